From an optimization exercise on the open Yosys and OpenROAD flow, aimed at small area, a short achievable clock period and few clock cycles per item; shortcuts taken in it are not production practice. In this exercise RTL edits were held to simulation tests only and were not proved equivalent to the original. Runs are listed by start time; runs that overlapped did not see each other's results, and the first one shown may already differ from the original design. Some runs may be left out. An edit can pass the tests and still lose a function that they never use. Power and IR drop assume default switching activity.

## flow/run.sh

```bash
#!/bin/bash
# synth_recipe.tcl (not shown) runs the flow's synth.tcl, then flattens the netlist and writes it again
# the make line also repeats each setting of config.mk as NAME=value (left out here)
make -C /OpenROAD-flow-scripts/flow DESIGN_CONFIG=/design/flow/config.mk WORK_HOME=/design/flow/orfs CLKGATE_MAP_FILE= SYNTH_SCRIPT=/design/flow/synth_recipe.tcl finish
```

## flow/config.mk

```make
export PLATFORM = sky130hd
export DESIGN_NAME = sha2_digest
export DESIGN_NICKNAME = sha2_digest
export VERILOG_FILES = /design/flow/design.v
export SDC_FILE = /design/flow/constraint.sdc
export NUM_CORES = 4
export LEC_CHECK = 0
export CAP_MARGIN = 20
export CORE_MARGIN = 2
export CORE_UTILIZATION = 30
export PLACE_DENSITY = 0.35
export SLEW_MARGIN = 20
export SYNTH_MEMORY_MAX_BITS = 8192
```

## flow/constraint.sdc

```tcl
create_clock -name core_clock -period 10.0 [get_ports {clk}]
set_input_delay 2.0000 -clock core_clock [delete_from_list [all_inputs] [get_ports {clk}]]
set_output_delay 2.0000 -clock core_clock [all_outputs]
set_load 0.01 [all_outputs]
```

## flow/design.v

```verilog
module sha2_digest (
  input  wire         clk,
  input  wire         rst,         
  input  wire         start,       
  input  wire [1:0]   alg,         
  input  wire [47:0]  msg_len,     
  input  wire         in_valid,
  input  wire [63:0]  in_data,     
  output wire         in_ready,
  output wire         done,
  output wire [511:0] digest       
);
  localparam [1:0] ALG_384 = 2'd0, ALG_256 = 2'd1, ALG_512 = 2'd2, ALG_512_256 = 2'd3;
  localparam [1:0] S_IDLE = 2'd0, S_LOAD = 2'd1, S_ROUND = 2'd2, S_UPDATE = 2'd3;
  function automatic [63:0] k512 (input [6:0] t);
    reg [63:0] k;
    begin
      case (t)
      7'd0: k = 64'h428a2f98d728ae22;
      7'd1: k = 64'h7137449123ef65cd;
      7'd2: k = 64'hb5c0fbcfec4d3b2f;
      7'd3: k = 64'he9b5dba58189dbbc;
      7'd4: k = 64'h3956c25bf348b538;
      7'd5: k = 64'h59f111f1b605d019;
      7'd6: k = 64'h923f82a4af194f9b;
      7'd7: k = 64'hab1c5ed5da6d8118;
      7'd8: k = 64'hd807aa98a3030242;
      7'd9: k = 64'h12835b0145706fbe;
      7'd10: k = 64'h243185be4ee4b28c;
      7'd11: k = 64'h550c7dc3d5ffb4e2;
      7'd12: k = 64'h72be5d74f27b896f;
      7'd13: k = 64'h80deb1fe3b1696b1;
      7'd14: k = 64'h9bdc06a725c71235;
      7'd15: k = 64'hc19bf174cf692694;
      7'd16: k = 64'he49b69c19ef14ad2;
      7'd17: k = 64'hefbe4786384f25e3;
      7'd18: k = 64'h0fc19dc68b8cd5b5;
      7'd19: k = 64'h240ca1cc77ac9c65;
      7'd20: k = 64'h2de92c6f592b0275;
      7'd21: k = 64'h4a7484aa6ea6e483;
      7'd22: k = 64'h5cb0a9dcbd41fbd4;
      7'd23: k = 64'h76f988da831153b5;
      7'd24: k = 64'h983e5152ee66dfab;
      7'd25: k = 64'ha831c66d2db43210;
      7'd26: k = 64'hb00327c898fb213f;
      7'd27: k = 64'hbf597fc7beef0ee4;
      7'd28: k = 64'hc6e00bf33da88fc2;
      7'd29: k = 64'hd5a79147930aa725;
      7'd30: k = 64'h06ca6351e003826f;
      7'd31: k = 64'h142929670a0e6e70;
      7'd32: k = 64'h27b70a8546d22ffc;
      7'd33: k = 64'h2e1b21385c26c926;
      7'd34: k = 64'h4d2c6dfc5ac42aed;
      7'd35: k = 64'h53380d139d95b3df;
      7'd36: k = 64'h650a73548baf63de;
      7'd37: k = 64'h766a0abb3c77b2a8;
      7'd38: k = 64'h81c2c92e47edaee6;
      7'd39: k = 64'h92722c851482353b;
      7'd40: k = 64'ha2bfe8a14cf10364;
      7'd41: k = 64'ha81a664bbc423001;
      7'd42: k = 64'hc24b8b70d0f89791;
      7'd43: k = 64'hc76c51a30654be30;
      7'd44: k = 64'hd192e819d6ef5218;
      7'd45: k = 64'hd69906245565a910;
      7'd46: k = 64'hf40e35855771202a;
      7'd47: k = 64'h106aa07032bbd1b8;
      7'd48: k = 64'h19a4c116b8d2d0c8;
      7'd49: k = 64'h1e376c085141ab53;
      7'd50: k = 64'h2748774cdf8eeb99;
      7'd51: k = 64'h34b0bcb5e19b48a8;
      7'd52: k = 64'h391c0cb3c5c95a63;
      7'd53: k = 64'h4ed8aa4ae3418acb;
      7'd54: k = 64'h5b9cca4f7763e373;
      7'd55: k = 64'h682e6ff3d6b2b8a3;
      7'd56: k = 64'h748f82ee5defb2fc;
      7'd57: k = 64'h78a5636f43172f60;
      7'd58: k = 64'h84c87814a1f0ab72;
      7'd59: k = 64'h8cc702081a6439ec;
      7'd60: k = 64'h90befffa23631e28;
      7'd61: k = 64'ha4506cebde82bde9;
      7'd62: k = 64'hbef9a3f7b2c67915;
      7'd63: k = 64'hc67178f2e372532b;
      7'd64: k = 64'hca273eceea26619c;
      7'd65: k = 64'hd186b8c721c0c207;
      7'd66: k = 64'heada7dd6cde0eb1e;
      7'd67: k = 64'hf57d4f7fee6ed178;
      7'd68: k = 64'h06f067aa72176fba;
      7'd69: k = 64'h0a637dc5a2c898a6;
      7'd70: k = 64'h113f9804bef90dae;
      7'd71: k = 64'h1b710b35131c471b;
      7'd72: k = 64'h28db77f523047d84;
      7'd73: k = 64'h32caab7b40c72493;
      7'd74: k = 64'h3c9ebe0a15c9bebc;
      7'd75: k = 64'h431d67c49c100d4c;
      7'd76: k = 64'h4cc5d4becb3e42b6;
      7'd77: k = 64'h597f299cfc657e2a;
      7'd78: k = 64'h5fcb6fab3ad6faec;
      7'd79: k = 64'h6c44198c4a475817;
      default: k = 64'h0;
      endcase
      k512 = k;
    end
  endfunction
  function automatic [31:0] k256 (input [5:0] t);
    reg [31:0] k;
    begin
      case (t)
      6'd0: k = 32'h428a2f98;
      6'd1: k = 32'h71374491;
      6'd2: k = 32'hb5c0fbcf;
      6'd3: k = 32'he9b5dba5;
      6'd4: k = 32'h3956c25b;
      6'd5: k = 32'h59f111f1;
      6'd6: k = 32'h923f82a4;
      6'd7: k = 32'hab1c5ed5;
      6'd8: k = 32'hd807aa98;
      6'd9: k = 32'h12835b01;
      6'd10: k = 32'h243185be;
      6'd11: k = 32'h550c7dc3;
      6'd12: k = 32'h72be5d74;
      6'd13: k = 32'h80deb1fe;
      6'd14: k = 32'h9bdc06a7;
      6'd15: k = 32'hc19bf174;
      6'd16: k = 32'he49b69c1;
      6'd17: k = 32'hefbe4786;
      6'd18: k = 32'h0fc19dc6;
      6'd19: k = 32'h240ca1cc;
      6'd20: k = 32'h2de92c6f;
      6'd21: k = 32'h4a7484aa;
      6'd22: k = 32'h5cb0a9dc;
      6'd23: k = 32'h76f988da;
      6'd24: k = 32'h983e5152;
      6'd25: k = 32'ha831c66d;
      6'd26: k = 32'hb00327c8;
      6'd27: k = 32'hbf597fc7;
      6'd28: k = 32'hc6e00bf3;
      6'd29: k = 32'hd5a79147;
      6'd30: k = 32'h06ca6351;
      6'd31: k = 32'h14292967;
      6'd32: k = 32'h27b70a85;
      6'd33: k = 32'h2e1b2138;
      6'd34: k = 32'h4d2c6dfc;
      6'd35: k = 32'h53380d13;
      6'd36: k = 32'h650a7354;
      6'd37: k = 32'h766a0abb;
      6'd38: k = 32'h81c2c92e;
      6'd39: k = 32'h92722c85;
      6'd40: k = 32'ha2bfe8a1;
      6'd41: k = 32'ha81a664b;
      6'd42: k = 32'hc24b8b70;
      6'd43: k = 32'hc76c51a3;
      6'd44: k = 32'hd192e819;
      6'd45: k = 32'hd6990624;
      6'd46: k = 32'hf40e3585;
      6'd47: k = 32'h106aa070;
      6'd48: k = 32'h19a4c116;
      6'd49: k = 32'h1e376c08;
      6'd50: k = 32'h2748774c;
      6'd51: k = 32'h34b0bcb5;
      6'd52: k = 32'h391c0cb3;
      6'd53: k = 32'h4ed8aa4a;
      6'd54: k = 32'h5b9cca4f;
      6'd55: k = 32'h682e6ff3;
      6'd56: k = 32'h748f82ee;
      6'd57: k = 32'h78a5636f;
      6'd58: k = 32'h84c87814;
      6'd59: k = 32'h8cc70208;
      6'd60: k = 32'h90befffa;
      6'd61: k = 32'ha4506ceb;
      6'd62: k = 32'hbef9a3f7;
      6'd63: k = 32'hc67178f2;
      default: k = 32'h0;
      endcase
      k256 = k;
    end
  endfunction
  function automatic [63:0] rotr64 (input [63:0] x, input integer n);
    rotr64 = (x >> n) | (x << (64 - n));
  endfunction
  function automatic [31:0] rotr32 (input [31:0] x, input integer n);
    rotr32 = (x >> n) | (x << (32 - n));
  endfunction
  function automatic [63:0] bswap64 (input [63:0] x);
    integer i;
    begin
      for (i = 0; i < 8; i = i + 1)
        bswap64[8*i +: 8] = x[8*(7-i) +: 8];
    end
  endfunction
  function automatic [31:0] bswap32 (input [31:0] x);
    bswap32 = {x[7:0], x[15:8], x[23:16], x[31:24]};
  endfunction
  reg [1:0]  state;
  reg        done_q;
  reg [1:0]  alg_q;
  reg [47:0] len_q;
  reg [45:0] data_words;    
  reg [45:0] last_word;     
  reg [45:0] word_idx;      
  reg [3:0]  blk_idx;       
  reg [6:0]  rnd;
  reg [63:0] hs [0:7];
  reg [63:0] a, b, c, d, e, f, g, h;
  reg [63:0] w [0:15];
  wire mode256 = (alg_q == ALG_256);
  wire need_data  = (word_idx < data_words);
  wire tail_word  = (word_idx == data_words - 46'd1) && (len_q[2:0] != 3'd0);
  wire pad_word0  = (word_idx == data_words) && (len_q[2:0] == 3'd0);
  wire is_last    = (word_idx == last_word);
  reg [63:0] msg_word;      
  integer j;
  always @(*) begin
    msg_word = 64'h0;
    if (need_data) begin
      for (j = 0; j < 8; j = j + 1) begin
        if (!tail_word || (j < len_q[2:0]))
          msg_word[8*(7-j) +: 8] = in_data[8*j +: 8];
        else if (j == len_q[2:0])
          msg_word[8*(7-j) +: 8] = 8'h80;
      end
    end else if (is_last) begin
      msg_word = {13'b0, len_q, 3'b000};
    end else if (pad_word0) begin
      msg_word = 64'h8000_0000_0000_0000;
    end
  end
  assign in_ready = (state == S_LOAD) && need_data;
  wire   word_take = (state == S_LOAD) && (!need_data || in_valid);
  wire   blk_full  = mode256 ? (blk_idx == 4'd7) : (blk_idx == 4'd15);
  reg [63:0] t1, t2, new_a, new_e, w_next;
  always @(*) begin
    if (mode256) begin
      t1 = {32'b0, h[31:0]
                   + (rotr32(e[31:0], 6) ^ rotr32(e[31:0], 11) ^ rotr32(e[31:0], 25))
                   + ((e[31:0] & f[31:0]) ^ (~e[31:0] & g[31:0]))
                   + k256(rnd[5:0])
                   + w[0][31:0]};
      t2 = {32'b0, (rotr32(a[31:0], 2) ^ rotr32(a[31:0], 13) ^ rotr32(a[31:0], 22))
                   + ((a[31:0] & b[31:0]) ^ (a[31:0] & c[31:0]) ^ (b[31:0] & c[31:0]))};
      new_a  = {32'b0, t1[31:0] + t2[31:0]};
      new_e  = {32'b0, d[31:0] + t1[31:0]};
      w_next = {32'b0, (rotr32(w[14][31:0], 17) ^ rotr32(w[14][31:0], 19) ^ (w[14][31:0] >> 10))
                       + w[9][31:0]
                       + (rotr32(w[1][31:0], 7) ^ rotr32(w[1][31:0], 18) ^ (w[1][31:0] >> 3))
                       + w[0][31:0]};
    end else begin
      t1 = h
         + (rotr64(e, 14) ^ rotr64(e, 18) ^ rotr64(e, 41))
         + ((e & f) ^ (~e & g))
         + k512(rnd)
         + w[0];
      t2 = (rotr64(a, 28) ^ rotr64(a, 34) ^ rotr64(a, 39))
         + ((a & b) ^ (a & c) ^ (b & c));
      new_a  = t1 + t2;
      new_e  = d + t1;
      w_next = (rotr64(w[14], 19) ^ rotr64(w[14], 61) ^ (w[14] >> 6))
             + w[9]
             + (rotr64(w[1], 1) ^ rotr64(w[1], 8) ^ (w[1] >> 7))
             + w[0];
    end
  end
  wire last_rnd = mode256 ? (rnd == 7'd63) : (rnd == 7'd79);
  function automatic [63:0] iv (input [1:0] sel, input [2:0] i);
    begin
      case ({sel, i})
        {ALG_384, 3'd0}: iv = 64'hcbbb9d5dc1059ed8;
        {ALG_384, 3'd1}: iv = 64'h629a292a367cd507;
        {ALG_384, 3'd2}: iv = 64'h9159015a3070dd17;
        {ALG_384, 3'd3}: iv = 64'h152fecd8f70e5939;
        {ALG_384, 3'd4}: iv = 64'h67332667ffc00b31;
        {ALG_384, 3'd5}: iv = 64'h8eb44a8768581511;
        {ALG_384, 3'd6}: iv = 64'hdb0c2e0d64f98fa7;
        {ALG_384, 3'd7}: iv = 64'h47b5481dbefa4fa4;
        {ALG_256, 3'd0}: iv = 64'h6a09e667;
        {ALG_256, 3'd1}: iv = 64'hbb67ae85;
        {ALG_256, 3'd2}: iv = 64'h3c6ef372;
        {ALG_256, 3'd3}: iv = 64'ha54ff53a;
        {ALG_256, 3'd4}: iv = 64'h510e527f;
        {ALG_256, 3'd5}: iv = 64'h9b05688c;
        {ALG_256, 3'd6}: iv = 64'h1f83d9ab;
        {ALG_256, 3'd7}: iv = 64'h5be0cd19;
        {ALG_512, 3'd0}: iv = 64'h6a09e667f3bcc908;
        {ALG_512, 3'd1}: iv = 64'hbb67ae8584caa73b;
        {ALG_512, 3'd2}: iv = 64'h3c6ef372fe94f82b;
        {ALG_512, 3'd3}: iv = 64'ha54ff53a5f1d36f1;
        {ALG_512, 3'd4}: iv = 64'h510e527fade682d1;
        {ALG_512, 3'd5}: iv = 64'h9b05688c2b3e6c1f;
        {ALG_512, 3'd6}: iv = 64'h1f83d9abfb41bd6b;
        {ALG_512, 3'd7}: iv = 64'h5be0cd19137e2179;
        {ALG_512_256, 3'd0}: iv = 64'h22312194fc2bf72c;
        {ALG_512_256, 3'd1}: iv = 64'h9f555fa3c84c64c2;
        {ALG_512_256, 3'd2}: iv = 64'h2393b86b6f53b151;
        {ALG_512_256, 3'd3}: iv = 64'h963877195940eabd;
        {ALG_512_256, 3'd4}: iv = 64'h96283ee2a88effe3;
        {ALG_512_256, 3'd5}: iv = 64'hbe5e1e2553863992;
        {ALG_512_256, 3'd6}: iv = 64'h2b0199fc2c85b8aa;
        {ALG_512_256, 3'd7}: iv = 64'h0eb72ddc81c52ca2;
        default: iv = 64'h0;
      endcase
    end
  endfunction
  integer i;
  always @(posedge clk) begin
    if (rst) begin
      state  <= S_IDLE;
      done_q <= 1'b0;
    end else if (start) begin
      state      <= S_LOAD;
      done_q     <= 1'b0;
      alg_q      <= alg;
      len_q      <= msg_len;
      data_words <= ({1'b0, msg_len} + 49'd7) >> 3;
      if (alg == ALG_256)
        last_word <= ((({1'b0, msg_len} + 49'd72) >> 6) << 3) - 49'd1;
      else
        last_word <= ((({1'b0, msg_len} + 49'd144) >> 7) << 4) - 49'd1;
      word_idx   <= 46'd0;
      blk_idx    <= 4'd0;
      for (i = 0; i < 8; i = i + 1)
        hs[i] <= iv(alg, i[2:0]);
    end else begin
      case (state)
        S_LOAD: begin
          if (word_take) begin
            if (mode256) begin
              for (i = 0; i < 14; i = i + 1)
                w[i] <= w[i+2];
              w[14] <= {32'b0, msg_word[63:32]};
              w[15] <= {32'b0, msg_word[31:0]};
            end else begin
              for (i = 0; i < 15; i = i + 1)
                w[i] <= w[i+1];
              w[15] <= msg_word;
            end
            word_idx <= word_idx + 46'd1;
            blk_idx  <= blk_idx + 4'd1;
            if (blk_full) begin
              blk_idx <= 4'd0;
              rnd     <= 7'd0;
              a <= hs[0]; b <= hs[1]; c <= hs[2]; d <= hs[3];
              e <= hs[4]; f <= hs[5]; g <= hs[6]; h <= hs[7];
              state   <= S_ROUND;
            end
          end
        end
        S_ROUND: begin
          h <= g; g <= f; f <= e; e <= new_e;
          d <= c; c <= b; b <= a; a <= new_a;
          for (i = 0; i < 15; i = i + 1)
            w[i] <= w[i+1];
          w[15] <= w_next;
          rnd <= rnd + 7'd1;
          if (last_rnd)
            state <= S_UPDATE;
        end
        S_UPDATE: begin
          if (mode256) begin
            hs[0] <= {32'b0, hs[0][31:0] + a[31:0]}; hs[1] <= {32'b0, hs[1][31:0] + b[31:0]};
            hs[2] <= {32'b0, hs[2][31:0] + c[31:0]}; hs[3] <= {32'b0, hs[3][31:0] + d[31:0]};
            hs[4] <= {32'b0, hs[4][31:0] + e[31:0]}; hs[5] <= {32'b0, hs[5][31:0] + f[31:0]};
            hs[6] <= {32'b0, hs[6][31:0] + g[31:0]}; hs[7] <= {32'b0, hs[7][31:0] + h[31:0]};
          end else begin
            hs[0] <= hs[0] + a; hs[1] <= hs[1] + b; hs[2] <= hs[2] + c; hs[3] <= hs[3] + d;
            hs[4] <= hs[4] + e; hs[5] <= hs[5] + f; hs[6] <= hs[6] + g; hs[7] <= hs[7] + h;
          end
          if (word_idx > last_word) begin
            state  <= S_IDLE;
            done_q <= 1'b1;
          end else begin
            state  <= S_LOAD;
          end
        end
        default: ;
      endcase
    end
  end
  reg [511:0] result;
  integer n;
  always @(*) begin
    result = 512'h0;
    if (done_q) begin
      case (alg_q)
        ALG_256:
          for (n = 0; n < 8; n = n + 1)
            result[32*n +: 32] = bswap32(hs[n][31:0]);
        ALG_384:
          for (n = 0; n < 6; n = n + 1)
            result[64*n +: 64] = bswap64(hs[n]);
        ALG_512:
          for (n = 0; n < 8; n = n + 1)
            result[64*n +: 64] = bswap64(hs[n]);
        default:
          for (n = 0; n < 4; n = n + 1)
            result[64*n +: 64] = bswap64(hs[n]);
      endcase
    end
  end
  assign done   = done_q;
  assign digest = result;
endmodule
```

==> results of run 1 <==
## cells in the mapped netlist, types with 35 or more instances
| cell | number | area [um^2] |
|---|---|---|
| a211o_1 | 45 | 394 |
| a211oi_1 | 129 | 968 |
| a21boi_0 | 300 | 2250 |
| a21o_1 | 656 | 4920 |
| a21oi_1 | 1052 | 5270 |
| a221oi_1 | 59 | 517 |
| a22o_1 | 63 | 552 |
| a22oi_1 | 40 | 300 |
| a31oi_1 | 157 | 982 |
| and2_1 | 232 | 1450 |
| and3_1 | 245 | 1530 |
| buf_1 | 43 | 161 |
| clkbuf_1 | 994 | 3730 |
| dfxtp_1 | 99 | 1980 |
| edfxtp_1 | 2244 | 67400 |
| fa_1 | 578 | 11600 |
| ha_1 | 1013 | 12700 |
| inv_1 | 1190 | 4470 |
| mux2_2 | 424 | 4770 |
| mux2i_1 | 104 | 1040 |
| nand2_1 | 4076 | 15300 |
| nand2b_1 | 136 | 851 |
| nand3_1 | 297 | 1490 |
| nand4_1 | 179 | 1120 |
| nor2_1 | 788 | 2960 |
| nor2b_1 | 120 | 751 |
| nor3_1 | 222 | 1110 |
| nor4_1 | 48 | 300 |
| o211ai_1 | 83 | 623 |
| o21a_1 | 100 | 751 |
| o21ai_0 | 1140 | 5710 |
| o21bai_1 | 162 | 1220 |
| o22ai_1 | 47 | 294 |
| o31ai_1 | 87 | 653 |
| or2_2 | 35 | 219 |
| or3_1 | 67 | 419 |
| xnor2_1 | 1161 | 10200 |
| xor2_1 | 608 | 5330 |
## where the power goes
group	internal, mW	switching [mW]	leakage [nW]
registers	11.5	0.899	21.6
clock network	6.54	5.04	4.91
logic	13.2	24.0	58.8
total	31.2	30.0	85.3
## area by class of cell
| type | instances | area [um^2] |
|---|---|---|
| fill | 63000 | 392000 |
| multi-input combinational | 15000 | 104000 |
| sequential | 2343 | 69400 |
| timing repair buffer | 1348 | 12100 |
| tap | 8036 | 10100 |
| clock buffer | 417 | 8440 |
| inverter | 1198 | 4510 |
| clock inverter | 164 | 1690 |
| antenna | 56 | 140 |
## worst min-delay path: cells and delay by family, from the launching register on
family / cells / cell delay (ns)
and+or+nand+nor: 2 / 0.10
DFF: 1 / 0.34
## through the flow
stage                     TNS (ns)  total power [mW]  instances
final                            0              61.2      28600
after global routing             0              64.6      28500
after CTS                        0              60.5      28500
after detailed placement    -0.124              48.5      27900
after global placement     -0.0942              49.0      27900
after floorplan                  -              34.9      19600
## cells in the final DEF (no fill, tap or decap), types with 630 or more instances in the layout
master	count
inv_1	1190
buf_4	682
nor2_1	779
a21o_1	653
edfxtp_1	2244
o21ai_0	1126
a21oi_1	1047
clkdlybuf4s50_1	630
nand2_1	4067
ha_1	1009
xnor2_1	1156
## routing by layer
layer  share of wire (%)  global-route usage [%]  vias up  wire (um)
met5               0.017                       0        -        175
met4                 5.0                    13.5       30      51800
met3                 6.8                    5.16     1219      70300
met2                  42                    47.8     6168     431000
met1                  46                    47.5    80200     477000
li1                    -                       -    70000          -
## sequential cells by signal, summed over array words and instances, names as in the netlist, 7 cells and up, named ones only
name / flops
data_words: 46
e: 64
rnd: 7
f: 64
b: 64
hs: 512
len_q: 48
g: 64
last_word: 43
c: 64
h: 64
d: 64
w: 1024
word_idx: 46
a: 64
## worst paths after layout
check                           start             endpoint  slack [ns]  cells past startpoint
setup / recovery      e[19]$_DFFE_PP_      a[63]$_DFFE_PP_        0.49                     36
setup reg to reg      e[19]$_DFFE_PP_      a[63]$_DFFE_PP_        0.49                     36
hold reg to reg   w[12][12]$_DFFE_PP_  w[10][12]$_DFFE_PP_        0.51                      2
hold / removal    w[12][12]$_DFFE_PP_  w[10][12]$_DFFE_PP_        0.51                      2
## what timing repair did
| action | 4_1_cts | 5_1_grt |
|---|---|---|
| pin swaps | 0 | 1 |
| setup buffers | 0 | 2 |
| setup endpoints to repair | 3 | 5 |
| gates resized for setup | 2 | 11 |
| hold buffers | 0 | 0 |
## kinds of logic (layout without fill, tap and decap cells)
kind of cell    after synthesis  count (layout)  share of synthesized area (%)
compound gates             4526            4526                           16.1
xor+xnor                   1769            1769                           8.55
fa+ha+maj                  1594            1594                           13.4
buf+inv                    2257            3127                           4.70
flops                      2343            2343                           38.3
mux                         528             528                           3.21
other cells                   0              56                              0
simple gates               6576            6576                           15.8
==> flow_summary.toml, run 1 <==
[timing]
timing.clock.skew_ns = 0.104
max_freq_ghz = 0.105
fin_hold_ws_ns = 0.506
final.setup.worst_slack_ns = 0.490
slew_headroom_pct = 10.4
min_period_ns = 9.51
tightest_slew_ns = 1.34
rsz0062_at_grt = "no"
finalSetupViolations = 0
fin_crit_sh_pct = 95.1
slew_viol_final = 0
finalHoldViolations = 0

[final_layout]
syn_to_final_growth_pct = 16.0
final_area_um2 = 210000
final_nets = 21900
drive_above_1_share_pct = 8.57
utilization_pct = 34.9

[synth]
syn_area_per_cell_um2 = 9.25
synthCells = 19600
async_reset_ff_share_pct = 0
synth_edf_count = 2244
synth.distinct_cells = 101
ys_ff_latch = 2343
ys.warnings.count = 3
synth-seq-area-share_pct = 38.3
synth_fp_nets = 21300
synth_area_um2 = 181000
ys_dominant_reg_cell = "edfxtp_1"

[pwr]
powerDensity_nw_per_um2 = 291
ir_worst_vdd_mv = 0.275
p_leak_nw = 85.3

[setup_path]
crit_path_start_kind = "register"
cpLargestDelayFamily = "compound AO/OA/AOI/OAI gates"
endpoint_kind = "register"
cp.required_ns = 10.69
crit_path_top_delay_cell = "fa_1"
worstSetupPathType = "reg -> reg"
crit_buf_inv = 5
critical_path_arrival_ns = 10.20
worstPathMaxFanout = 4
max_stage_delay_ns = 0.58

[detailed_routing]
firstDrtPassIters = 8
drt_wl_total_mm = 1030
ant_nets = 0
via_count = 158000
drt-initial-drc-count = 17800
wire_per_inst_um = 36.1
viasPerCell = 5.52
drc_errors = 0

[clocking]
cts-root-buf = "clkbuf_16"
htreeDepth = 5
cts_tree = "built"
cts-buffers-inserted = 321
clk_pin_slew_ns = 0.06
clk_latency_ns = 1.02
cts_sinks = 2343
cts_buffer_depth = 4

[grt]
track_usage_pct = 32.6
grt_max_degree = 191
grt_pass1_vias = 151000
grt_pass1_wl_mm = 1370
antenna_found_initial = 145
grt-ovfl-total = 0

[floorplanning]
die_w_um = 781
ios = 632
initial_core_util_pct = 30.1
die-area_um2 = 610000
die_y_um = 781
num_rows = 285
coreArea_um2 = 602000

[placed_design]
dp_hpwl_mm = 817
dpl_cell_area_um2 = 200000
io_buffers = 631
routabilityCongestion = 1.01
dp_slack_ns = -0.124

[hold_path]
hp-class = "reg -> reg"

[status]
outcome = "finished clean"

[flow_run]
maxCapViolations = 0
Testbench counts, summed over its fixed seeds: cycles 105,162, bytes 107,673.
==> run 2, diff against run 1 <==
==> flow/design.v (replaced) <==
module sha2_digest (
  input  wire         clk,
  input  wire         rst,         
  input  wire         start,       
  input  wire [1:0]   alg,         
  input  wire [47:0]  msg_len,     
  input  wire         in_valid,
  input  wire [63:0]  in_data,     
  output wire         in_ready,
  output wire         done,
  output wire [511:0] digest       
);
  localparam [1:0] ALG_384 = 2'd0, ALG_256 = 2'd1, ALG_512 = 2'd2, ALG_512_256 = 2'd3;
  localparam [1:0] S_FILL1 = 2'd0, S_FILL2 = 2'd1, S_ROUND = 2'd2, S_UPDATE = 2'd3;
  function automatic [63:0] krom (input [6:0] j);
    reg [63:0] k;
    begin
      case (j)
      7'd1: k = 64'h428a2f98d728ae22;
      7'd2: k = 64'h7137449123ef65cd;
      7'd3: k = 64'hb5c0fbcfec4d3b2f;
      7'd4: k = 64'he9b5dba58189dbbc;
      7'd5: k = 64'h3956c25bf348b538;
      7'd6: k = 64'h59f111f1b605d019;
      7'd7: k = 64'h923f82a4af194f9b;
      7'd8: k = 64'hab1c5ed5da6d8118;
      7'd9: k = 64'hd807aa98a3030242;
      7'd10: k = 64'h12835b0145706fbe;
      7'd11: k = 64'h243185be4ee4b28c;
      7'd12: k = 64'h550c7dc3d5ffb4e2;
      7'd13: k = 64'h72be5d74f27b896f;
      7'd14: k = 64'h80deb1fe3b1696b1;
      7'd15: k = 64'h9bdc06a725c71235;
      7'd16: k = 64'hc19bf174cf692694;
      7'd17: k = 64'he49b69c19ef14ad2;
      7'd18: k = 64'hefbe4786384f25e3;
      7'd19: k = 64'h0fc19dc68b8cd5b5;
      7'd20: k = 64'h240ca1cc77ac9c65;
      7'd21: k = 64'h2de92c6f592b0275;
      7'd22: k = 64'h4a7484aa6ea6e483;
      7'd23: k = 64'h5cb0a9dcbd41fbd4;
      7'd24: k = 64'h76f988da831153b5;
      7'd25: k = 64'h983e5152ee66dfab;
      7'd26: k = 64'ha831c66d2db43210;
      7'd27: k = 64'hb00327c898fb213f;
      7'd28: k = 64'hbf597fc7beef0ee4;
      7'd29: k = 64'hc6e00bf33da88fc2;
      7'd30: k = 64'hd5a79147930aa725;
      7'd31: k = 64'h06ca6351e003826f;
      7'd32: k = 64'h142929670a0e6e70;
      7'd33: k = 64'h27b70a8546d22ffc;
      7'd34: k = 64'h2e1b21385c26c926;
      7'd35: k = 64'h4d2c6dfc5ac42aed;
      7'd36: k = 64'h53380d139d95b3df;
      7'd37: k = 64'h650a73548baf63de;
      7'd38: k = 64'h766a0abb3c77b2a8;
      7'd39: k = 64'h81c2c92e47edaee6;
      7'd40: k = 64'h92722c851482353b;
      7'd41: k = 64'ha2bfe8a14cf10364;
      7'd42: k = 64'ha81a664bbc423001;
      7'd43: k = 64'hc24b8b70d0f89791;
      7'd44: k = 64'hc76c51a30654be30;
      7'd45: k = 64'hd192e819d6ef5218;
      7'd46: k = 64'hd69906245565a910;
      7'd47: k = 64'hf40e35855771202a;
      7'd48: k = 64'h106aa07032bbd1b8;
      7'd49: k = 64'h19a4c116b8d2d0c8;
      7'd50: k = 64'h1e376c085141ab53;
      7'd51: k = 64'h2748774cdf8eeb99;
      7'd52: k = 64'h34b0bcb5e19b48a8;
      7'd53: k = 64'h391c0cb3c5c95a63;
      7'd54: k = 64'h4ed8aa4ae3418acb;
      7'd55: k = 64'h5b9cca4f7763e373;
      7'd56: k = 64'h682e6ff3d6b2b8a3;
      7'd57: k = 64'h748f82ee5defb2fc;
      7'd58: k = 64'h78a5636f43172f60;
      7'd59: k = 64'h84c87814a1f0ab72;
      7'd60: k = 64'h8cc702081a6439ec;
      7'd61: k = 64'h90befffa23631e28;
      7'd62: k = 64'ha4506cebde82bde9;
      7'd63: k = 64'hbef9a3f7b2c67915;
      7'd64: k = 64'hc67178f2e372532b;
      7'd65: k = 64'hca273eceea26619c;
      7'd66: k = 64'hd186b8c721c0c207;
      7'd67: k = 64'heada7dd6cde0eb1e;
      7'd68: k = 64'hf57d4f7fee6ed178;
      7'd69: k = 64'h06f067aa72176fba;
      7'd70: k = 64'h0a637dc5a2c898a6;
      7'd71: k = 64'h113f9804bef90dae;
      7'd72: k = 64'h1b710b35131c471b;
      7'd73: k = 64'h28db77f523047d84;
      7'd74: k = 64'h32caab7b40c72493;
      7'd75: k = 64'h3c9ebe0a15c9bebc;
      7'd76: k = 64'h431d67c49c100d4c;
      7'd77: k = 64'h4cc5d4becb3e42b6;
      7'd78: k = 64'h597f299cfc657e2a;
      7'd79: k = 64'h5fcb6fab3ad6faec;
      7'd80: k = 64'h6c44198c4a475817;
      default: k = 64'h0;
      endcase
      krom = k;
    end
  endfunction
  function automatic [63:0] rotr64 (input [63:0] x, input integer n);
    rotr64 = (x >> n) | (x << (64 - n));
  endfunction
  function automatic [31:0] rotr32 (input [31:0] x, input integer n);
    rotr32 = (x >> n) | (x << (32 - n));
  endfunction
  function automatic [63:0] bswap64 (input [63:0] x);
    integer i;
    begin
      for (i = 0; i < 8; i = i + 1)
        bswap64[8*i +: 8] = x[8*(7-i) +: 8];
    end
  endfunction
  function automatic [31:0] bswap32 (input [31:0] x);
    bswap32 = {x[7:0], x[15:8], x[23:16], x[31:24]};
  endfunction
  function automatic [63:0] iv (input [1:0] sel, input [2:0] i);
    begin
      case ({sel, i})
        {ALG_384, 3'd0}: iv = 64'hcbbb9d5dc1059ed8;
        {ALG_384, 3'd1}: iv = 64'h629a292a367cd507;
        {ALG_384, 3'd2}: iv = 64'h9159015a3070dd17;
        {ALG_384, 3'd3}: iv = 64'h152fecd8f70e5939;
        {ALG_384, 3'd4}: iv = 64'h67332667ffc00b31;
        {ALG_384, 3'd5}: iv = 64'h8eb44a8768581511;
        {ALG_384, 3'd6}: iv = 64'hdb0c2e0d64f98fa7;
        {ALG_384, 3'd7}: iv = 64'h47b5481dbefa4fa4;
        {ALG_256, 3'd0}: iv = 64'h6a09e667;
        {ALG_256, 3'd1}: iv = 64'hbb67ae85;
        {ALG_256, 3'd2}: iv = 64'h3c6ef372;
        {ALG_256, 3'd3}: iv = 64'ha54ff53a;
        {ALG_256, 3'd4}: iv = 64'h510e527f;
        {ALG_256, 3'd5}: iv = 64'h9b05688c;
        {ALG_256, 3'd6}: iv = 64'h1f83d9ab;
        {ALG_256, 3'd7}: iv = 64'h5be0cd19;
        {ALG_512, 3'd0}: iv = 64'h6a09e667f3bcc908;
        {ALG_512, 3'd1}: iv = 64'hbb67ae8584caa73b;
        {ALG_512, 3'd2}: iv = 64'h3c6ef372fe94f82b;
        {ALG_512, 3'd3}: iv = 64'ha54ff53a5f1d36f1;
        {ALG_512, 3'd4}: iv = 64'h510e527fade682d1;
        {ALG_512, 3'd5}: iv = 64'h9b05688c2b3e6c1f;
        {ALG_512, 3'd6}: iv = 64'h1f83d9abfb41bd6b;
        {ALG_512, 3'd7}: iv = 64'h5be0cd19137e2179;
        {ALG_512_256, 3'd0}: iv = 64'h22312194fc2bf72c;
        {ALG_512_256, 3'd1}: iv = 64'h9f555fa3c84c64c2;
        {ALG_512_256, 3'd2}: iv = 64'h2393b86b6f53b151;
        {ALG_512_256, 3'd3}: iv = 64'h963877195940eabd;
        {ALG_512_256, 3'd4}: iv = 64'h96283ee2a88effe3;
        {ALG_512_256, 3'd5}: iv = 64'hbe5e1e2553863992;
        {ALG_512_256, 3'd6}: iv = 64'h2b0199fc2c85b8aa;
        {ALG_512_256, 3'd7}: iv = 64'h0eb72ddc81c52ca2;
        default: iv = 64'h0;
      endcase
    end
  endfunction
  reg        act;           
  reg        done_q;
  reg [1:0]  state;
  reg [1:0]  alg_q;
  reg        m256;          
  reg [47:0] len_q;
  reg [44:0] rem;           
  reg        padded;        
  reg        lenok;         
  reg        fin;           
  reg [3:0]  pos;           
  reg [6:0]  j;             
  reg [63:0] a, b, c, d, e, f, g, h;
  reg [63:0] hk;            
  reg [63:0] wn;            
  reg [63:0] win [0:14];    
  reg [63:0] hs [0:7];      
  wire last_rnd  = m256 ? (j == 7'd65) : (j == 7'd81);
  wire loadw     = (state != S_ROUND) || !last_rnd;
  wire j_lo      = (j < 7'd16);
  wire from_strm = m256 ? (!j[0] && (j_lo || j == 7'd64)) : (j_lo || j == 7'd80);
  wire from_stsh = m256 && j[0] && j_lo;
  wire full_word = (rem != 45'd0);
  wire tail_pend = (len_q[2:0] != 3'd0) && !padded;
  wire need_data = full_word || tail_pend;
  wire pos_first = m256 ? (pos[2:0] == 3'd0) : (pos == 4'd0);
  wire pos_last  = m256 ? (pos[2:0] == 3'd7) : (pos == 4'd15);
  wire pos_room  = m256 ? (pos[2:0] <= 3'd6) : (pos <= 4'd13);
  wire put_80    = !full_word && !padded;       
  wire put_len   = !need_data && padded && lenok && pos_last;
  reg [63:0] msg_word;      
  integer q;
  always @(*) begin
    msg_word = 64'h0;
    if (full_word) begin
      msg_word = bswap64(in_data);
    end else if (tail_pend) begin
      for (q = 0; q < 8; q = q + 1) begin
        if (q < len_q[2:0])
          msg_word[8*(7-q) +: 8] = in_data[8*q +: 8];
        else if (q == len_q[2:0])
          msg_word[8*(7-q) +: 8] = 8'h80;
      end
    end else if (!padded) begin
      msg_word = 64'h8000_0000_0000_0000;
    end else if (put_len) begin
      msg_word = {13'b0, len_q, 3'b000};
    end
  end
  wire strm    = act && loadw && from_strm;
  assign in_ready = strm && need_data;
  wire adv     = act && (!(strm && need_data) || in_valid);
  wire [63:0] s0_512 = rotr64(win[13], 1) ^ rotr64(win[13], 8) ^ (win[13] >> 7);
  wire [63:0] s1_512 = rotr64(win[0], 19) ^ rotr64(win[0], 61) ^ (win[0] >> 6);
  wire [31:0] s0_256 = rotr32(win[13][31:0], 7) ^ rotr32(win[13][31:0], 18) ^ (win[13][31:0] >> 3);
  wire [31:0] s1_256 = rotr32(win[0][31:0], 17) ^ rotr32(win[0][31:0], 19) ^ (win[0][31:0] >> 10);
  wire [63:0] s0w = {s0_512[63:32], m256 ? s0_256 : s0_512[31:0]};
  wire [63:0] s1w = {s1_512[63:32], m256 ? s1_256 : s1_512[31:0]};
  wire [63:0] sched = s1w + win[5] + s0w + win[14];
  wire [63:0] S0_512 = rotr64(a, 28) ^ rotr64(a, 34) ^ rotr64(a, 39);
  wire [63:0] S1_512 = rotr64(e, 14) ^ rotr64(e, 18) ^ rotr64(e, 41);
  wire [31:0] S0_256 = rotr32(a[31:0], 2) ^ rotr32(a[31:0], 13) ^ rotr32(a[31:0], 22);
  wire [31:0] S1_256 = rotr32(e[31:0], 6) ^ rotr32(e[31:0], 11) ^ rotr32(e[31:0], 25);
  wire [63:0] S0  = {S0_512[63:32], m256 ? S0_256 : S0_512[31:0]};
  wire [63:0] S1  = {S1_512[63:32], m256 ? S1_256 : S1_512[31:0]};
  wire [63:0] ch  = (e & f) ^ (~e & g);
  wire [63:0] maj = (a & b) ^ (a & c) ^ (b & c);
  wire [63:0] new_a = hk + S1 + ch + S0 + maj;
  wire [63:0] new_e = hk + S1 + ch + d;
  wire [63:0] kr  = krom(j);
  wire [63:0] kv  = {kr[63:32], m256 ? kr[63:32] : kr[31:0]};
  wire [63:0] hsrc = (state == S_ROUND) ? g : (state == S_UPDATE) ? hs[6] : h;
  wire [63:0] hk_next = hsrc + kv + wn;
  reg [63:0] wn_next;
  always @(*) begin
    if (from_strm)
      wn_next = m256 ? {msg_word[31:0], msg_word[63:32]} : msg_word;
    else if (from_stsh)
      wn_next = {wn[63:32], wn[63:32]};
    else
      wn_next = sched;
  end
  wire hupd = (state == S_UPDATE) ||
              ((state == S_ROUND) && (m256 ? (j >= 7'd63) : (j >= 7'd79)));
  wire [63:0] sum_a = hs[3] + a;
  wire [63:0] sum_e = hs[7] + e;
  integer i;
  always @(posedge clk) begin
    if (rst) begin
      act    <= 1'b0;
      done_q <= 1'b0;
    end else if (start) begin
      act    <= 1'b1;
      done_q <= 1'b0;
      state  <= S_FILL1;
      alg_q  <= alg;
      m256   <= (alg == ALG_256);
      len_q  <= msg_len;
      rem    <= msg_len[47:3];
      padded <= 1'b0;
      lenok  <= 1'b0;
      fin    <= 1'b0;
      pos    <= 4'd0;
      j      <= 7'd0;
      for (i = 0; i < 8; i = i + 1)
        hs[i] <= iv(alg, i[2:0]);
      a <= iv(alg, 3'd0); b <= iv(alg, 3'd1); c <= iv(alg, 3'd2); d <= iv(alg, 3'd3);
      e <= iv(alg, 3'd4); f <= iv(alg, 3'd5); g <= iv(alg, 3'd6); h <= iv(alg, 3'd7);
    end else if (adv) begin
      if (loadw && from_strm) begin
        pos <= pos + 4'd1;
        if (full_word)
          rem <= rem - 45'd1;
        if (put_80) begin
          padded <= 1'b1;
          if (pos_room)
            lenok <= 1'b1;
        end
        if (pos_first && padded)
          lenok <= 1'b1;
        if (put_len)
          fin <= 1'b1;
      end
      if (loadw) begin
        wn     <= wn_next;
        win[0] <= wn;
        for (i = 1; i < 15; i = i + 1)
          win[i] <= win[i-1];
      end
      hk <= hk_next;
      if (state == S_ROUND && last_rnd)
        j <= 7'd1;
      else
        j <= j + 7'd1;
      if (hupd) begin
        hs[0] <= sum_a; hs[1] <= hs[0]; hs[2] <= hs[1]; hs[3] <= hs[2];
        hs[4] <= sum_e; hs[5] <= hs[4]; hs[6] <= hs[5]; hs[7] <= hs[6];
      end
      case (state)
        S_FILL1: state <= S_FILL2;
        S_FILL2: state <= S_ROUND;
        S_ROUND: begin
          a <= new_a; b <= a; c <= b; d <= c;
          e <= new_e; f <= e; g <= f; h <= g;
          if (last_rnd)
            state <= S_UPDATE;
        end
        default: begin  
          a <= sum_a; b <= hs[0]; c <= hs[1]; d <= hs[2];
          e <= sum_e; f <= hs[4]; g <= hs[5]; h <= hs[6];
          state <= S_ROUND;
          if (fin) begin
            act    <= 1'b0;
            done_q <= 1'b1;
          end
        end
      endcase
    end
  end
  reg [511:0] result;
  integer n;
  always @(*) begin
    result = 512'h0;
    if (done_q) begin
      case (alg_q)
        ALG_256:
          for (n = 0; n < 8; n = n + 1)
            result[32*n +: 32] = bswap32(hs[n][31:0]);
        ALG_384:
          for (n = 0; n < 6; n = n + 1)
            result[64*n +: 64] = bswap64(hs[n]);
        ALG_512:
          for (n = 0; n < 8; n = n + 1)
            result[64*n +: 64] = bswap64(hs[n]);
        default:
          for (n = 0; n < 4; n = n + 1)
            result[64*n +: 64] = bswap64(hs[n]);
      endcase
    end
  end
  assign done   = done_q;
  assign digest = result;
endmodule
==> run 2 against run 1 <==
  * Worst setup slack worse by 0.033 ns
  * Critical path type unchanged
  * Maximum frequency down 0.35%
  * Largest cell class is now sequential cells
  * Wire length down 20%
  * Still clean on timing, DRC and antenna
==> flow_summary.toml, run 2 <==
[flow_run]
maxCapViolations = 0

[clocking]
cts_tree = "built"
cts-buffers-inserted = 287
cts_buffer_depth = 4
cts_sinks = 2290
cts-root-buf = "clkbuf_16"
clk_pin_slew_ns = 0.07
htreeDepth = 5
postCtsHoldBufs = 0
clk_latency_ns = 1.00

[floorplanning]
die-area_um2 = 461000
initial_core_util_pct = 30.2
die_w_um = 679
die_y_um = 679
ios = 632
num_rows = 247
coreArea_um2 = 453000

[setup_path]
endpoint_kind = "register"
worstPathMaxFanout = 8
cp.required_ns = 10.64
max_stage_delay_ns = 0.92
critical_path_arrival_ns = 10.18
crit_buf_inv = 2
cpLargestDelayFamily = "compound AO/OA/AOI/OAI gates"
worstSetupPathType = "reg -> reg"
crit_path_top_delay_cell = "edfxtp_1"
crit_path_start_kind = "register"

[detailed_routing]
wl_met1_mm = 349
via_count = 113000
ant_nets = 0
wire_per_inst_um = 42.8
maxUsedRoutingLayer = "met5"
drt-initial-drc-count = 15200
firstDrtPassIters = 7
met3_length_mm = 63.9
dr_wl_met2_mm = 364
drt_wl_total_mm = 829
viasPerCell = 5.82
drc_errors = 0

[status]
outcome = "finished clean"

[final_layout]
drive_above_1_share_pct = 7.94
n_fill_cell = 45300
final_nets = 14000
final_common_cell = "edfxtp_1"
top_register = "win"
multi_input_area_um2 = 63400
seq_area_um2 = 68100
syn_to_final_growth_pct = 17.6
reg.largest.list = "win x960, hs x512"
largest_reg_flops = 960
fin_cells = 19400
final_area_um2 = 161000
layout_common_cells = "edfxtp_1, nand2_1, o21ai_0, a21oi_1, xnor2_1"

[synth]
synth.distinct_cells = 102
synth_fp_nets = 13600
ys.warnings.count = 3
yosys-top-cells-area = "edfxtp_1, xnor2_1, fa_1"
synth_edf_count = 2224
synth-seq-area-share_pct = 49.8
ys_dominant_reg_cell = "edfxtp_1"
netlist.top_cell.by_area = "edfxtp_1"
async_reset_ff_share_pct = 0
syn_area_per_cell_um2 = 10.8
ys_ff_latch = 2290
synth.most_common_cell = "edfxtp_1"
synthCells = 12700
synth_top_area_share_pct = 48.9
synth_area_um2 = 137000
synth_common_cells = "edfxtp_1, nand2_1, o21ai_0, a21oi_1, clkbuf_1"

[timing]
max_freq_ghz = 0.105
fin_crit_sh_pct = 95.4
final.setup.worst_slack_ns = 0.457
slew_viol_final = 0
timing.clock.skew_ns = 0.0998
finalHoldViolations = 0
finalSetupViolations = 0
tightest_slew_ns = 1.27
min_period_ns = 9.54
fin_setup_tns_ns = 0
slew_headroom_pct = 14.4
rsz0062_at_grt = "no"

[grt]
grt_pass1_wl_mm = 1070
track_usage_pct = 34.8
grt_pass1_vias = 108000
grt-ovfl-total = 0
grt_max_degree = 175
antenna_found_initial = 142

[placed_design]
dpl_cell_area_um2 = 151000
routabilityCongestion = 0.997
dp_hpwl_mm = 649
io_buffers = 631
dp.cells = 18800
dp_slack_ns = 0.577

[hold_path]
hp-class = "reg -> reg"
[run 2: worst paths after layout]
check	start	end	slack (ns)	cells after the start
max reg2reg	e[1]$_DFFE_PP_	e[57]$_DFFE_PP_	0.46	25
min reg2reg	win[6][27]$_DFFE_PP_	win[7][27]$_DFFE_PP_	0.40	0
max	e[1]$_DFFE_PP_	e[57]$_DFFE_PP_	0.46	25
min	win[6][27]$_DFFE_PP_	win[7][27]$_DFFE_PP_	0.40	0
[run 2: cell type report]
class / count / share of cell area [%]
Multi-Input combinational cell: 8902 / 39.4
Timing Repair Buffer: 1057 / 6.18
Inverter: 570 / 1.34
Tap cell: 5976 / 4.65
Sequential cell: 2290 / 42.4
Clock inverter: 162 / 1.23
Antenna cell: 63 / 0.0981
Clock buffer: 358 / 4.70
[run 2: kinds of logic (layout without fill, tap and decap cells)]
logic type / count (synthesis) / after routing / share of synthesized area, %
multiplexers: 172 / 172 / 1.31
XOR/XNOR: 1144 / 1144 / 7.33
AND/OR/NAND/NOR: 2978 / 2978 / 10.1
other: 0 / 63 / 0
buffers and inverters: 1503 / 2147 / 4.20
AO/OA/AOI/OAI: 3766 / 3766 / 17.8
flip-flops: 2290 / 2290 / 49.8
adder cells (fa/ha/maj): 842 / 842 / 9.41
[run 2: per-stage QoR]
step | util (%) | hold slack (ns)
3_5_place_dp | 33.3 | 0.405
5_1_grt | 35.4 | 0.401
4_1_cts | 35.4 | 0.390
3_3_place_gp | 33.3 | 0.400
6_report | 35.5 | 0.400
2_1_floorplan | - | 0.400
[run 2: layer usage]
metal,up-vias,track usage [%]
li1,47000,-
met1,58600,46.8
met2,5995,53.3
met3,1231,6.43
met4,30,18.2
met5,-,0
[run 2: timing repair]
item / 4_1_cts / 5_1_grt
setup buffers: 0 / 0
setup endpoints to repair: 0 / 1
resized for setup: 0 / 1
hold endpoints to repair: 0 / 0
Testbench counts for the RTL of run 2, summed over its fixed seeds: cycles 89,946, bytes 107,673.
Power of run 2 is not shown: default switching activity piles up to over one toggle a cycle in this logic, so the estimate is an artifact.
==> run 3, diff against run 2 <==
--- a/flow/design.v
+++ b/flow/design.v
@@ -13,3 +13,3 @@
   localparam [1:0] ALG_384 = 2'd0, ALG_256 = 2'd1, ALG_512 = 2'd2, ALG_512_256 = 2'd3;
-  localparam [1:0] S_FILL1 = 2'd0, S_FILL2 = 2'd1, S_ROUND = 2'd2, S_UPDATE = 2'd3;
+  localparam [1:0] S_FILL = 2'd0, S_ROUND = 2'd2, S_UPDATE = 2'd3;
   function automatic [63:0] krom (input [6:0] j);
@@ -167,2 +167,3 @@
   reg        lenok;         
+  reg        first;         
   reg        fin;           
@@ -225,7 +226,7 @@
   wire [63:0] maj = (a & b) ^ (a & c) ^ (b & c);
-  wire [63:0] new_a = hk + S1 + ch + S0 + maj;
-  wire [63:0] new_e = hk + S1 + ch + d;
+  wire [63:0] new_a = S0 + maj + hk + S1 + ch;
+  wire [63:0] new_e = d + hk + S1 + ch;
   wire [63:0] kr  = krom(j);
   wire [63:0] kv  = {kr[63:32], m256 ? kr[63:32] : kr[31:0]};
-  wire [63:0] hsrc = (state == S_ROUND) ? g : (state == S_UPDATE) ? hs[6] : h;
+  wire [63:0] hsrc = (state == S_ROUND) ? g : hs[6];
   wire [63:0] hk_next = hsrc + kv + wn;
@@ -242,4 +243,4 @@
               ((state == S_ROUND) && (m256 ? (j >= 7'd63) : (j >= 7'd79)));
-  wire [63:0] sum_a = hs[3] + a;
-  wire [63:0] sum_e = hs[7] + e;
+  wire [63:0] sum_a = hs[3] + (first ? 64'd0 : a);
+  wire [63:0] sum_e = hs[7] + (first ? 64'd0 : e);
   integer i;
@@ -252,3 +253,4 @@
       done_q <= 1'b0;
-      state  <= S_FILL1;
+      state  <= S_FILL;
+      first  <= 1'b1;
       alg_q  <= alg;
@@ -262,6 +264,4 @@
       j      <= 7'd0;
-      for (i = 0; i < 8; i = i + 1)
-        hs[i] <= iv(alg, i[2:0]);
-      a <= iv(alg, 3'd0); b <= iv(alg, 3'd1); c <= iv(alg, 3'd2); d <= iv(alg, 3'd3);
-      e <= iv(alg, 3'd4); f <= iv(alg, 3'd5); g <= iv(alg, 3'd6); h <= iv(alg, 3'd7);
+      hs[3] <= iv(alg, 3'd0); hs[0] <= iv(alg, 3'd1); hs[1] <= iv(alg, 3'd2); hs[2] <= iv(alg, 3'd3);
+      hs[7] <= iv(alg, 3'd4); hs[4] <= iv(alg, 3'd5); hs[5] <= iv(alg, 3'd6); hs[6] <= iv(alg, 3'd7);
     end else if (adv) begin
@@ -281,2 +281,3 @@
       end
+      hk <= hk_next;
       if (loadw) begin
@@ -287,3 +288,2 @@
       end
-      hk <= hk_next;
       if (state == S_ROUND && last_rnd)
@@ -297,4 +297,3 @@
       case (state)
-        S_FILL1: state <= S_FILL2;
-        S_FILL2: state <= S_ROUND;
+        S_FILL: state <= S_UPDATE;
         S_ROUND: begin
@@ -309,2 +308,3 @@
           state <= S_ROUND;
+          first <= 1'b0;
           if (fin) begin
--- a/flow/config.mk
+++ b/flow/config.mk
@@ -11,2 +11,3 @@
 export PLACE_DENSITY = 0.35
+export SETUP_SLACK_MARGIN = 5
 export SLEW_MARGIN = 20
==> run 3 against run 2 <==
  * Still clean on timing, DRC and antenna
  * Worst setup slack improved by 3.4 ns
  * Flip-flop and latch count fell by 63
  * First-iteration DRC count rose by 2.3%
  * Global-route usage rose by 1.2 points
  * Critical endpoint is now a[56]$_DFFE_PP_
==> flow_summary.toml, run 3 <==
[pwr]
p_leak_nw = 74.2
ir_worst_vdd_mv = 0.237
powerDensity_nw_per_um2 = 232

[grt]
grt-ovfl-total = 0
antenna_found_initial = 88
grt_pass1_vias = 113000
track_usage_pct = 36.0
grt_pass1_wl_mm = 1110
grt_max_degree = 160

[timing]
min_period_ns = 6.16
max_freq_ghz = 0.162
rsz0062_at_grt = "yes"
timing.clock.skew_ns = 0.0883
tightest_slew_ns = 1.38
finalSetupViolations = 0
slew_viol_final = 0
slew_headroom_pct = 7.36
fin_setup_tns_ns = 0
fin_crit_sh_pct = 61.6
finalHoldViolations = 0

[floorplanning]
coreArea_um2 = 455000
initial_core_util_pct = 30.1
die_y_um = 679
ios = 632
die_w_um = 679
num_rows = 248
die-area_um2 = 462000

[synth]
ys.warnings.count = 3
synth.most_common_cell = "edfxtp_1"
synth_comb_area_leader = "compound AO/OA/AOI/OAI gates"
synth_area_um2 = 137000
synth_top_area_share_pct = 47.4
synth.distinct_cells = 98
syn_area_per_cell_um2 = 10.3
synth_fp_nets = 14300
synth-seq-area-share_pct = 48.4
synthMuxAreaShare_pct = 1.09
synth_common_cells = "edfxtp_1, nand2_1, inv_1, o21ai_0, clkbuf_1"
synth_xor_area_share_pct = 6.96
synthCells = 13200
synth_compound_area_share_pct = 14.8
async_reset_ff_share_pct = 0
yosys.area_share.simple_pct = 11.2
synth_edf_count = 2161
ys_ff_latch = 2227
ys_dominant_reg_cell = "edfxtp_1"
synthAdderAreaFrac_pct = 11.6
yosys-top-cells-area = "edfxtp_1, fa_1, nand2_1"
netlist.top_cell.by_area = "edfxtp_1"

[clocking]
clk_latency_ns = 1.01
cts_tree = "built"
clk_pin_slew_ns = 0.08
htreeDepth = 5
cts_sinks = 2227
postCtsHoldBufs = 0
cts-buffers-inserted = 285
cts_buffer_depth = 4
cts-root-buf = "clkbuf_16"

[setup_path]
max_stage_delay_ns = 0.56
cp.required_ns = 10.69
rr_worst_depth = 22
r2r-start = "e[36]$_DFFE_PP_"
path_cells = "buf_6, xor2_2, xnor2_2, o21ai_4, inv_1, fa_1, inv_1, fa_2, fa_1, ha_4, clkinvlp_4, o21ai_2, a221oi_2, buf_4, o31ai_4, a311o_1, nand2_2, a221o_1, o31ai_4, o21ai_2, xor2_2, mux2i_1"
worstPathMaxFanout = 5
worstSetupPathType = "reg -> reg"
crit_path_top_delay_cell = "fa_2"
rrSetupSlack_ns = 3.84
r2r-end = "a[56]$_DFFE_PP_"
crit_path_start_kind = "register"
critical_path_arrival_ns = 6.85
endpoint_kind = "register"

[hold_path]
whs_endpoint = "win[13][35]$_DFFE_PP_"
hp-class = "reg -> reg"
hp-start = "win[12][35]$_DFFE_PP_"
hold_depth = 0

[final_layout]
fin_cells = 21200
final_nets = 15900
syn_to_final_growth_pct = 38.1
final_common_cell = "edfxtp_1"
reg.largest.list = "win x960, hs x512"
top_register = "win"
final_area_um2 = 189000
layout_common_cells = "edfxtp_1, nand2_1, inv_1, o21ai_0, buf_4"
largest_reg_flops = 960
drive_above_1_share_pct = 29.5

[flow_run]
maxCapViolations = 0

[placed_design]
routabilityCongestion = 1.00
dp.cells = 19300
dp_hpwl_mm = 626
dpl_cell_area_um2 = 151000
io_buffers = 631

[detailed_routing]
drt-initial-drc-count = 15600
ant_nets = 0
via_count = 121000
drc_errors = 0
wire_per_inst_um = 41.3
firstDrtPassIters = 8
drt_wl_total_mm = 875
viasPerCell = 5.70

[status]
outcome = "finished clean"
## run 3: layout make-up
| cell class | instances | area [um^2] |
|---|---|---|
| inverter | 1240 | 4720 |
| clock inverter | 179 | 1840 |
| sequential | 2227 | 66200 |
| tap | 6000 | 7510 |
| fill | 43700 | 266000 |
| clock buffer | 340 | 7420 |
| timing repair buffer | 2235 | 25600 |
| antenna | 38 | 95.1 |
| timing repair inverter | 5 | 109 |
| multi-input combinational | 8901 | 75600 |
## run 3: repair_timing
action	in CTS	in global routing
gates cloned	103	57
setup endpoints to repair	2903	1298
hold endpoints to repair	0	0
pin swaps	414	564
gates resized for setup	3447	2559
setup buffers	699	443
## run 3: worst max-delay path, delay by kind of cell, from the launching register on
| family | cells | cell delay [ns] |
|---|---|---|
| AO/OA/AOI/OAI | 8 | 1.97 |
| XOR/XNOR | 3 | 0.65 |
| adder cells (fa/ha/maj) | 4 | 1.88 |
| buffers and inverters | 5 | 0.64 |
| flip-flops | 1 | 0.45 |
| multiplexers | 1 | 0.11 |
| AND/OR/NAND/NOR | 1 | 0.18 |
## run 3: through the flow
| step | util (%) | power (mW) | setup slack (ns) | hold slack [ns] |
|---|---|---|---|---|
| finish | 41.5 | 43.9 | 3.84 | 0.346 |
| global route | 41.5 | 45.2 | 3.80 | 0.329 |
| CTS | 38.8 | 41.4 | 3.95 | 0.336 |
| detailed placement | 33.1 | 26.4 | 1.42 | 0.405 |
| global placement | 33.0 | 26.6 | 1.38 | 0.400 |
| floorplan | - | 20.2 | -21.58 | 0.400 |
## run 3: worst max-delay path by stage
stage                               start              end  slack, ns  cells past startpoint
final                     e[36]$_DFFE_PP_  a[56]$_DFFE_PP_       3.84                     22
after global routing      e[12]$_DFFE_PP_  a[60]$_DFFE_PP_       3.80                     29
after CTS                 e[15]$_DFFE_PP_  a[57]$_DFFE_PP_       3.95                     22
after detailed placement  e[19]$_DFFE_PP_  a[63]$_DFFE_PP_       1.42                     23
after global placement     m256$_DFFE_PP_  a[59]$_DFFE_PP_       1.38                     22
after floorplan                       rst   kr[61]$_DFF_P_     -21.58                      9
## run 3: cell families (layout without fill, tap and decap cells)
| kind of cell | count (synthesis) | in the layout |
|---|---|---|
| buffers and inverters | 2119 | 3999 |
| adders and majority gates | 976 | 976 |
| other | 0 | 38 |
| xor gates and xnor gates | 1088 | 1088 |
| AOI/OAI and AO/OA | 3299 | 3303 |
| muxes | 144 | 144 |
| and+or+nand+nor | 3386 | 3390 |
| DFF | 2227 | 2227 |
## run 3: power by group
part           internal [mW]  switching [mW]
clock network           5.94            4.68
logic                   8.54            13.0
registers               11.0           0.753
## run 3: per-layer routing
layer | vias up | routed length (um) | global-route usage (%)
met2 | 6821 | 359000 | 51.5
met4 | 36 | 51900 | 16.4
met1 | 62800 | 381000 | 51.3
met5 | - | 286 | 0
li1 | 49500 | - | -
met3 | 1408 | 83000 | 8.21
Testbench counts for the RTL of run 3, summed over its fixed seeds: cycles 89,946, bytes 107,673.
==> run 4, diff against run 3 <==
--- a/flow/config.mk
+++ b/flow/config.mk
@@ -9,4 +9,4 @@
 export CORE_MARGIN = 2
-export CORE_UTILIZATION = 30
-export PLACE_DENSITY = 0.35
+export CORE_UTILIZATION = 60
+export PLACE_DENSITY = 0.7
 export SETUP_SLACK_MARGIN = 5
@@ -14 +14,2 @@
 export SYNTH_MEMORY_MAX_BITS = 8192
+export TNS_END_PERCENT = 10
==> run 4 against run 3 <==
  * Synthesized cell count unchanged
  * Synthesized area unchanged
  * The flow now stops in global routing
==> flow_summary.toml, run 4 <==
[synth]
synth.most_common_cell = "edfxtp_1"
ys.warnings.count = 3
syn_area_per_cell_um2 = 10.3
ys_ff_latch = 2227
netlist.top_cell.by_area = "edfxtp_1"
synth-seq-area-share_pct = 48.4
synthCells = 13200
synth_top_area_share_pct = 47.4
synth_edf_count = 2161
synth_fp_nets = 14300
synth.distinct_cells = 98
async_reset_ff_share_pct = 0
yosys-top-cells-area = "edfxtp_1, fa_1, nand2_1"
ys_dominant_reg_cell = "edfxtp_1"
synth_common_cells = "edfxtp_1, nand2_1, inv_1, o21ai_0, clkbuf_1"
synth_area_um2 = 137000

[placed_design]
dp_hpwl_mm = 497
routabilityCongestion = 1.14
dp_slack_ns = 2.20
io_buffers = 631
dpl_cell_area_um2 = 145000

[floorplanning]
initial_core_util_pct = 60.3
num_rows = 175
die_w_um = 482
ios = 632
die_y_um = 482

[status]
stop_error = "[ERROR GRT-0116] Global routing finished with congestion. Check the congestion regions in the DRC Viewer."
failing_step = "global routing"
outcome = "aborted with a tool error"

[clocking]
cts-root-buf = "clkbuf_16"
cts_buffer_depth = 3
cts-buffers-inserted = 225
cts_sinks = 2227
htreeDepth = 4

[grt]
grt_pass1_wl_mm = 1260
grt_max_degree = 167
grt_pass1_vias = 141000
grt-ovfl-total = 5054
track_usage_pct = 80.1
run 4: cell counts after synthesis:
Identical to the previous run, type by type.
run 4: logic make-up after synthesis:
family	synth area share [%]
and+or+nand+nor	11.2
AOI/OAI and AO/OA	14.8
DFF	48.4
buffers and inverters	5.88
xor gates and xnor gates	6.96
adders and majority gates	11.6
muxes	1.09
run 4: worst max-delay path by stage:
| stage | startpoint | end | slack, ns | depth (start not counted) |
|---|---|---|---|---|
| floorplan | rst | kr[61]$_DFF_P_ | -21.58 | 9 |
| global placement | m256$_DFFE_PP_ | a[63]$_DFFE_PP_ | 2.30 | 21 |
| detailed placement | m256$_DFFE_PP_ | wn[59]$_DFFE_PP_ | 2.20 | 23 |
| CTS | a[14]$_DFFE_PP_ | a[61]$_DFFE_PP_ | 4.15 | 22 |
run 4: per-stage QoR:
step / cells / utilization [%]
floorplan: 13200 / -
global placement: 16200 / 64.1
detailed placement: 16200 / 64.1
CTS: 17100 / 71.2
run 4: layer usage:
layer | GRT overflow | global-route usage (%)
met2 | 1439 | 90.6
met1 | 1639 | 82.7
met4 | 652 | 70.5
met3 | 1177 | 71.6
met5 | 147 | 53.9
run 4: what timing repair did:
action                     in CTS
setup buffers                 456
setup endpoints to repair    2238
hold buffers                    0
cloned                         28
pin swaps                     206
resized for setup             918
==> run 5, diff against run 4 <==
--- a/flow/design.v
+++ b/flow/design.v
@@ -109,2 +109,20 @@
   endfunction
+  function automatic [63:0] ks_add (input [63:0] x, input [63:0] y);
+    reg [63:0] gg, pp, p0;
+    integer k, b;
+    begin
+      gg = x & y;
+      pp = x ^ y;
+      p0 = pp;
+      for (k = 1; k < 64; k = k * 2)
+        for (b = 63; b >= k; b = b - 1) begin
+          gg[b] = gg[b] | (pp[b] & gg[b-k]);
+          pp[b] = pp[b] & pp[b-k];
+        end
+      ks_add = p0 ^ {gg[62:0], 1'b0};
+    end
+  endfunction
+  function automatic [127:0] csa (input [63:0] x, input [63:0] y, input [63:0] z);
+    csa = {((x & y) | (x & z) | (y & z)) << 1, x ^ y ^ z};
+  endfunction
   function automatic [63:0] bswap64 (input [63:0] x);
@@ -160,2 +178,3 @@
   reg        done_q;
+  reg        o_lo, o_256, o_45, o_67;    
   reg [1:0]  state;
@@ -165,2 +184,3 @@
   reg [44:0] rem;           
+  reg        full_word;     
   reg        padded;        
@@ -173,2 +193,3 @@
   reg [63:0] hk;            
+  reg [63:0] kv;            
   reg [63:0] wn;            
@@ -181,3 +202,2 @@
   wire from_stsh = m256 && j[0] && j_lo;
-  wire full_word = (rem != 45'd0);
   wire tail_pend = (len_q[2:0] != 3'd0) && !padded;
@@ -217,3 +237,5 @@
   wire [63:0] s1w = {s1_512[63:32], m256 ? s1_256 : s1_512[31:0]};
-  wire [63:0] sched = s1w + win[5] + s0w + win[14];
+  wire [127:0] cw1 = csa(win[5], win[14], s0w);
+  wire [127:0] cw2 = csa(cw1[63:0], cw1[127:64], s1w);
+  wire [63:0] sched = ks_add(cw2[63:0], cw2[127:64]);
   wire [63:0] S0_512 = rotr64(a, 28) ^ rotr64(a, 34) ^ rotr64(a, 39);
@@ -226,6 +248,11 @@
   wire [63:0] maj = (a & b) ^ (a & c) ^ (b & c);
-  wire [63:0] new_a = S0 + maj + hk + S1 + ch;
-  wire [63:0] new_e = d + hk + S1 + ch;
-  wire [63:0] kr  = krom(j);
-  wire [63:0] kv  = {kr[63:32], m256 ? kr[63:32] : kr[31:0]};
+  wire [127:0] cs1 = csa(hk, ch, maj);
+  wire [127:0] cs2 = csa(cs1[63:0], cs1[127:64], S0);
+  wire [127:0] cs3 = csa(cs2[63:0], cs2[127:64], S1);
+  wire [63:0] new_a = ks_add(cs3[63:0], cs3[127:64]);
+  wire [127:0] cs4 = csa(d, hk, ch);
+  wire [127:0] cs5 = csa(cs4[63:0], cs4[127:64], S1);
+  wire [63:0] new_e = ks_add(cs5[63:0], cs5[127:64]);
+  wire [6:0]  jn  = (state == S_ROUND && last_rnd) ? 7'd1 : j + 7'd1;
+  wire [63:0] kr  = krom(jn);
   wire [63:0] hsrc = (state == S_ROUND) ? g : hs[6];
@@ -250,2 +277,3 @@
       done_q <= 1'b0;
+      o_lo <= 1'b0; o_256 <= 1'b0; o_45 <= 1'b0; o_67 <= 1'b0;
     end else if (start) begin
@@ -253,2 +281,3 @@
       done_q <= 1'b0;
+      o_lo <= 1'b0; o_256 <= 1'b0; o_45 <= 1'b0; o_67 <= 1'b0;
       state  <= S_FILL;
@@ -259,2 +288,3 @@
       rem    <= msg_len[47:3];
+      full_word <= (msg_len[47:3] != 45'd0);
       padded <= 1'b0;
@@ -269,4 +299,6 @@
         pos <= pos + 4'd1;
-        if (full_word)
+        if (full_word) begin
           rem <= rem - 45'd1;
+          full_word <= (rem != 45'd1);
+        end
         if (put_80) begin
@@ -288,6 +320,4 @@
       end
-      if (state == S_ROUND && last_rnd)
-        j <= 7'd1;
-      else
-        j <= j + 7'd1;
+      j  <= jn;
+      kv <= {kr[63:32], m256 ? kr[63:32] : kr[31:0]};
       if (hupd) begin
@@ -312,2 +342,6 @@
             done_q <= 1'b1;
+            o_lo   <= !m256;
+            o_256  <= m256;
+            o_45   <= (alg_q == ALG_384) || (alg_q == ALG_512);
+            o_67   <= (alg_q == ALG_512);
           end
@@ -320,19 +354,9 @@
   always @(*) begin
-    result = 512'h0;
-    if (done_q) begin
-      case (alg_q)
-        ALG_256:
-          for (n = 0; n < 8; n = n + 1)
-            result[32*n +: 32] = bswap32(hs[n][31:0]);
-        ALG_384:
-          for (n = 0; n < 6; n = n + 1)
-            result[64*n +: 64] = bswap64(hs[n]);
-        ALG_512:
-          for (n = 0; n < 8; n = n + 1)
-            result[64*n +: 64] = bswap64(hs[n]);
-        default:
-          for (n = 0; n < 4; n = n + 1)
-            result[64*n +: 64] = bswap64(hs[n]);
-      endcase
-    end
+    for (n = 0; n < 4; n = n + 1)
+      result[64*n +: 64] = ({64{o_lo}} & bswap64(hs[n]))
+                         | ({64{o_256}} & {bswap32(hs[2*n+1][31:0]), bswap32(hs[2*n][31:0])});
+    for (n = 4; n < 6; n = n + 1)
+      result[64*n +: 64] = {64{o_45}} & bswap64(hs[n]);
+    for (n = 6; n < 8; n = n + 1)
+      result[64*n +: 64] = {64{o_67}} & bswap64(hs[n]);
   end
--- a/flow/config.mk
+++ b/flow/config.mk
@@ -7,9 +7,8 @@
 export LEC_CHECK = 0
-export CAP_MARGIN = 20
+export CAP_MARGIN = 30
 export CORE_MARGIN = 2
-export CORE_UTILIZATION = 60
-export PLACE_DENSITY = 0.7
+export CORE_UTILIZATION = 45
+export PLACE_DENSITY = 0.55
 export SETUP_SLACK_MARGIN = 5
-export SLEW_MARGIN = 20
+export SLEW_MARGIN = 30
 export SYNTH_MEMORY_MAX_BITS = 8192
-export TNS_END_PERCENT = 10
==> run 5 against run 4 <==
  * Now clean on timing, DRC and antenna
  * Synthesized cell count decreased by 5.1%
  * Synthesized area decreased by 1.5%
==> flow_summary.toml, run 5 <==
[floorplanning]
coreArea_um2 = 298000
ios = 632
num_rows = 200
die_w_um = 551
die_y_um = 551
initial_core_util_pct = 45.3
die-area_um2 = 304000

[synth]
synthCells = 12600
netlist.top_cell.by_area = "edfxtp_1"
synth.most_common_cell = "edfxtp_1"
synth_fp_nets = 13600
yosys.area_share.simple_pct = 9.80
synth_top_area_share_pct = 49.6
syn_area_per_cell_um2 = 10.7
synth_area_um2 = 135000
synth_edf_count = 2226
ys_dominant_reg_cell = "edfxtp_1"
synth-seq-area-share_pct = 49.7
synth.distinct_cells = 94
synthAdderAreaFrac_pct = 11.8
ys.warnings.count = 3
async_reset_ff_share_pct = 0
yosys-top-cells-area = "edfxtp_1, fa_1, o21ai_0"
synth_compound_area_share_pct = 15.3
synth_common_cells = "edfxtp_1, nand2_1, o21ai_0, inv_1, clkbuf_1"
synth_xor_area_share_pct = 7.08
ys_ff_latch = 2232
synth_comb_area_leader = "compound AO/OA/AOI/OAI gates"
synthMuxAreaShare_pct = 0.674

[setup_path]
worstSetupPathType = "reg -> reg"
cp.depth = 18
max_stage_delay_ns = 0.65
cpLargestDelayFamily = "adder cells"
endpoint_kind = "register"
critical_path_arrival_ns = 6.38
cp.required_ns = 10.72
crit_path_start_kind = "register"
path_cells = "maj3_2, fa_1, fa_1, inv_1, fa_1, inv_1, ha_2, nand2_1, nor2_1, a21oi_1, o21ai_1, nand2b_1, a21oi_4, nand3b_1, and3_4, o21a_4, a221o_1, a211oi_2"
crit_top_cell = "fa_1"
crit_buf_inv = 2
rr_worst_depth = 18
crit_path_top_delay_cell = "fa_1"
worstPathMaxFanout = 7

[detailed_routing]
via_count = 116000
wire_per_inst_um = 41.6
viasPerCell = 6.59
met3_length_mm = 115
wl_met1_mm = 266
drt_wl_total_mm = 734
firstDrtPassIters = 7
maxUsedRoutingLayer = "met5"
ant_nets = 0
drc_errors = 0
drt-initial-drc-count = 20400
dr_wl_met2_mm = 286

[clocking]
cts_sinks = 2232
postCtsHoldBufs = 0
clk_latency_ns = 1.02
cts-buffers-inserted = 239
cts_buffer_depth = 4
clk_pin_slew_ns = 0.06
htreeDepth = 4
cts-root-buf = "clkbuf_16"
cts_tree = "built"

[final_layout]
reg.largest.list = "win x960, hs x512"
layout_common_cells = "edfxtp_1, nand2_1, inv_1, o21ai_0, buf_4"
n_fill_cell = 25200
final_common_cell = "edfxtp_1"
multi_input_area_um2 = 66100
final_nets = 14500
syn_to_final_growth_pct = 22.6
drive_above_1_share_pct = 15.9
final_area_um2 = 165000
fin_cells = 17700
seq_area_um2 = 67000
top_register = "win"
utilization_pct = 55.5
largest_reg_flops = 960

[timing]
min_period_ns = 5.66
fin_crit_sh_pct = 56.6
slew_headroom_pct = 16.7
tightest_slew_ns = 1.25
finalHoldViolations = 0
final.setup.worst_slack_ns = 4.34
fin_setup_tns_ns = 0
fin_hold_ws_ns = 0.345
timing.clock.skew_ns = 0.150
max_freq_ghz = 0.177
slew_viol_final = 0
finalSetupViolations = 0
rsz0062_at_grt = "yes"

[pwr]
ir_worst_vdd_mv = 0.167
total_power_mw = 35.5
p_leak_nw = 63.0
powerDensity_nw_per_um2 = 215

[flow_run]
maxCapViolations = 0

[grt]
grt-ovfl-total = 0
grt_pass1_wl_mm = 951
track_usage_pct = 46.7
grt_pass1_vias = 107000
antenna_found_initial = 97
grt_max_degree = 203

[placed_design]
io_buffers = 631
routabilityCongestion = 1.15
dp.cells = 16500
dp_hpwl_mm = 550
dpl_cell_area_um2 = 146000
dp_slack_ns = 3.18

[status]
outcome = "finished clean"

[hold_path]
hold_depth = 0
hp-class = "reg -> reg"
==> run 5: kinds of logic (layout without fill, tap and decap cells) <==
kind of cell | count (synthesis) | count (layout)
other | 0 | 80
adder cells (fa/ha/maj) | 985 | 985
AND/OR/NAND/NOR | 2843 | 2846
AO/OA/AOI/OAI | 3320 | 3320
flip-flops | 2232 | 2232
XOR/XNOR | 1089 | 1089
buffers and inverters | 2018 | 3090
multiplexers | 83 | 83
==> run 5: repair_timing <==
| action | 4_1_cts | 5_1_grt |
|---|---|---|
| cloned | 22 | 16 |
| pin swaps | 193 | 317 |
| endpoints found under the setup margin | 2068 | 393 |
| gates resized for setup | 741 | 547 |
| setup buffers | 415 | 161 |
==> run 5: final cells by class <==
type	instances	area share, %
tap	3939	2.98
sequential	2232	40.5
multi-input combinational	8323	40.0
timing repair buffer	1482	9.07
antenna	80	0.121
clock buffer	272	3.71
clock inverter	152	0.878
inverter	1184	2.70
==> run 5: routing by layer <==
| layer | global-route usage, % | vias up |
|---|---|---|
| met5 | 0.281 | - |
| met4 | 33.4 | 48 |
| met3 | 20.2 | 2351 |
| met2 | 62.8 | 10300 |
| met1 | 59.6 | 57800 |
| li1 | - | 45900 |
==> run 5: power by group <==
group	switching, mW	leakage (nW)	internal [mW]
clock	4.07	3.66	4.86
combinational	9.41	38.8	5.45
sequential	0.702	20.5	11.0
==> run 5: final timing paths <==
kind	startpoint	to	slack, ns
setup / recovery	a[34]$_DFFE_PP_	a[63]$_DFFE_PP_	4.34
hold / removal	win[3][53]$_DFFE_PP_	win[4][53]$_DFFE_PP_	0.35
setup reg to reg	a[34]$_DFFE_PP_	a[63]$_DFFE_PP_	4.34
hold reg to reg	win[3][53]$_DFFE_PP_	win[4][53]$_DFFE_PP_	0.35
Testbench counts for the RTL of run 5, summed over its fixed seeds: cycles 89,946, bytes 107,673.
==> run 6, diff against run 5 <==
==> flow/flow/run.sh (new file) <==
#!/bin/bash
set -euo pipefail
bash standard.sh "BUFFER_PORTS_ARGS=-buffer_cell sky130_fd_sc_hd__buf_1" finish > standard_flow.log 2>&1
==> flow/standard.sh (new file) <==
#!/bin/bash
# synth_recipe.tcl (not shown) runs the flow's synth.tcl, then flattens the netlist and writes it again
# the make line also repeats each setting of config.mk as NAME=value (left out here)
make -C /OpenROAD-flow-scripts/flow DESIGN_CONFIG=/design/flow/config.mk WORK_HOME=/design/flow/orfs CLKGATE_MAP_FILE= SYNTH_SCRIPT=/design/flow/synth_recipe.tcl "${@:-finish}"
removed: flow/run.sh
==> run 6 against run 5 <==
  * Still clean on timing, DRC and antenna
  * Clock power increased by 7.7%
  * Maximum frequency decreased by 1.5%
  * Die area unchanged
  * Core utilization decreased by 1.1 points
  * Count of clock-buffer cells in the layout increased by 1
==> flow_summary.toml, run 6 <==
[setup_path]
critical_path_arrival_ns = 6.45
max_stage_delay_ns = 0.53
worstPathMaxFanout = 9
cp.required_ns = 10.70
path_cells = "buf_12, maj3_4, fa_1, fa_1, inv_1, fa_1, inv_1, ha_2, a21o_1, a21o_1, a21o_1, a21o_1, a2111oi_4, o31a_1, o31ai_4, or2_4, a31oi_4, xor2_1, mux2i_1"
crit_path_start_kind = "register"
endpoint_kind = "register"
crit_top_cell = "a21o_1"
cpLargestDelayFamily = "adder cells"
crit_buf_inv = 3
worstSetupPathType = "reg -> reg"
crit_path_top_delay_cell = "fa_1"

[final_layout]
syn_to_final_growth_pct = 20.1
final_area_um2 = 162000
layout_common_cells = "edfxtp_1, nand2_1, inv_1, o21ai_0, buf_1"
largest_reg_flops = 960
final_common_cell = "edfxtp_1"
reg.largest.list = "win x960, hs x512"
top_register = "win"
n_fill_cell = 25800
drive_above_1_share_pct = 15.9
final_nets = 14500

[synth]
ys_ff_latch = 2232
synthCells = 12600
synth-seq-area-share_pct = 49.7
synth_comb_area_leader = "compound AO/OA/AOI/OAI gates"
ys_dominant_reg_cell = "edfxtp_1"
synth_fp_nets = 13600
synth_top_area_share_pct = 49.6
synthAdderAreaFrac_pct = 11.8
synth_common_cells = "edfxtp_1, nand2_1, o21ai_0, inv_1, clkbuf_1"
synth_edf_count = 2226
netlist.top_cell.by_area = "edfxtp_1"
synth.distinct_cells = 94
synthMuxAreaShare_pct = 0.674
ys.warnings.count = 3
synth_compound_area_share_pct = 15.3
yosys-top-cells-area = "edfxtp_1, fa_1, o21ai_0"
syn_area_per_cell_um2 = 10.7
synth.most_common_cell = "edfxtp_1"
async_reset_ff_share_pct = 0
synth_xor_area_share_pct = 7.08
synth_area_um2 = 135000
yosys.area_share.simple_pct = 9.80

[timing]
finalSetupViolations = 0
fin_hold_ws_ns = 0.362
slew_viol_final = 0
fin_setup_tns_ns = 0
tightest_slew_ns = 1.17
rsz0062_at_grt = "yes"
slew_headroom_pct = 21.1
finalHoldViolations = 0
max_freq_ghz = 0.174
timing.clock.skew_ns = 0.107
fin_crit_sh_pct = 57.5
min_period_ns = 5.75

[detailed_routing]
drc_errors = 0
drt-initial-drc-count = 20500
wire_per_inst_um = 41.1
firstDrtPassIters = 9
viasPerCell = 6.57
ant_nets = 0
via_count = 116000
drt_wl_total_mm = 725

[grt]
grt_max_degree = 192
grt-ovfl-total = 0
antenna_found_initial = 96
grt_pass1_wl_mm = 942
grt_pass1_vias = 106000
track_usage_pct = 46.2

[clocking]
cts_sinks = 2232
cts-root-buf = "clkbuf_16"
cts_tree = "built"
htreeDepth = 4
cts_buffer_depth = 4
clk_pin_slew_ns = 0.06
cts-buffers-inserted = 243
postCtsHoldBufs = 0
clk_latency_ns = 0.99

[placed_design]
dpl_cell_area_um2 = 142000
dp_hpwl_mm = 544
routabilityCongestion = 1.14
io_buffers = 631

[floorplanning]
ios = 632
die-area_um2 = 304000
initial_core_util_pct = 45.3
num_rows = 200
die_y_um = 551
die_w_um = 551
coreArea_um2 = 298000

[hold_path]
hp-class = "reg -> reg"

[flow_run]
maxCapViolations = 0

[status]
outcome = "finished clean"

[pwr]
total_power_mw = 36.5
p_leak_nw = 61.7
powerDensity_nw_per_um2 = 225
ir_worst_vdd_mv = 0.193
[run 6: cell counts after synthesis]
No cell type changed its count.
[run 6: cell type report]
class	count	area [um^2]	area share, %
sequential	2232	67000	41.4
multi-input combinational	8322	66100	40.9
timing repair buffer	1440	10800	6.70
clock buffer	273	6240	3.85
tap	3939	4930	3.05
inverter	1184	4460	2.76
clock inverter	179	2090	1.29
antenna	65	163	0.101
timing repair inverter	1	8.76	0.00541
[run 6: per-layer routing]
metal  global-route usage [%]  share of wire (%)  up-vias
li1                         -                  -    45900
met1                     60.5                 37    58000
met2                     61.3                 39     9911
met3                     21.2                 16     2120
met4                     29.4                8.1       53
met5                        0               0.15        -
[run 6: cell families after synthesis]
family | Yosys count
AO/OA/AOI/OAI | 3320
XOR/XNOR | 1089
adder cells (fa/ha/maj) | 985
buffers and inverters | 2018
flip-flops | 2232
multiplexers | 83
AND/OR/NAND/NOR | 2843
[run 6: path summary, 6_finish.rpt]
path | from | end | slack, ns | cells after the start
worst max-delay path | a[37]$_DFFE_PP_ | a[58]$_DFFE_PP_ | 4.25 | 19
worst min-delay path | win[9][8]$_DFFE_PP_ | win[10][8]$_DFFE_PP_ | 0.36 | 0
worst max register to register | a[37]$_DFFE_PP_ | a[58]$_DFFE_PP_ | 4.25 | 19
worst min register to register | win[9][8]$_DFFE_PP_ | win[10][8]$_DFFE_PP_ | 0.36 | 0
[run 6: stage by stage]
step	worst slack (ns)	std cells	util (%)
after detailed placement	2.79	16600	47.7
after CTS	4.36	17400	53.1
after global placement	2.44	16500	47.5
after floorplan	-16.50	12600	-
after global routing	4.15	17600	54.3
final	4.25	17600	54.4
[run 6: timing repair]
action / CTS / global route
setup endpoints to repair: 1955 / 360
resized for setup: 836 / 467
setup buffers: 400 / 131
pin swaps: 250 / 271
endpoints found under the hold margin: 0 / 0
cloned: 21 / 6
[run 6: report_power, final]
part | total [mW] | internal (mW) | switching (mW)
clock network | 9.62 | 5.46 | 4.16
logic | 15.2 | 5.64 | 9.55
registers | 11.7 | 11.0 | 0.709
==> run 7, diff against run 6 <==
--- a/flow/config.mk
+++ b/flow/config.mk
@@ -9,4 +9,4 @@
 export CORE_MARGIN = 2
-export CORE_UTILIZATION = 45
-export PLACE_DENSITY = 0.55
+export CORE_UTILIZATION = 48
+export PLACE_DENSITY = 0.58
 export SETUP_SLACK_MARGIN = 5
==> run 7 against run 6 <==
  * First-iteration DRC count increased by 5.4%
  * Wire length shrank 3.2%
  * Worst setup slack better by 0.073 ns
  * Core utilization increased by 3.0 points
  * Combinational power down 3%
  * Largest cell class unchanged
  * Synthesized area did not move
  * Critical path type unchanged
  * Die area shrank 6.2%
  * Critical path depth down 1
  * Largest power group unchanged
==> flow_summary.toml, run 7 <==
[status]
outcome = "finished clean"

[synth]
synth.distinct_cells = 94
netlist.top_cell.by_area = "edfxtp_1"
synth_fp_nets = 13600
yosys.area_share.simple_pct = 9.80
ys_dominant_reg_cell = "edfxtp_1"
syn_area_per_cell_um2 = 10.7
synth-seq-area-share_pct = 49.7
synthCells = 12600
ys.warnings.count = 3
synth_top_area_share_pct = 49.6
synth.most_common_cell = "edfxtp_1"
yosys-top-cells-area = "edfxtp_1, fa_1, o21ai_0"
synthMuxAreaShare_pct = 0.674
synth_edf_count = 2226
synth_common_cells = "edfxtp_1, nand2_1, o21ai_0, inv_1, clkbuf_1"
synth_area_um2 = 135000
synthAdderAreaFrac_pct = 11.8
synth_compound_area_share_pct = 15.3
synth_xor_area_share_pct = 7.08
synth_comb_area_leader = "compound AO/OA/AOI/OAI gates"
ys_ff_latch = 2232
async_reset_ff_share_pct = 0

[floorplanning]
die_y_um = 534
initial_core_util_pct = 48.2
ios = 632
coreArea_um2 = 279000
die_w_um = 534
num_rows = 194
die-area_um2 = 285000

[detailed_routing]
wire_per_inst_um = 40.4
firstDrtPassIters = 9
viasPerCell = 6.68
drt-initial-drc-count = 21600
drc_errors = 0
ant_nets = 0
drt_wl_total_mm = 703
via_count = 116000

[timing]
slew_viol_final = 0
finalSetupViolations = 0
fin_setup_tns_ns = 0
max_freq_ghz = 0.176
min_period_ns = 5.68
rsz0062_at_grt = "yes"
finalHoldViolations = 0
fin_hold_ws_ns = 0.324
final.setup.worst_slack_ns = 4.32
tightest_slew_ns = 1.38
slew_headroom_pct = 7.58
timing.clock.skew_ns = 0.150
fin_crit_sh_pct = 56.8

[setup_path]
worstPathMaxFanout = 8
worstSetupPathType = "reg -> reg"
cp.required_ns = 10.80
endpoint_kind = "register"
crit_path_start_kind = "register"
critical_path_arrival_ns = 6.47

[grt]
grt_pass1_wl_mm = 918
antenna_found_initial = 91
track_usage_pct = 47.5
grt_pass1_vias = 106000
grt_max_degree = 197
grt-ovfl-total = 0

[final_layout]
syn_to_final_growth_pct = 18.9
layout_common_cells = "edfxtp_1, nand2_1, inv_1, o21ai_0, buf_1"
drive_above_1_share_pct = 15.3
largest_reg_flops = 960
reg.largest.list = "win x960, hs x512"
final_nets = 14400
fin_cells = 17400
top_register = "win"
final_common_cell = "edfxtp_1"

[clocking]
cts-buffers-inserted = 236
clk_pin_slew_ns = 0.06
cts_sinks = 2232
clk_latency_ns = 0.99
cts_buffer_depth = 4
postCtsHoldBufs = 0
htreeDepth = 4
cts_tree = "built"
cts-root-buf = "clkbuf_16"

[pwr]
powerDensity_nw_per_um2 = 219
total_power_mw = 35.2
p_leak_nw = 61.2
ir_worst_vdd_mv = 0.186

[placed_design]
dp.cells = 16300
dp_slack_ns = 2.82
dp_hpwl_mm = 523
routabilityCongestion = 1.17
io_buffers = 631

[hold_path]
hp-class = "reg -> reg"

[flow_run]
maxCapViolations = 0
[run 7: cell counts after synthesis]
Identical to the previous run, type by type.
[run 7: critical path, cell delays in order (launching register included)]
cell and delay, ns:
edfxtp_1 0.54, buf_4 0.27, xnor2_1 0.96, fa_1 0.58
inv_1 0.08, fa_1 0.41, inv_1 0.12, ha_2 0.36
a21o_1 0.22, a21o_1 0.17, a21o_1 0.22, a2111oi_4 0.35
o31a_1 0.27, o31ai_4 0.11, buf_4 0.15, a211oi_4 0.20
o21bai_1 0.11, o41a_1 0.31, o211ai_1 0.09
[run 7: logic make-up (layout without fill, tap and decap cells)]
| family | Yosys count | after routing |
|---|---|---|
| xor+xnor | 1089 | 1089 |
| other cells | 0 | 66 |
| buf+inv | 2018 | 3038 |
| compound gates | 3320 | 3321 |
| flops | 2232 | 2232 |
| fa+ha+maj | 985 | 985 |
| mux | 83 | 83 |
| simple gates | 2843 | 2845 |
[run 7: worst paths after layout]
kind | startpoint | endpoint | slack, ns | depth (start not counted)
max | a[9]$_DFFE_PP_ | a[62]$_DFFE_PP_ | 4.32 | 18
min | win[9][45]$_DFFE_PP_ | win[10][45]$_DFFE_PP_ | 0.32 | 0
min reg2reg | win[9][45]$_DFFE_PP_ | win[10][45]$_DFFE_PP_ | 0.32 | 0
max reg2reg | a[9]$_DFFE_PP_ | a[62]$_DFFE_PP_ | 4.32 | 18
[run 7: layer usage]
metal  wire length, um  vias to the layer above  part of all wire (%)  GRT usage (%)
met4             64400                       44                   9.2           33.6
met5               327                        -                 0.047          0.633
met3            115000                     2256                    16           21.4
met1            253000                    57800                    36           61.5
met2            270000                    10300                    38           62.5
li1                  -                    45800                     -              -
[run 7: final cells by class]
cell class	count	area, um^2
Antenna cell	66	165
Sequential cell	2232	67000
Clock buffer	282	6080
Fill cell	23600	119000
Inverter	1184	4470
Timing Repair Buffer	1423	10700
Tap cell	3724	4660
Clock inverter	149	1410
Multi-Input combinational cell	8323	65800
[run 7: stage by stage]
stage               instance area (um^2)  utilization, %
detailed placement                141000            50.5
floorplan                         135000               -
finish                            160000            57.4
global route                      160000            57.3
global placement                  141000            50.4
CTS                               156000            55.8
[run 7: what timing repair did]
| item | 4_1_cts | 5_1_grt |
|---|---|---|
| setup endpoints to repair | 1978 | 218 |
| setup buffers | 373 | 163 |
| cloned | 20 | 11 |
| pin swaps | 207 | 255 |
| resized for setup | 755 | 488 |
[run 7: where the power goes]
part / switching [mW] / internal (mW)
Sequential: 0.708 / 11.0
Combinational: 9.20 / 5.49
Clock: 4.02 / 4.77
==> run 8, diff against run 7 <==
--- a/flow/config.mk
+++ b/flow/config.mk
@@ -9,4 +9,6 @@
 export CORE_MARGIN = 2
-export CORE_UTILIZATION = 48
-export PLACE_DENSITY = 0.58
+export CORE_UTILIZATION = 45
+export CTS_CLUSTER_DIAMETER = 100
+export CTS_CLUSTER_SIZE = 25
+export PLACE_DENSITY = 0.55
 export SETUP_SLACK_MARGIN = 5
==> run 8 against run 7 <==
  * Core utilization fell by 4.3 points
  * Synthesized cell count did not move
  * Clock power fell by 32%
  * Combinational power barely moved
  * Still clean on timing, DRC and antenna
==> flow_summary.toml, run 8 <==
[grt]
track_usage_pct = 46.0
grt_pass1_vias = 104000
grt_pass1_wl_mm = 936
grt-ovfl-total = 0
antenna_found_initial = 107
grt_max_degree = 192

[setup_path]
critical_path_arrival_ns = 6.56
max_stage_delay_ns = 0.53
crit_path_top_delay_cell = "a2111oi_4"
rr_worst_depth = 21
endpoint_kind = "register"
crit_top_cell = "fa_1"
crit_buf_inv = 5
path_cells = "buf_12, buf_16, buf_8, clkbuf_16, o21ai_0, xnor2_1, fa_1, inv_1, fa_1, ha_4, and4_4, a221o_1, nand3_2, a311o_2, a2111oi_4, o211a_4, o21ai_4, or3_4, a21oi_2, o21ai_1, o211ai_1"
worstSetupPathType = "reg -> reg"
cp.required_ns = 10.84
r2r-end = "wn[61]$_DFFE_PP_"
crit_path_start_kind = "register"
worstPathMaxFanout = 7
r2r-start = "m256$_DFFE_PP_"
cpLargestDelayFamily = "compound AO/OA/AOI/OAI gates"
rrSetupSlack_ns = 4.28

[final_layout]
utilization_pct = 53.0
largest_reg_flops = 960
drive_above_1_share_pct = 14.8
top_register = "win"
layout_common_cells = "edfxtp_1, nand2_1, inv_1, o21ai_0, buf_1"
final_area_um2 = 158000
syn_to_final_growth_pct = 17.1
final_nets = 14400
reg.largest.list = "win x960, hs x512"
final_common_cell = "edfxtp_1"

[detailed_routing]
wire_per_inst_um = 41.6
drt-initial-drc-count = 19500
firstDrtPassIters = 13
viasPerCell = 6.61
ant_nets = 0
drt_wl_total_mm = 723
drc_errors = 0
via_count = 115000

[hold_path]
whs_endpoint = "win[12][44]$_DFFE_PP_"
hp-start = "win[11][44]$_DFFE_PP_"
hp-class = "reg -> reg"
hold_depth = 0

[floorplanning]
num_rows = 200
initial_core_util_pct = 45.3
coreArea_um2 = 298000
die_y_um = 551
die-area_um2 = 304000
die_w_um = 551
ios = 632

[clocking]
cts-root-buf = "clkbuf_16"
htreeDepth = 3
cts_tree = "built"
postCtsHoldBufs = 0
cts_buffer_depth = 4
clk_latency_ns = 1.01
cts_sinks = 2232
clk_pin_slew_ns = 0.11
cts-buffers-inserted = 123

[timing]
finalHoldViolations = 0
finalSetupViolations = 0
rsz0062_at_grt = "yes"
fin_crit_sh_pct = 57.2
fin_setup_tns_ns = 0
slew_headroom_pct = 16.4
slew_viol_final = 0
min_period_ns = 5.72
timing.clock.skew_ns = 0.131
max_freq_ghz = 0.175
tightest_slew_ns = 1.25

[synth]
synthCells = 12600
async_reset_ff_share_pct = 0
synth_area_um2 = 135000
synth_fp_nets = 13600
ys.warnings.count = 3
ys_ff_latch = 2232
synth_top_area_share_pct = 49.6
ys_dominant_reg_cell = "edfxtp_1"
yosys-top-cells-area = "edfxtp_1, fa_1, o21ai_0"
synth.distinct_cells = 94
netlist.top_cell.by_area = "edfxtp_1"
synth-seq-area-share_pct = 49.7
synth_edf_count = 2226
synth_common_cells = "edfxtp_1, nand2_1, o21ai_0, inv_1, clkbuf_1"
synth.most_common_cell = "edfxtp_1"
syn_area_per_cell_um2 = 10.7

[placed_design]
dp_hpwl_mm = 544
dpl_cell_area_um2 = 142000
routabilityCongestion = 1.14
io_buffers = 631

[pwr]
combPwrFrac_pct = 46.0
power_switching_mw = 13.7
switching_share_pct = 41.8
ir_worst_vdd_mv = 0.202
internal_power_mw = 19.0
powerDensity_nw_per_um2 = 207
seqPwrFrac_pct = 35.7
clkPwrFrac_pct = 18.3
p_leak_nw = 59.8

[flow_run]
maxCapViolations = 0

[status]
outcome = "finished clean"
run 8: changes by cell type in the layout (fill, tap and decap cells not counted), sizes merged, moves of 8 or more:
cell      change
buf          +29
bufinv       -12
inv          +24
clkinvlp     -18
diode         -8
clkinv       -90
clkbuf      -139
run 8: cells by family after synthesis:
group | synth area share [%]
AND/OR/NAND/NOR | 9.80
buffers and inverters | 5.64
multiplexers | 0.674
adder cells (fa/ha/maj) | 11.8
AO/OA/AOI/OAI | 15.3
XOR/XNOR | 7.08
flip-flops | 49.7
run 8: worst max-delay path by stage:
stage	start	to	slack (ns)	cells after the start
floorplan	start	win[0][0]$_DFFE_PP_	-16.50	5
global placement	state[0]$_SDFFCE_PP0P_	hk[60]$_DFFE_PP_	2.44	16
detailed placement	m256$_DFFE_PP_	e[43]$_DFFE_PP_	2.79	20
CTS	a[37]$_DFFE_PP_	a[54]$_DFFE_PP_	4.39	20
global route	m256$_DFFE_PP_	wn[61]$_DFFE_PP_	4.18	21
finish	m256$_DFFE_PP_	wn[61]$_DFFE_PP_	4.28	21
run 8: cell type report:
class / count / area, um^2
Inverter: 1184 / 4470
Tap cell: 3939 / 4930
Clock inverter: 52 / 779
Fill cell: 26200 / 140000
Sequential cell: 2232 / 67000
Clock buffer: 135 / 3140
Antenna cell: 58 / 145
Timing Repair inverter: 1 / 8.76
Multi-Input combinational cell: 8322 / 66300
Timing Repair Buffer: 1459 / 11100
run 8: timing repair:
item | CTS | global route
resized for setup | 857 | 464
setup buffers | 401 | 137
pin swaps | 234 | 269
cloned | 24 | 13
endpoints found under the setup margin | 1982 | 321
run 8: through the flow:
step	hold WS (ns)	cells	total power [mW]	setup WS, ns
floorplan	0.400	12600	18.2	-16.50
CTS	0.341	17200	30.8	4.39
global placement	0.400	16500	23.0	2.44
finish	0.360	17400	32.7	4.28
global route	0.361	17300	33.4	4.18
detailed placement	0.405	16600	22.9	2.79
run 8: power groups by stage:
stage	clock network [mW]	logic (mW)	registers [mW]
2_1_floorplan	0	6.78	11.5
3_3_place_gp	0	11.1	11.9
3_5_place_dp	0	11.0	11.9
4_1_cts	5.99	13.2	11.6
5_1_grt	6.26	15.5	11.6
6_report	5.98	15.0	11.7
run 8: per-layer routing:
| layer | up-vias | track usage [%] | part of all wire [%] |
|---|---|---|---|
| met5 | - | 0.438 | 0.11 |
| li1 | 45500 | - | - |
| met3 | 2118 | 20.9 | 16 |
| met1 | 57700 | 60.1 | 37 |
| met2 | 9468 | 61.1 | 39 |
| met4 | 70 | 29.6 | 8.4 |
run 8: worst register-to-register path, delay by kind of cell, from the launching register on:
kind | cells | cell delay, ns
AND/OR/NAND/NOR | 3 | 0.76
adder cells (fa/ha/maj) | 3 | 1.27
flip-flops | 1 | 0.47
AO/OA/AOI/OAI | 9 | 2.17
XOR/XNOR | 1 | 0.18
buffers and inverters | 5 | 0.79
==> run 9, diff against run 8 <==
--- a/flow/config.mk
+++ b/flow/config.mk
@@ -9,6 +9,6 @@
 export CORE_MARGIN = 2
-export CORE_UTILIZATION = 45
+export CORE_UTILIZATION = 48
 export CTS_CLUSTER_DIAMETER = 100
 export CTS_CLUSTER_SIZE = 25
-export PLACE_DENSITY = 0.55
+export PLACE_DENSITY = 0.58
 export SETUP_SLACK_MARGIN = 5
==> run 9 against run 8 <==
  * Flip-flop and latch count unchanged
  * Wire length decreased by 3.3%
  * Highest routed layer unchanged
  * Clock power decreased by 1%
  * Sequential power about the same
  * First-iteration DRC count increased by 8.3%
  * Final cell count decreased by 1.4%
  * Non-clock buffer count decreased by 16
  * Via count increased by 0.30%
  * Core utilization increased by 3.1 points
==> flow_summary.toml, run 9 <==
[floorplanning]
ios = 632
initial_core_util_pct = 48.2
die_y_um = 534
num_rows = 194
die_w_um = 534
die-area_um2 = 285000
coreArea_um2 = 279000

[grt]
antenna_found_initial = 96
grt_pass1_vias = 104000
grt_pass1_wl_mm = 912
track_usage_pct = 47.2
grt_max_degree = 197
grt-ovfl-total = 0

[placed_design]
dp.cells = 16300
routabilityCongestion = 1.17
io_buffers = 631
dp_hpwl_mm = 523

[final_layout]
final_nets = 14300
reg.largest.list = "win x960, hs x512"
top_register = "win"
fin_cells = 17100
layout_common_cells = "edfxtp_1, nand2_1, inv_1, o21ai_0, buf_1"
multi_input_area_um2 = 66000
seq_area_um2 = 67000
largest_reg_flops = 960
drive_above_1_share_pct = 14.3
final_common_cell = "edfxtp_1"
n_fill_cell = 24100
syn_to_final_growth_pct = 16.5

[detailed_routing]
firstDrtPassIters = 13
ant_nets = 0
drt_wl_total_mm = 699
wire_per_inst_um = 40.8
viasPerCell = 6.72
via_count = 115000
drt-initial-drc-count = 21200
drc_errors = 0

[timing]
fin_hold_ws_ns = 0.332
rsz0062_at_grt = "yes"
max_freq_ghz = 0.176
finalHoldViolations = 0
finalSetupViolations = 0
timing.clock.skew_ns = 0.135
min_period_ns = 5.67
fin_setup_tns_ns = 0
fin_crit_sh_pct = 56.7
slew_viol_final = 0
slew_headroom_pct = 17.3
tightest_slew_ns = 1.23

[clocking]
cts-buffers-inserted = 123
cts_buffer_depth = 4
clk_pin_slew_ns = 0.10
clk_latency_ns = 1.00
cts-root-buf = "clkbuf_16"
cts_sinks = 2232
htreeDepth = 3
cts_tree = "built"
postCtsHoldBufs = 0

[synth]
synth_top_area_share_pct = 49.6
synth.most_common_cell = "edfxtp_1"
synth_common_cells = "edfxtp_1, nand2_1, o21ai_0, inv_1, clkbuf_1"
synth.distinct_cells = 94
async_reset_ff_share_pct = 0
ys.warnings.count = 3
yosys-top-cells-area = "edfxtp_1, fa_1, o21ai_0"
ys_ff_latch = 2232
synthCells = 12600
syn_area_per_cell_um2 = 10.7
netlist.top_cell.by_area = "edfxtp_1"
synth_edf_count = 2226
synth_area_um2 = 135000
synth_fp_nets = 13600
ys_dominant_reg_cell = "edfxtp_1"
synth-seq-area-share_pct = 49.7

[pwr]
ir_worst_vdd_mv = 0.173
p_leak_nw = 59.5
switching_share_pct = 41.5
internal_power_mw = 18.9
powerDensity_nw_per_um2 = 206
power_switching_mw = 13.4
combPwrFrac_pct = 45.8
seqPwrFrac_pct = 36.0
clkPwrFrac_pct = 18.2

[flow_run]
maxCapViolations = 0

[setup_path]
critical_path_arrival_ns = 6.29
worstPathMaxFanout = 5
endpoint_kind = "register"
worstSetupPathType = "reg -> reg"
cp.required_ns = 10.62
crit_path_start_kind = "register"

[hold_path]
hp-class = "reg -> reg"

[status]
outcome = "finished clean"
## run 9: changes by cell type in the layout (fill, tap and decap cells not counted), sizes merged
cell	delta
clkbuf	-18
buf	-10
diode	-9
bufbuf	+5
bufinv	-2
inv	-2
clkinv	-1
clkinvlp	+1
nand2b	+1
nor2	-1
o21a	+1
## run 9: final timing paths
path / from / end / slack [ns] / cells after the start
hold reg to reg: win[3][54]$_DFFE_PP_ / win[4][54]$_DFFE_PP_ / 0.33 / 0
setup / recovery: a[12]$_DFFE_PP_ / a[35]$_DFFE_PP_ / 4.33 / 21
hold / removal: win[3][54]$_DFFE_PP_ / win[4][54]$_DFFE_PP_ / 0.33 / 0
setup reg to reg: a[12]$_DFFE_PP_ / a[35]$_DFFE_PP_ / 4.33 / 21
## run 9: final cells by class
cell class                 instances  area share (%)
inverter                        1184            2.84
sequential                      2232            42.7
clock buffer                     128            1.97
clock inverter                    49           0.495
antenna                           49          0.0781
multi-input combinational       8323            42.0
timing repair buffer            1443            6.95
tap                             3724            2.97
## run 9: what timing repair did
action	in CTS	in global routing
pin swaps	175	253
setup endpoints to repair	1798	213
gates cloned	21	7
resized for setup	746	512
setup buffers	410	148
## run 9: logic make-up after synthesis
| kind of cell | Yosys count | share of synthesized area, % |
|---|---|---|
| AND/OR/NAND/NOR | 2843 | 9.80 |
| buffers and inverters | 2018 | 5.64 |
| AO/OA/AOI/OAI | 3320 | 15.3 |
| flip-flops | 2232 | 49.7 |
| XOR/XNOR | 1089 | 7.08 |
| adder cells (fa/ha/maj) | 985 | 11.8 |
| multiplexers | 83 | 0.674 |
## run 9: worst max-delay path, stage by stage (launching register included)
cell and delay [ns]:
edfxtp_1 0.51, maj3_2 0.43, fa_1 0.51, fa_1 0.50
inv_1 0.05, fa_1 0.48, inv_1 0.04, ha_1 0.37
and2_4 0.23, nor2_4 0.14, o21a_1 0.15, o21ai_1 0.06
a21o_1 0.21, a311o_2 0.54, buf_6 0.17, buf_6 0.11
a21boi_4 0.20, buf_4 0.15, o31ai_2 0.06, xor2_1 0.17
nand2_1 0.15, o21ai_0 0.10
## run 9: power by group through the flow
| stage | Combinational [mW] | Clock [mW] | Sequential, mW |
|---|---|---|---|
| finish | 14.8 | 5.90 | 11.7 |
| global placement | 10.8 | 0 | 11.9 |
| floorplan | 6.78 | 0 | 11.5 |
| global route | 15.3 | 6.18 | 11.6 |
| detailed placement | 10.7 | 0 | 11.9 |
| CTS | 12.7 | 5.90 | 11.6 |
## run 9: through the flow
step / power (mW) / instance area (um^2) / setup WS (ns) / util (%)
finish: 32.4 / 157000 / 4.33 / 56.2
global route: 33.1 / 157000 / 4.27 / 56.1
CTS: 30.2 / 153000 / 4.47 / 54.7
detailed placement: 22.6 / 141000 / 2.82 / 50.5
global placement: 22.7 / 141000 / 2.81 / 50.4
floorplan: 18.2 / 135000 / -16.50 / -
## run 9: layer usage
layer / wire (um) / up-vias / global-route usage [%] / share of wire, %
met5: 282 / - / 0 / 0.040
met4: 62100 / 44 / 32.3 / 8.9
met3: 114000 / 2091 / 20.8 / 16
met2: 270000 / 10200 / 62.5 / 39
met1: 253000 / 57400 / 61.7 / 36
li1: - / 45400 / - / -

-- static timing again, ports no longer ideal --
The results above use ideal ports. As a check the final layouts listed here were re-extracted and re-timed, cells and wires unchanged.
Step 1 sets driving cells, clkbuf_16 on the clock port and buf_2 on the other inputs (assumed; they add their load-dependent delay and slew).
Step 2 adds t to the input delays and takes it off the output delays; t is the mean of the earliest and latest rising clock arrival at the registers after step 1. Input paths then give back, and output paths get back, about the clock's delay inside the block.
Three values: no drivers, after step 1, after step 2; two values: the first two.
run | t (ns) | slack for setup (ns) | worst hold slack (ns) | worst setup path at the end | worst data-port slew with drivers (ns)
run 1 | 1.106 | 0.490 / 0.490 / 0.490 | 0.506 / 0.506 / 0.506 | register to register | 0.21
run 2 | 1.086 | 0.457 / 0.457 / 0.457 | 0.400 / 0.400 / 0.400 | register to register | 0.16
run 3 | 1.101 | 3.837 / 3.837 / 3.644 | 0.346 / 0.346 / 0.346 | input to register | 0.36
run 5 | 1.057 | 4.336 / 4.336 / 4.140 | 0.345 / 0.345 / 0.345 | input to register | 0.11
run 6 | 1.050 | 4.251 / 4.251 / 4.251 | 0.362 / 0.362 / 0.362 | register to register | 0.05
run 7 | 1.022 | 4.324 / 4.324 / 3.946 | 0.324 / 0.324 / 0.324 | input to register | 0.05
run 8 | 1.048 | 4.276 / 4.276 / 4.276 | 0.360 / 0.360 / 0.360 | register to register | 0.05
run 9 | 1.039 | 4.331 / 4.331 / 4.010 | 0.332 / 0.332 / 0.332 | input to register | 0.05
After both steps setup and hold are still met in every run listed. The setup slack of run 7, which loses most, moves by 0.000 ns with the drivers and by -0.378 ns with both steps.
